Context: an optimization exercise on an open-source flow, tuned for small area, a short achievable clock period and few clock cycles per item. The choices shown serve that exercise and are no tape-out recipe.
The RTL was checked by simulation tests, not by an equivalence proof against the original design.
Order is by start time. A run may have started before the one above it ended, and the first run may already hold edits.
Some runs may be left out. An edit can pass the tests and still lose a function that they never use.
Power is estimated from default activity; no workload was simulated.

==> design/flow/run.sh <==
#!/bin/bash
# synth_recipe.tcl (not shown) runs the flow's synth.tcl, then flattens the netlist and writes it again
# the make line also repeats each setting of config.mk as NAME=value (left out here)
make -C /OpenROAD-flow-scripts/flow DESIGN_CONFIG=/design/flow/config.mk WORK_HOME=/design/flow/orfs CLKGATE_MAP_FILE= SYNTH_SCRIPT=/design/flow/synth_recipe.tcl finish
==> design/flow/config.mk <==
export PLATFORM = sky130hd
export DESIGN_NAME = mxdot_acc
export DESIGN_NICKNAME = mxdot_acc
export VERILOG_FILES = /design/flow/design.v
export SDC_FILE = /design/flow/constraint.sdc
export NUM_CORES = 4
export LEC_CHECK = 0
export CAP_MARGIN = 20
export CORE_MARGIN = 2
export CORE_UTILIZATION = 30
export SLEW_MARGIN = 20
==> design/flow/constraint.sdc <==
create_clock -name core_clock -period 22.0 [get_ports {clk}]
set_input_delay 4.4000 -clock core_clock [delete_from_list [all_inputs] [get_ports {clk}]]
set_output_delay 4.4000 -clock core_clock [all_outputs]
set_load 0.01 [all_outputs]
==> design/flow/design.v <==
module mxdot_acc (
    input  wire        clk,
    input  wire        rst,           
    input  wire        in_valid,
    output wire        in_ready,
    input  wire        in_drain,      
    input  wire [7:0]  in_a,
    input  wire [7:0]  in_a_scale,
    input  wire [2:0]  in_a_fmt,
    input  wire [7:0]  in_b,
    input  wire [7:0]  in_b_scale,
    input  wire [2:0]  in_b_fmt,
    input  wire [9:0]  in_anchor,     
    input  wire [1:0]  in_dfmt,       
    input  wire        in_rmode,      
    output wire        out_valid,
    input  wire        out_ready,
    output wire [31:0] out_result,
    output wire [15:0] out_sat,
    output wire [15:0] out_flush,
    output wire        out_nan
);
    function [19:0] decode(input [7:0] code, input [2:0] f, input [7:0] scale);
        reg        nan;
        reg        sgn;
        reg [4:0]  e;
        reg [2:0]  fr;
        reg [2:0]  m;
        reg [4:0]  bias;
        reg [7:0]  n;
        reg [9:0]  ex;
        reg [7:0]  c;
        begin
            nan = 1'b0;
            sgn = 1'b0;
            n   = 8'd0;
            ex  = 10'd0;
            e   = 5'd0;
            fr  = 3'd0;
            m   = 3'd0;
            bias = 5'd0;
            case (f)
                3'd0: begin sgn = code[3]; e = {3'd0, code[2:1]}; fr = {2'd0, code[0]}; m = 3'd1; bias = 5'd1; end
                3'd1: begin sgn = code[5]; e = {3'd0, code[4:3]}; fr = code[2:0];        m = 3'd3; bias = 5'd1; end
                3'd2: begin sgn = code[5]; e = {2'd0, code[4:2]}; fr = {1'b0, code[1:0]}; m = 3'd2; bias = 5'd3; end
                3'd3: begin sgn = code[7]; e = {1'd0, code[6:3]}; fr = code[2:0];        m = 3'd3; bias = 5'd7;
                            nan = (code[6:0] == 7'h7F); end
                3'd4: begin sgn = code[7]; e = code[6:2];         fr = {1'b0, code[1:0]}; m = 3'd2; bias = 5'd15;
                            nan = (code[6:2] == 5'h1F); end
                default: ;
            endcase
            if (f == 3'd5) begin
                sgn = code[7];
                c   = code[7] ? (8'd0 - code) : code;
                n   = c;                         
                ex  = 10'd0 - 10'd6 + {2'd0, scale} - 10'd127;
            end else begin
                if (e == 5'd0)
                    n = {5'd0, fr};
                else
                    n = (8'd1 << m) | {5'd0, fr};
                ex = ((e == 5'd0) ? 10'd1 : {5'd0, e}) - {5'd0, bias} - {7'd0, m}
                     + {2'd0, scale} - 10'd127;
            end
            if (scale == 8'hFF)
                nan = 1'b1;
            if (n == 8'd0)
                ex = 10'd0;
            decode = {nan, sgn, ex, n};
        end
    endfunction
    function [3:0] bitlen8(input [7:0] n);
        integer k;
        begin
            bitlen8 = 4'd0;
            for (k = 0; k < 8; k = k + 1)
                if (n[k]) bitlen8 = k + 1;
        end
    endfunction
    reg  [159:0] sum;
    reg  [9:0]   anchor;
    reg          aset;
    reg          pinf, ninf, nanp;
    reg  [15:0]  sat_cnt, flush_cnt;
    reg          o_valid;
    reg  [31:0]  o_result;
    reg  [15:0]  o_sat, o_flush;
    reg          o_nan;
    assign in_ready = !o_valid || out_ready;
    wire fire = in_valid && in_ready;
    wire [19:0] da = decode(in_a, in_a_fmt, in_a_scale);
    wire [19:0] db = decode(in_b, in_b_fmt, in_b_scale);
    wire        a_nan = da[19], b_nan = db[19];
    wire        psign = da[18] ^ db[18];
    wire signed [9:0] ea = da[17:8];
    wire signed [9:0] eb = db[17:8];
    wire [7:0]  na = da[7:0], nb = db[7:0];
    wire signed [9:0] a_use = aset ? $signed(anchor) : $signed(in_anchor);
    wire signed [11:0] t_sum = ea + eb + $signed({1'b0, bitlen8(na)}) + $signed({1'b0, bitlen8(nb)});
    wire        p_zero  = (na == 8'd0) || (nb == 8'd0);
    wire        p_above = (t_sum > a_use + 12'sd1);
    wire [15:0] prod    = na * nb;
    wire signed [11:0] sh = ea + eb - a_use + 12'sd138;
    reg  [159:0] term;
    reg          dropped;
    always @(*) begin
        term    = 160'd0;
        dropped = 1'b0;
        if (sh >= 0) begin
            term = {144'd0, prod} << sh;
        end else if (sh > -12'sd16) begin
            term    = {144'd0, prod} >> (-sh);
            dropped = ((prod & ((16'd1 << (-sh)) - 16'd1)) != 16'd0);
        end else begin
            term    = 160'd0;
            dropped = 1'b1;
        end
    end
    wire [159:0] sum_add = psign ? (sum - term) : (sum + term);
    wire         s_neg = sum[159];
    wire [159:0] s_mag = s_neg ? (160'd0 - sum) : sum;
    reg  [7:0]   lead;            
    integer k;
    always @(*) begin
        lead = 8'd0;
        for (k = 0; k < 160; k = k + 1)
            if (s_mag[k]) lead = k;
    end
    reg [31:0] d_result;
    reg        d_sat, d_flush;
    reg [4:0]  fm;            
    reg [7:0]  fb;            
    reg [9:0]  emaxd;
    reg [159:0] norm;         
    reg [24:0] q;             
    reg        guard, sticky, up;
    reg signed [11:0] top;    
    reg [25:0] qr;
    reg signed [11:0] ex;
    reg [31:0] enc;
    always @(*) begin
        d_sat   = 1'b0;
        d_flush = 1'b0;
        case (in_dfmt)
            2'd1:    begin fm = 5'd7;  fb = 8'd127; emaxd = 10'd127; end
            2'd2:    begin fm = 5'd10; fb = 8'd15;  emaxd = 10'd15;  end
            default: begin fm = 5'd23; fb = 8'd127; emaxd = 10'd127; end
        endcase
        norm   = s_mag << (8'd159 - lead);
        q      = {1'b0, norm[159:136]} >> (5'd23 - fm);
        guard  = norm[158 - fm];
        sticky = 1'b0;
        for (k = 0; k < 159; k = k + 1)
            if (k < 158 - fm && norm[k]) sticky = 1'b1;
        up     = !in_rmode && guard && (sticky || q[0]);
        qr     = {1'b0, q} + {25'd0, up};
        top    = $signed({4'd0, lead}) + $signed(anchor) - 12'sd138;
        ex     = top;
        if (qr[fm + 1]) begin
            qr = qr >> 1;
            ex = ex + 12'sd1;
        end
        enc = 32'd0;
        if (ex > $signed({2'd0, emaxd})) begin
            d_sat = 1'b1;
            enc   = (in_dfmt == 2'd2) ? 32'h7C00 : (in_dfmt == 2'd1) ? 32'h7F80 : 32'h7F80_0000;
        end else if (ex < 12'sd1 - $signed({4'd0, fb})) begin
            d_flush = 1'b1;
            enc     = 32'd0;
        end else begin
            case (in_dfmt)
                2'd1:    enc = {16'd0, 1'b0, ex[7:0] + fb, qr[6:0]};
                2'd2:    enc = {16'd0, 1'b0, ex[4:0] + fb[4:0], qr[9:0]};
                default: enc = {1'b0, ex[7:0] + fb, qr[22:0]};
            endcase
        end
        case (in_dfmt)
            2'd1, 2'd2: enc[15] = s_neg;
            default:    enc[31] = s_neg;
        endcase
        if (nanp || (pinf && ninf))
            d_result = (in_dfmt == 2'd2) ? 32'h7E00 : (in_dfmt == 2'd1) ? 32'h7FC0 : 32'h7FC0_0000;
        else if (pinf)
            d_result = (in_dfmt == 2'd2) ? 32'h7C00 : (in_dfmt == 2'd1) ? 32'h7F80 : 32'h7F80_0000;
        else if (ninf)
            d_result = (in_dfmt == 2'd2) ? 32'hFC00 : (in_dfmt == 2'd1) ? 32'hFF80 : 32'hFF80_0000;
        else if (sum == 160'd0)
            d_result = 32'd0;
        else
            d_result = enc;
    end
    wire d_special = nanp || pinf || ninf;
    wire d_cnt_sat   = !d_special && (sum != 160'd0) && d_sat;
    wire d_cnt_flush = !d_special && (sum != 160'd0) && d_flush;
    function [15:0] sat_inc(input [15:0] c, input inc);
        sat_inc = (inc && c != 16'hFFFF) ? c + 16'd1 : c;
    endfunction
    always @(posedge clk) begin
        if (rst) begin
            sum       <= 160'd0;
            anchor    <= 10'd0;
            aset      <= 1'b0;
            pinf      <= 1'b0;
            ninf      <= 1'b0;
            nanp      <= 1'b0;
            sat_cnt   <= 16'd0;
            flush_cnt <= 16'd0;
            o_valid   <= 1'b0;
            o_result  <= 32'd0;
            o_sat     <= 16'd0;
            o_flush   <= 16'd0;
            o_nan     <= 1'b0;
        end else begin
            if (o_valid && out_ready)
                o_valid <= 1'b0;
            if (fire) begin
                if (in_drain) begin
                    o_valid   <= 1'b1;
                    o_result  <= d_result;
                    o_sat     <= sat_inc(sat_cnt, d_cnt_sat);
                    o_flush   <= sat_inc(flush_cnt, d_cnt_flush);
                    o_nan     <= pinf && ninf;
                    sum       <= 160'd0;
                    aset      <= 1'b0;
                    pinf      <= 1'b0;
                    ninf      <= 1'b0;
                    nanp      <= 1'b0;
                    sat_cnt   <= 16'd0;
                    flush_cnt <= 16'd0;
                end else begin
                    if (!aset) begin
                        anchor <= in_anchor;
                        aset   <= 1'b1;
                    end
                    if (a_nan || b_nan) begin
                        nanp <= 1'b1;
                    end else if (!p_zero) begin
                        if (p_above) begin
                            if (psign) ninf <= 1'b1;
                            else       pinf <= 1'b1;
                            sat_cnt <= sat_inc(sat_cnt, 1'b1);
                        end else begin
                            sum       <= sum_add;
                            flush_cnt <= sat_inc(flush_cnt, dropped);
                        end
                    end
                end
            end
        end
    end
    assign out_valid  = o_valid;
    assign out_result = o_result;
    assign out_sat    = o_sat;
    assign out_flush  = o_flush;
    assign out_nan    = o_nan;
endmodule
==> results.tsv, run 1 <==
metric	value	unit
status	finished clean	
Slowest-stage cell, CP	or4b_2	
Initial Util	0.3014	
Worst EP required	22540	ps
Synth area leaders	dfxtp_1 9.0%, ha_1 6.9%, nor2_1 5.8%, xnor2_1 5.5%, o21ai_0 5.2%	
Slew headroom	0.1636	
Die Ht	451.9	um
Synth cell types	126	
TritonRoute pass-1 iters	7	
ys async rst share	0	
DR vias/cell	6.330	
Post-Route WL	299700	um
most frequent cell after synthesis	nor2_1	
DRT iter0 DRCs	9354	
dpl hpwl	237500	um
wire length per cell	26.07	um
Placed Area	64830	um^2
nets	9255	
Crit Path Max Fanout	9	
Synth warnings	1	
width of the die	451.9	um
Antenna Violating Nets Remaining	0	
Gate Count Post-Synth	8924	
pin count of the biggest net entering global routing	152	
Arrival @ worst endpoint	21510	ps
Critical Path Source Type	primary input	
Max stage delay on crit path	660	ps
TritonCTS Sinks	272	
unrepaired setup endpoints after global routing	no	
post-route cell area	66220	um^2
Hold Violations, Final	0	
TritonCTS Buffers	37	
core box area	199700	um^2
post-synth top area share	0.09048	
Main synth FF type	dfxtp_1	
initial antenna violation count	2	
leading area contributor after synthesis	dfxtp_1	
gpl congestion	1.073	
worst skew pair latency	640	ps
post_cts resized	0	
post-synthesis cell area	60180	um^2
vias in the first global route	67120	
post-CTS setup buffer count	0	
Tcrit/Tclk final	0.9534	
vias	72760	
CTS clk-pin slew, worst paths	70	ps
Seq cells post-synth	272	
die area	204200	um^2
Post-Syn Area per Cell	6.744	um^2
Max Cap Viol	0	
io pins	123	
Final Critical Period	20980	ps
Crit. End Element	register	
H-Tree Depth	2	
Post-Syn Nets	9368	
CTS Hold Bufs	0	
first-pass GRT wire length	443400	um
# DRC	0	
worst min-delay path class	reg2reg	
row count	164	
Crit path top cell by count	inv_1	
CTS tree	built	
Setup Skew	57.45	ps
total congestion overflow	0	
GRT Util Overall	0.2787	
share of post-route cells with drive strength above 1	0.08565	
max-slew violations	0	
sequential share of the synthesized area	0.09048	
worst slew pin tran	1255	ps
fmax	47.68	MHz
Post-synth top cells	922 x nor2_1, 776 x nand2_1, 629 x o21ai_0	
IO Port Bufs	122	
# setup viols final	0	
EDFF count, synth	0	
CTS root buf	clkbuf_16	
hold_ws	448.0	ps
deepest clock path buffer count	3	
setup TNS	0	ps
CP Class	in2reg	
Synth-to-Final Area Change	10.03	%
-- cells in the final DEF, fill, tap and decap left out, drive strengths merged, types with 116 or more instances in the layout --
master / count
ha: 333
nand2: 779
o21ai: 689
o211ai: 175
nor4: 116
a21o: 181
a21oi: 610
a22oi: 159
nor3: 252
nand3: 618
mux2i: 166
nand4: 129
xor2: 240
nor2: 928
inv: 297
xnor2: 377
clkdlybuf4s50: 120
dfxtp: 272
buf: 381
-- worst paths after layout --
kind | cells past startpoint | start | slack (ps) | endpoint
max reg2reg | 41 | sum[0]$_SDFFE_PP0P_ | 6360 | o_sat[6]$_SDFFE_PP0P_
min reg2reg | 2 | o_sat[4]$_SDFFE_PP0P_ | 450 | o_sat[4]$_SDFFE_PP0P_
max | 84 | in_a_fmt[2] | 1020 | sum[158]$_SDFFE_PP0P_
min | 2 | o_sat[4]$_SDFFE_PP0P_ | 450 | o_sat[4]$_SDFFE_PP0P_
-- metrics by stage --
stage                     instances    util  setup slack [ps]
after CTS                     11490  0.3311             360.0
after global routing          11490  0.3316             44.42
after global placement        11430  0.3247             8.180
after detailed placement      11430  0.3247            -240.1
after floorplan                8924       -              1121
final                         11500  0.3317              1025
-- layout make-up --
type	instances	area [um^2]
clock inverter	13	206.4
multi-input combinational	7698	50940
tap	2656	3323
inverter	299	1132
clock buffer	53	1066
timing repair buffer	503	4098
fill	21680	133400
sequential	272	5449
antenna	1	2.502
-- cells by family after synthesis --
| kind of cell | count (synthesis) | share of synthesized area |
|---|---|---|
| flops | 272 | 0.09048 |
| compound gates | 2984 | 0.3350 |
| buf+inv | 954 | 0.06780 |
| mux | 248 | 0.04538 |
| xor+xnor | 617 | 0.08992 |
| simple gates | 3461 | 0.2839 |
| fa+ha+maj | 388 | 0.08753 |
-- flip-flops by register name (all words and copies together), names as in the netlist, 10 cells and up --
signal,count
sat_cnt,16
flush_cnt,16
anchor,10
o_sat,16
sum,160
o_result,32
o_flush,16
-- critical path, delay by kind of cell --
kind	cells	cell delay, ps
and+or+nand+nor	17	3970
buffers and inverters	16	2530
AOI/OAI and AO/OA	37	7220
adders and majority gates	10	2780
xor gates and xnor gates	4	620
-- layer usage --
layer,vias to the layer above,part of all wire,global-route usage
li1,33220,-,-
met1,34710,0.42,0.3719
met2,4091,0.43,0.4352
met3,735,0.090,0.04076
met4,2,0.060,0.1403
met5,-,0.000043,0
Testbench counts, summed over its fixed seeds: cycles 12,680, items 12,288.
Power of run 1 is not shown: default switching activity piles up to over one toggle a cycle in this logic, so the estimate is an artifact.
==> run 2, diff against run 1 <==
==> design/flow/design.v (replaced) <==
module mxdot_acc (
    input  wire        clk,
    input  wire        rst,           
    input  wire        in_valid,
    output wire        in_ready,
    input  wire        in_drain,      
    input  wire [7:0]  in_a,
    input  wire [7:0]  in_a_scale,
    input  wire [2:0]  in_a_fmt,
    input  wire [7:0]  in_b,
    input  wire [7:0]  in_b_scale,
    input  wire [2:0]  in_b_fmt,
    input  wire [9:0]  in_anchor,     
    input  wire [1:0]  in_dfmt,       
    input  wire        in_rmode,      
    output wire        out_valid,
    input  wire        out_ready,
    output wire [31:0] out_result,
    output wire [15:0] out_sat,
    output wire [15:0] out_flush,
    output wire        out_nan
);
    function [19:0] decode(input [7:0] code, input [2:0] f, input [7:0] scale);
        reg        nan;
        reg        sgn;
        reg [4:0]  e;
        reg [2:0]  fr;
        reg [2:0]  m;
        reg [4:0]  bias;
        reg [7:0]  n;
        reg [9:0]  ex;
        begin
            nan = 1'b0;
            sgn = 1'b0;
            n   = 8'd0;
            e   = 5'd0;
            fr  = 3'd0;
            m   = 3'd0;
            bias = 5'd0;
            case (f)
                3'd0: begin sgn = code[3]; e = {3'd0, code[2:1]}; fr = {2'd0, code[0]}; m = 3'd1; bias = 5'd1; end
                3'd1: begin sgn = code[5]; e = {3'd0, code[4:3]}; fr = code[2:0];        m = 3'd3; bias = 5'd1; end
                3'd2: begin sgn = code[5]; e = {2'd0, code[4:2]}; fr = {1'b0, code[1:0]}; m = 3'd2; bias = 5'd3; end
                3'd3: begin sgn = code[7]; e = {1'd0, code[6:3]}; fr = code[2:0];        m = 3'd3; bias = 5'd7;
                            nan = (code[6:0] == 7'h7F); end
                3'd4: begin sgn = code[7]; e = code[6:2];         fr = {1'b0, code[1:0]}; m = 3'd2; bias = 5'd15;
                            nan = (code[6:2] == 5'h1F); end
                default: begin sgn = code[7]; end
            endcase
            if (f == 3'd5) begin
                n  = code[7] ? (8'd0 - code) : code;        
                ex = {2'd0, scale} - 10'd133;
            end else begin
                n  = (e == 5'd0) ? {5'd0, fr} : ((8'd1 << m) | {5'd0, fr});
                ex = ((e == 5'd0) ? 10'd1 : {5'd0, e}) - {5'd0, bias} - {7'd0, m}
                     + {2'd0, scale} - 10'd127;
            end
            if (scale == 8'hFF)
                nan = 1'b1;
            decode = {nan, sgn, ex, n};
        end
    endfunction
    function [3:0] bitlen8(input [7:0] n);
        integer k;
        begin
            bitlen8 = 4'd0;
            for (k = 0; k < 8; k = k + 1)
                if (n[k]) bitlen8 = k + 1;
        end
    endfunction
    function [15:0] sat_inc(input [15:0] c, input inc);
        sat_inc = (inc && c != 16'hFFFF) ? c + 16'd1 : c;
    endfunction
    reg  [1:0]  outst;            
    reg         rdy;
    reg         o_valid;
    wire        fire  = in_valid && rdy && !rst;
    wire        taken = o_valid && out_ready && !rst;
    assign in_ready = rdy;
    wire [1:0]  outst_nx = outst + {1'b0, fire && in_drain} - {1'b0, taken};
    always @(posedge clk) begin
        if (rst) begin
            outst <= 2'd0;
            rdy   <= 1'b1;
        end else begin
            outst <= outst_nx;
            rdy   <= (outst_nx < 2'd2);
        end
    end
    reg        v0, d0;
    reg [7:0]  a0, as0, b0, bs0;
    reg [2:0]  af0, bf0;
    reg [9:0]  an0;
    reg [1:0]  df0;
    reg        rm0;
    always @(posedge clk) begin
        v0  <= fire;
        d0  <= in_drain;
        a0  <= in_a;  as0 <= in_a_scale; af0 <= in_a_fmt;
        b0  <= in_b;  bs0 <= in_b_scale; bf0 <= in_b_fmt;
        an0 <= in_anchor;
        df0 <= in_dfmt;
        rm0 <= in_rmode;
    end
    reg        aset;              
    reg [9:0]  anc;               
    wire [19:0] da = decode(a0, af0, as0);
    wire [19:0] db = decode(b0, bf0, bs0);
    wire        s1_nan  = da[19] | db[19];
    wire        s1_sign = da[18] ^ db[18];
    wire [7:0]  na = da[7:0], nb = db[7:0];
    wire        s1_zero = (na == 8'd0) || (nb == 8'd0);
    wire [9:0]  a_use = aset ? anc : an0;
    wire signed [11:0] k16 = $signed({da[17], da[17], da[17:8]}) + $signed({db[17], db[17], db[17:8]})
                             - $signed({a_use[9], a_use[9], a_use}) + 12'sd154;
    wire [4:0]  blsum = {1'b0, bitlen8(na)} + {1'b0, bitlen8(nb)};
    wire signed [12:0] topk = $signed({k16[11], k16}) + $signed({8'd0, blsum});
    wire        s1_above = topk > 13'sd155;
    wire [14:0] s1_prod = na * nb;
    reg        v1, d1;
    reg [1:0]  c1;                
    reg        sg1;
    reg [14:0] p1;
    reg signed [11:0] k1;
    reg [9:0]  an1;
    reg [1:0]  df1;
    reg        rm1;
    always @(posedge clk) begin
        if (rst) begin
            aset <= 1'b0;
            v1   <= 1'b0;
        end else begin
            v1 <= v0;
            if (v0 && d0)
                aset <= 1'b0;
            else if (v0 && !aset) begin
                aset <= 1'b1;
                anc  <= an0;
            end
        end
        d1  <= d0;
        c1  <= s1_nan ? 2'd3 : s1_zero ? 2'd0 : s1_above ? 2'd2 : 2'd1;
        sg1 <= s1_sign;
        p1  <= s1_prod;
        k1  <= k16;
        an1 <= anc;
        df1 <= df0;
        rm1 <= rm0;
    end
    wire        lowk  = k1 < 12'sd0;            
    wire [3:0]  ch    = k1[7:4];                
    wire [29:0] q2    = {15'd0, p1} << k1[3:0];
    wire [29:0] qt2   = (ch == 4'd0) ? {q2[29:16], 16'd0} : q2;
    wire        drop2 = lowk || ((ch == 4'd0) && (q2[15:0] != 16'd0));
    wire [31:0] v2    = (lowk || c1 != 2'd1) ? 32'd0 :
                        sg1 ? (32'd0 - {2'd0, qt2}) : {2'd0, qt2};
    reg        v2r, d2;
    reg [1:0]  c2;
    reg        sg2, dr2;
    reg [31:0] t2;
    reg [3:0]  ch2;
    reg [9:0]  an2;
    reg [1:0]  df2;
    reg        rm2;
    always @(posedge clk) begin
        if (rst)
            v2r <= 1'b0;
        else
            v2r <= v1;
        d2  <= d1;
        c2  <= c1;
        sg2 <= sg1;
        dr2 <= drop2;
        t2  <= v2;
        ch2 <= ch;
        an2 <= an1;
        df2 <= df1;
        rm2 <= rm1;
    end
    reg  [159:0] sum;
    reg          pinf, ninf, nanp;
    reg  [15:0]  sat_cnt, flush_cnt;
    reg  [159:0] term;
    integer i;
    always @(*) begin
        for (i = 0; i < 10; i = i + 1) begin
            if (ch2 == i + 1)
                term[16*i +: 16] = t2[15:0];
            else if (ch2 == i)
                term[16*i +: 16] = t2[31:16];
            else if (ch2 < i)
                term[16*i +: 16] = {16{t2[31]}};
            else
                term[16*i +: 16] = 16'd0;
        end
    end
    wire         p_add   = v2r && !d2 && c2 == 2'd1;
    wire         p_drain = v2r && d2;
    wire [159:0] sum_add = sum + term;
    wire         s_neg = sum[159];
    wire [159:0] xs    = sum ^ {160{s_neg}};
    reg  [7:0]   lead;
    integer k;
    always @(*) begin
        lead = 8'd0;
        for (k = 0; k < 160; k = k + 1)
            if (xs[k]) lead = k;
    end
    wire         found = |xs;
    wire [183:0] w0   = {sum, 24'd0};
    wire [152:0] w7   = lead[7] ? w0[183:128]  : w0[152:0];
    wire         st7  = lead[7] & (|w0[127:0]);
    wire [88:0]  w6   = lead[6] ? w7[152:64]   : w7[88:0];
    wire         st6  = lead[6] & (|w7[63:0]);
    wire [56:0]  w5   = lead[5] ? w6[88:32]    : w6[56:0];
    wire         st5  = lead[5] & (|w6[31:0]);
    wire [40:0]  w4   = lead[4] ? w5[56:16]    : w5[40:0];
    wire         st4  = lead[4] & (|w5[15:0]);
    wire [32:0]  w3   = lead[3] ? w4[40:8]     : w4[32:0];
    wire         st3  = lead[3] & (|w4[7:0]);
    wire [28:0]  w2   = lead[2] ? w3[32:4]     : w3[28:0];
    wire         st2  = lead[2] & (|w3[3:0]);
    wire [26:0]  w1   = lead[1] ? w2[28:2]     : w2[26:0];
    wire         st1  = lead[1] & (|w2[1:0]);
    wire [24:0]  wn   = lead[0] ? w1[25:1]     : w1[24:0];
    wire         st0  = lead[0] & w1[0];
    wire         stk  = st7 | st6 | st5 | st4 | st3 | st2 | st1 | st0;
    always @(posedge clk) begin
        if (rst) begin
            sum       <= 160'd0;
            pinf      <= 1'b0;
            ninf      <= 1'b0;
            nanp      <= 1'b0;
            sat_cnt   <= 16'd0;
            flush_cnt <= 16'd0;
        end else if (p_drain) begin
            sum       <= 160'd0;
            pinf      <= 1'b0;
            ninf      <= 1'b0;
            nanp      <= 1'b0;
            sat_cnt   <= 16'd0;
            flush_cnt <= 16'd0;
        end else if (v2r && !d2) begin
            case (c2)
                2'd3: nanp <= 1'b1;
                2'd2: begin
                    if (sg2) ninf <= 1'b1;
                    else     pinf <= 1'b1;
                    sat_cnt <= sat_inc(sat_cnt, 1'b1);
                end
                2'd1: begin
                    sum       <= sum_add;
                    flush_cnt <= sat_inc(flush_cnt, dr2);
                end
                default: ;
            endcase
        end
    end
    reg         v3;
    reg         neg3, zero3, stk3;
    reg  [24:0] w3r;
    reg  [7:0]  lead3;
    reg  [9:0]  an3;
    reg  [1:0]  df3;
    reg         rm3;
    reg         nan3, pinf3, ninf3;
    reg  [15:0] sat3, flush3;
    wire        load_o = v3 && !o_valid;
    always @(posedge clk) begin
        if (rst)
            v3 <= 1'b0;
        else if (p_drain)
            v3 <= 1'b1;
        else if (load_o)
            v3 <= 1'b0;
        if (p_drain) begin
            neg3   <= s_neg;
            zero3  <= !found && !s_neg;
            stk3   <= stk;
            w3r    <= wn;
            lead3  <= lead;
            an3    <= an2;
            df3    <= df2;
            rm3    <= rm2;
            nan3   <= nanp;
            pinf3  <= pinf;
            ninf3  <= ninf;
            sat3   <= sat_cnt;
            flush3 <= flush_cnt;
        end
    end
    wire [25:0] wa = {1'b0, neg3 ? ~w3r : w3r} + {25'd0, neg3 && !stk3};
    reg [31:0] d_result;
    reg        d_sat, d_flush;
    reg [23:0] q;
    reg        guard, sticky, up;
    reg [24:0] qr;
    reg signed [11:0] ex;
    reg [31:0] enc;
    always @(*) begin
        d_sat   = 1'b0;
        d_flush = 1'b0;
        case (df3)
            2'd1: begin
                q      = {16'd0, wa[25] | wa[24], wa[23:17]};
                guard  = wa[16];
                sticky = stk3 | (|wa[15:0]);
            end
            2'd2: begin
                q      = {13'd0, wa[25] | wa[24], wa[23:14]};
                guard  = wa[13];
                sticky = stk3 | (|wa[12:0]);
            end
            default: begin
                q      = {wa[25] | wa[24], wa[23:1]};
                guard  = wa[0];
                sticky = stk3;
            end
        endcase
        up = !rm3 && guard && (sticky || q[0]);
        qr = {1'b0, q} + {24'd0, up};
        ex = $signed({4'd0, lead3}) + $signed({an3[9], an3[9], an3}) - 12'sd138 + $signed({11'd0, wa[25]});
        case (df3)
            2'd1: if (qr[8])  begin ex = ex + 12'sd1; qr = 25'd0; end
            2'd2: if (qr[11]) begin ex = ex + 12'sd1; qr = 25'd0; end
            default: if (qr[24]) begin ex = ex + 12'sd1; qr = 25'd0; end
        endcase
        enc = 32'd0;
        if (ex > ((df3 == 2'd2) ? 12'sd15 : 12'sd127)) begin
            d_sat = 1'b1;
            enc   = (df3 == 2'd2) ? 32'h7C00 : (df3 == 2'd1) ? 32'h7F80 : 32'h7F80_0000;
        end else if (ex < ((df3 == 2'd2) ? -12'sd14 : -12'sd126)) begin
            d_flush = 1'b1;
            enc     = 32'd0;
        end else begin
            case (df3)
                2'd1:    enc = {16'd0, 1'b0, ex[7:0] + 8'd127, qr[6:0]};
                2'd2:    enc = {16'd0, 1'b0, ex[4:0] + 5'd15, qr[9:0]};
                default: enc = {1'b0, ex[7:0] + 8'd127, qr[22:0]};
            endcase
        end
        case (df3)
            2'd1, 2'd2: enc[15] = neg3;
            default:    enc[31] = neg3;
        endcase
        if (nan3 || (pinf3 && ninf3))
            d_result = (df3 == 2'd2) ? 32'h7E00 : (df3 == 2'd1) ? 32'h7FC0 : 32'h7FC0_0000;
        else if (pinf3)
            d_result = (df3 == 2'd2) ? 32'h7C00 : (df3 == 2'd1) ? 32'h7F80 : 32'h7F80_0000;
        else if (ninf3)
            d_result = (df3 == 2'd2) ? 32'hFC00 : (df3 == 2'd1) ? 32'hFF80 : 32'hFF80_0000;
        else if (zero3)
            d_result = 32'd0;
        else
            d_result = enc;
    end
    wire d_special   = nan3 || pinf3 || ninf3;
    wire d_cnt_sat   = !d_special && !zero3 && d_sat;
    wire d_cnt_flush = !d_special && !zero3 && d_flush;
    reg  [31:0] o_result;
    reg  [15:0] o_sat, o_flush;
    reg         o_nan;
    always @(posedge clk) begin
        if (rst)
            o_valid <= 1'b0;
        else if (load_o)
            o_valid <= 1'b1;
        else if (out_ready)
            o_valid <= 1'b0;
        if (load_o) begin
            o_result <= d_result;
            o_sat    <= sat_inc(sat3, d_cnt_sat);
            o_flush  <= sat_inc(flush3, d_cnt_flush);
            o_nan    <= pinf3 && ninf3;
        end
    end
    assign out_valid  = o_valid;
    assign out_result = o_result;
    assign out_sat    = o_sat;
    assign out_flush  = o_flush;
    assign out_nan    = o_nan;
endmodule
--- a/design/flow/config.mk
+++ b/design/flow/config.mk
@@ -5,7 +5,8 @@
 export SDC_FILE = /design/flow/constraint.sdc
 export NUM_CORES = 4
 export LEC_CHECK = 0
+export ABC_CLOCK_PERIOD_IN_PS = 8000
 export CAP_MARGIN = 20
 export CORE_MARGIN = 2
-export CORE_UTILIZATION = 30
+export CORE_UTILIZATION = 45
 export SLEW_MARGIN = 20
==> run 2 against run 1 <==
- largest cell class unchanged
- cell area fell by 23%
- synthesized cell count fell by 30%
- die area fell by 48%
- wire length fell by 45%
- critical endpoint is now o_result[19]$_SDFFCE_PP0P_
==> results.tsv, run 2 <==
metric	value	unit	change
ys async rst share	0		unchanged
setup TNS	0	ps	unchanged
Synth cell types	114		-9.5%
worst min-delay path class	reg2reg		
post-synthesis cell area	46860	um^2	-22%
pre-CTS WS	13280	ps	+13520 ps
Initial Util	0.4534		+0.1520
post-synth top area share	0.1495		+0.05905
CTS Hold Bufs	0		unchanged
Setup Skew	33.56	ps	-23.89 ps
IO Port Bufs	122		unchanged
# DRC	0		unchanged
initial antenna violation count	5		+3
dpl hpwl	122900	um	-48%
die area	106700	um^2	-48%
max-slew violations	0		unchanged
Crit. End Element	register		
Post-Syn Area per Cell	7.506	um^2	+11%
Post-Route WL	164600	um	-45%
Int Pwr	2.632	mW	
Tcrit/Tclk final	0.3969		-0.5565
# setup viols final	0		unchanged
nets	6522		-30%
Util after Layout	0.4944		+0.1627
Gate Count Post-Synth	6243		-30%
io pins	123		unchanged
CP Class	reg2reg		
Synth area leaders	dfxtp_1 15%, edfxtp_1 10%, ha_1 8.4%, nand2_1 7.0%, a21oi_1 6.0%		
worst skew pair latency	700	ps	+60 ps
Post-synth top cells	876 x nand2_1, 569 x nor2_1, 562 x a21oi_1		
H-Tree Depth	2		unchanged
post-CTS setup buffer count	0		unchanged
Net Sw Frac	0.4453		
Antenna Violating Nets Remaining	0		unchanged
status	finished clean		
mux cell area share after synthesis	0.04208		-0.003304
TritonCTS Buffers	59		+59%
Hold Violations, Final	0		unchanged
Main synth FF type	dfxtp_1		
Most flops, register	sum		
Reg2Reg Setup Slack	13270	ps	+6910 ps
TritonRoute pass-1 iters	9		+2
vias in the first global route	41940		-38%
Simple-Gate Fraction of Synth Area	0.2361		-0.04787
Placed Area	48930	um^2	-25%
Synth warnings	1		unchanged
CTS root buf	clkbuf_16		
GRT Util Overall	0.2981		+0.01945
first-pass GRT wire length	251400	um	-43%
XOR/XNOR share of the synthesized area	0.06651		-0.02341
Final Worst Setup Slack	13270	ps	+12240 ps
wire length per cell	21.88	um	-16%
sequential share of the synthesized area	0.2514		+0.1609
diodes inserted	0		-1
Flop pwr share	0.234		
cell family with most CP delay	simple AND/OR/NAND/NOR gates		
width of the die	326.7	um	-28%
Slowest-stage cell, CP	o21ai_1		
deepest clock path buffer count	3		unchanged
Arrival @ worst endpoint	9260	ps	-12250 ps
gpl congestion	1.037		-3.4%
leading area contributor after synthesis	dfxtp_1		
Adder-Cell Fraction of Synth Area	0.1095		+0.02195
Seq cells post-synth	509		+87%
P_sw	2.113	mW	
share of post-route cells with drive strength above 1	0.05096		-0.03469
core box area	103300	um^2	-48%
number of buffers and inverters on the critical path	2		-14
Final Critical Period	8732	ps	-12240 ps
post_cts resized	0		unchanged
most frequent cell after synthesis	nand2_1		
clock share of power	0.226		
unrepaired setup endpoints after global routing	no		
worst vdd ir	0.1870	mV	
vias	45820		-37%
row count	118		-28%
Die Ht	326.7	um	-28%
CTS tree	built		
Max stage delay on crit path	770	ps	+110 ps
worst slew pin tran	1082	ps	-172.6 ps
total congestion overflow	0		unchanged
leading cell type in the layout, fill and taps excluded	nand2_1		
Compound-Gate Fraction of Synth Area	0.2357		-0.09928
Leakage	21.46	nW	
placed cell count	7410		-35%
Max Cap Viol	0		unchanged
largest family of logic cells by synthesized area	simple AND/OR/NAND/NOR gates		
total power	4.745	mW	
Crit Path Max Fanout	66		+57
fmax	114.5	MHz	+140%
CTS clk-pin slew, worst paths	60	ps	about the same
Synth-to-Final Area Change	9.030	%	
Worst EP required	22530	ps	about the same
DR vias/cell	6.091		-3.8%
post-route insts no fill	7522		-35%
Slew headroom	0.2738		+0.1102
Crit path top cell by count	ha_1		
Largest register FFs	160		unchanged
most frequent cells in the layout	875 x nand2_1, 567 x nor2_1, 561 x a21oi_1, 365 x o21ai_0, 349 x dfxtp_1		
TritonCTS Sinks	509		+87%
hold_ws	327.1	ps	-120.9 ps
EDFF count, synth	159		+159
Logic pwr share	0.540		
Top Registers	sum (160), o_result (32), t2 (31)		
Critical Path Source Type	register		
DRT iter0 DRCs	5237		-44%
pin count of the biggest net entering global routing	147		-3.3%
post-route cell area	51090	um^2	-23%
pwr dens	92.88	nW/um^2	
Post-Syn Nets	6673		-29%
## run 2: power by group through the flow
stage	clock network, mW	logic, mW	registers (mW)
2_1_floorplan	0	1.93	1.07
3_3_place_gp	0	2.48	1.13
3_5_place_dp	0	2.50	1.13
4_1_cts	1.09	2.52	1.11
5_1_grt	1.13	2.83	1.12
6_report	1.07	2.56	1.11
## run 2: layer usage
layer	routed length [um]	track usage
met1	73050	0.4234
met2	69440	0.4453
met3	15400	0.05878
met4	6627	0.1108
met5	41	0
## run 2: final timing paths
path,to,startpoint,cells after the start
hold reg to reg,an2[6]$_DFF_P_,an1[6]$_DFF_P_,0
setup reg to reg,o_result[19]$_SDFFCE_PP0P_,neg3$_DFFE_PP_,27
hold / removal,an2[6]$_DFF_P_,an1[6]$_DFF_P_,0
setup / recovery,o_result[19]$_SDFFCE_PP0P_,neg3$_DFFE_PP_,27
## run 2: layout make-up
class | count | area [um^2]
inverter | 298 | 1119
multi-input combinational | 5013 | 32400
clock inverter | 32 | 440.4
timing repair buffer | 211 | 1922
fill | 10250 | 52260
sequential | 509 | 11790
tap | 1380 | 1727
clock buffer | 79 | 1695
## run 2: cells by family after synthesis
group | after synthesis
and+or+nand+nor | 2366
xor gates and xnor gates | 355
AOI/OAI and AO/OA | 1726
muxes | 192
DFF | 509
adders and majority gates | 374
buffers and inverters | 721
Testbench counts for the RTL of run 2, summed over its fixed seeds: cycles 12,712, items 12,288.
==> run 3, diff against run 2 <==
--- a/design/flow/config.mk
+++ b/design/flow/config.mk
@@ -5,7 +5,7 @@
 export SDC_FILE = /design/flow/constraint.sdc
 export NUM_CORES = 4
 export LEC_CHECK = 0
-export ABC_CLOCK_PERIOD_IN_PS = 8000
+export ABC_CLOCK_PERIOD_IN_PS = 4000
 export CAP_MARGIN = 20
 export CORE_MARGIN = 2
 export CORE_UTILIZATION = 45
==> run 3 against run 2 <==
- final cell count is the same
- clock skew unchanged
- worst hold slack unchanged
- largest power group unchanged
- wire length unchanged
- die area stayed put
- cell area did not move
- largest cell class unchanged
- clock power hardly changed
- synthesized cell count stayed put
- worst setup slack did not move
- critical path depth stayed put
- critical path type unchanged
- register-to-register slack about the same
==> results.tsv, run 3 <==
metric	value	unit	change
Crit Path Max Fanout	66		unchanged
mux cell area share after synthesis	0.04208		unchanged
deepest clock path buffer count	3		unchanged
Antenna Violating Nets Remaining	0		unchanged
fmax	114.5	MHz	unchanged
TritonCTS Sinks	509		unchanged
most frequent cells in the layout	875 x nand2_1, 567 x nor2_1, 561 x a21oi_1, 365 x o21ai_0, 349 x dfxtp_1		
share of post-route cells with drive strength above 1	0.05096		unchanged
TritonRoute pass-1 iters	9		unchanged
status	finished clean		
# DRC	0		unchanged
wire length per cell	21.88	um	unchanged
Slew headroom	0.2738		unchanged
Synth warnings	1		unchanged
pwr dens	92.88	nW/um^2	unchanged
GRT Util Overall	0.2981		unchanged
setup TNS	0	ps	unchanged
H-Tree Depth	2		unchanged
sequential share of the synthesized area	0.2514		unchanged
Gate Count Post-Synth	6243		unchanged
IO Port Bufs	122		unchanged
DRT iter0 DRCs	5237		unchanged
Leakage	21.46	nW	unchanged
Adder-Cell Fraction of Synth Area	0.1095		unchanged
Critical Path Source Type	register		
most frequent cell after synthesis	nand2_1		
Die Ht	326.7	um	unchanged
total congestion overflow	0		unchanged
total power	4.745	mW	unchanged
worst skew pair latency	700	ps	about the same
Hold Violations, Final	0		unchanged
Synth area leaders	dfxtp_1 15%, edfxtp_1 10%, ha_1 8.4%, nand2_1 7.0%, a21oi_1 6.0%		
Largest register FFs	160		unchanged
Synth-to-Final Area Change	9.030	%	unchanged
core box area	103300	um^2	unchanged
CTS tree	built		
Final Critical Period	8732	ps	unchanged
Initial Util	0.4534		unchanged
max-slew violations	0		unchanged
worst slew pin tran	1082	ps	unchanged
diodes inserted	0		unchanged
CTS root buf	clkbuf_16		
post-synthesis cell area	46860	um^2	unchanged
CTS clk-pin slew, worst paths	60	ps	about the same
first-pass GRT wire length	251400	um	unchanged
die area	106700	um^2	unchanged
largest family of logic cells by synthesized area	simple AND/OR/NAND/NOR gates		
vias in the first global route	41940		unchanged
width of the die	326.7	um	unchanged
ys async rst share	0		unchanged
Compound-Gate Fraction of Synth Area	0.2357		unchanged
gpl congestion	1.037		unchanged
Top Registers	sum (160), o_result (32), t2 (31)		
Main synth FF type	dfxtp_1		
worst min-delay path class	reg2reg		
Max Cap Viol	0		unchanged
EDFF count, synth	159		unchanged
vias	45820		unchanged
initial antenna violation count	5		unchanged
post-CTS setup buffer count	0		unchanged
nets	6522		unchanged
leading cell type in the layout, fill and taps excluded	nand2_1		
post-synth top area share	0.1495		unchanged
Simple-Gate Fraction of Synth Area	0.2361		unchanged
leading area contributor after synthesis	dfxtp_1		
Post-Syn Area per Cell	7.506	um^2	unchanged
io pins	123		unchanged
Tcrit/Tclk final	0.3969		unchanged
pin count of the biggest net entering global routing	147		unchanged
Setup Skew	33.56	ps	unchanged
Post-Route WL	164600	um	unchanged
Crit. End Element	register		
Post-Syn Nets	6673		unchanged
worst vdd ir	0.1870	mV	unchanged
row count	118		unchanged
XOR/XNOR share of the synthesized area	0.06651		unchanged
CTS Hold Bufs	0		unchanged
Worst EP required	22530	ps	about the same
Most flops, register	sum		
TritonCTS Buffers	59		unchanged
DR vias/cell	6.091		unchanged
dpl hpwl	122900	um	unchanged
Post-synth top cells	876 x nand2_1, 569 x nor2_1, 562 x a21oi_1		
post_cts resized	0		unchanged
Synth cell types	114		unchanged
# setup viols final	0		unchanged
unrepaired setup endpoints after global routing	no		
Arrival @ worst endpoint	9260	ps	about the same
CP Class	reg2reg		
Seq cells post-synth	509		unchanged
run 3: worst paths after layout:
check                                    start                          to  slack, ps  cells past startpoint
worst max-delay path            neg3$_DFFE_PP_  o_result[19]$_SDFFCE_PP0P_      13270                     27
worst min-delay path            an1[6]$_DFF_P_              an2[6]$_DFF_P_        330                      0
worst max register to register  neg3$_DFFE_PP_  o_result[19]$_SDFFCE_PP0P_      13270                     27
worst min register to register  an1[6]$_DFF_P_              an2[6]$_DFF_P_        330                      0
run 3: stage by stage:
step / area (um^2) / hold slack (ps) / instances / setup WS, ps / util
floorplan: 46860 / 309.6 / 6243 / 13980 / -
global placement: 48930 / 311.4 / 7410 / 13500 / 0.4734
detailed placement: 48930 / 312.1 / 7410 / 13280 / 0.4734
CTS: 51060 / 326.7 / 7521 / 13260 / 0.4941
global route: 51090 / 336.9 / 7522 / 12240 / 0.4944
finish: 51090 / 327.1 / 7522 / 13270 / 0.4944
run 3: report_power, final:
group          total (mW)  switching, mW  internal (mW)
Sequential           1.11         0.0766           1.04
Clock                1.07          0.443          0.629
Combinational        2.56           1.59          0.968
Total                4.75           2.11           2.63
run 3: cell families (layout without fill, tap and decap cells):
kind of cell               after synthesis  in the layout
and+or+nand+nor                       2366           2366
AOI/OAI and AO/OA                     1726           1726
buffers and inverters                  721            620
DFF                                    509            509
adders and majority gates              374            374
xor gates and xnor gates               355            355
muxes                                  192            192
run 3: final cells by class:
cell class,instances,area (um^2)
fill,10250,52260
multi-input combinational,5013,32400
sequential,509,11790
timing repair buffer,211,1922
tap,1380,1727
clock buffer,79,1695
inverter,298,1119
clock inverter,32,440.4
run 3: layer usage:
metal | wire [um] | vias to the layer above | share of wire | global-route usage
li1 | - | 21990 | - | -
met1 | 73050 | 21640 | 0.44 | 0.4234
met2 | 69440 | 1869 | 0.42 | 0.4453
met3 | 15400 | 312 | 0.094 | 0.05878
met4 | 6627 | 6 | 0.040 | 0.1108
met5 | 41 | - | 0.00025 | 0
run 3: critical path, cell delays in order (launching register included):
cell and delay (ps):
edfxtp_1 320, buf_4 530, nor2b_1 220, ha_1 350, ha_1 430, inv_1 150, nor2_1 150, xnor2_1 260
nor2_1 100, a21oi_1 170, nor3_1 80, a41oi_1 220, nor3_1 70, nor3_1 190, ha_1 230, ha_1 240
o2111a_1 290, nand4_1 660, nand2_1 550, nand3_1 120, a221oi_1 690, ha_1 380, nor4b_1 280, a31oi_1 180
o21ai_1 770, and3_1 460, nand3_1 270, nor2_1 190
==> run 4, diff against run 3 <==
==> design/flow/design.v (replaced) <==
module mxdot_acc (
    input  wire        clk,
    input  wire        rst,           
    input  wire        in_valid,
    output wire        in_ready,
    input  wire        in_drain,      
    input  wire [7:0]  in_a,
    input  wire [7:0]  in_a_scale,
    input  wire [2:0]  in_a_fmt,
    input  wire [7:0]  in_b,
    input  wire [7:0]  in_b_scale,
    input  wire [2:0]  in_b_fmt,
    input  wire [9:0]  in_anchor,     
    input  wire [1:0]  in_dfmt,       
    input  wire        in_rmode,      
    output wire        out_valid,
    input  wire        out_ready,
    output wire [31:0] out_result,
    output wire [15:0] out_sat,
    output wire [15:0] out_flush,
    output wire        out_nan
);
    localparam integer CW  = 5;           
    localparam integer NCH = 160 / CW;    
    function [3:0] bitlen8(input [7:0] n);
        integer k;
        begin
            bitlen8 = 4'd0;
            for (k = 0; k < 8; k = k + 1)
                if (n[k]) bitlen8 = k + 1;
        end
    endfunction
    function [16:0] fdec(input [4:0] e, input [2:0] fr, input [2:0] m, input [4:0] bias);
        reg        enz;
        reg [3:0]  n;
        reg [5:0]  es, ts;
        begin
            enz = (e != 5'd0);
            n   = enz ? ((4'd1 << m) | {1'b0, fr}) : {1'b0, fr};
            es  = (enz ? {1'b0, e} : 6'd1) - {1'b0, bias} - {3'd0, m};
            ts  = enz ? ({1'b0, e} - {1'b0, bias} + 6'd1)
                      : (6'd1 - {1'b0, bias} - {3'd0, m} + {2'd0, bitlen8({5'd0, fr})});
            fdec = {n == 4'd0, es, ts, n};
        end
    endfunction
    function [23:0] decode(input [7:0] code, input [2:0] f);
        reg [16:0] d;
        reg [7:0]  n8;
        begin
            n8 = code[7] ? (8'd0 - code) : code;        
            case (f)
                3'd0: begin
                    d = fdec({3'd0, code[2:1]}, {2'd0, code[0]}, 3'd1, 5'd1);
                    decode = {1'b0, d[16], code[3], 1'b0, d[15:4], 4'd0, d[3:0]};
                end
                3'd1: begin
                    d = fdec({3'd0, code[4:3]}, code[2:0], 3'd3, 5'd1);
                    decode = {1'b0, d[16], code[5], 1'b0, d[15:4], 4'd0, d[3:0]};
                end
                3'd2: begin
                    d = fdec({2'd0, code[4:2]}, {1'b0, code[1:0]}, 3'd2, 5'd3);
                    decode = {1'b0, d[16], code[5], 1'b0, d[15:4], 4'd0, d[3:0]};
                end
                3'd3: begin
                    d = fdec({1'd0, code[6:3]}, code[2:0], 3'd3, 5'd7);
                    decode = {code[6:0] == 7'h7F, d[16], code[7], 1'b0, d[15:4], 4'd0, d[3:0]};
                end
                3'd4: begin
                    d = fdec(code[6:2], {1'b0, code[1:0]}, 3'd2, 5'd15);
                    decode = {code[6:2] == 5'h1F, d[16], code[7], 1'b0, d[15:4], 4'd0, d[3:0]};
                end
                3'd5: begin
                    d = 17'd0;
                    decode = {1'b0, code == 8'd0, code[7], code[7], -6'sd6,
                              6'd58 + {2'd0, bitlen8(n8)}, code ^ {8{code[7]}}};
                end
                default: begin
                    d = 17'd0;
                    decode = {1'b0, 1'b1, 22'd0};
                end
            endcase
        end
    endfunction
    function [15:0] sat_inc(input [15:0] c, input inc);
        sat_inc = (inc && c != 16'hFFFF) ? c + 16'd1 : c;
    endfunction
    reg  [1:0]  outst;            
    reg         rdy;
    reg         o_valid;
    wire        fire  = in_valid && rdy && !rst;
    wire        taken = o_valid && out_ready && !rst;
    assign in_ready = rdy;
    wire [1:0]  outst_nx = outst + {1'b0, fire && in_drain} - {1'b0, taken};
    always @(posedge clk) begin
        if (rst) begin
            outst <= 2'd0;
            rdy   <= 1'b1;
        end else begin
            outst <= outst_nx;
            rdy   <= (outst_nx < 2'd2);
        end
    end
    reg        v0, d0;
    reg [7:0]  a0, as0, b0, bs0;
    reg [2:0]  af0, bf0;
    reg [9:0]  an0;
    reg [1:0]  df0;
    reg        rm0;
    always @(posedge clk) begin
        v0  <= fire;
        d0  <= in_drain;
        a0  <= in_a;  as0 <= in_a_scale; af0 <= in_a_fmt;
        b0  <= in_b;  bs0 <= in_b_scale; bf0 <= in_b_fmt;
        an0 <= in_anchor;
        df0 <= in_dfmt;
        rm0 <= in_rmode;
    end
    reg        aset;              
    reg [9:0]  anc;               
    reg [9:0]  anc_d;             
    wire [23:0] da = decode(a0, af0);
    wire [23:0] db = decode(b0, bf0);
    wire        s1_nan  = da[23] | db[23] | (as0 == 8'hFF) | (bs0 == 8'hFF);
    wire        s1_zero = da[22] | db[22];
    wire        s1_sign = da[21] ^ db[21];
    wire        ia = da[20], ib = db[20];
    wire [7:0]  ma = da[7:0], mb = db[7:0];
    wire [9:0]  a_use = aset ? anc : an0;
    wire signed [11:0] xsum = $signed({4'd0, as0}) + $signed({4'd0, bs0})
                            - $signed({{2{a_use[9]}}, a_use});
    wire signed [11:0] es2  = $signed({{6{da[19]}}, da[19:14]}) + $signed({{6{db[19]}}, db[19:14]}) - 12'sd100;
    wire signed [11:0] ts2  = $signed({{6{da[13]}}, da[13:8]}) + $signed({{6{db[13]}}, db[13:8]}) - 12'sd256;
    wire signed [11:0] k16  = xsum + es2;
    wire signed [11:0] tcmp = xsum + ts2;
    wire        s1_above = !tcmp[11];
    wire [14:0] pp0 = mb[0] ? {7'd0, ma}       : 15'd0;
    wire [14:0] pp1 = mb[1] ? {6'd0, ma, 1'd0} : 15'd0;
    wire [14:0] pp2 = mb[2] ? {5'd0, ma, 2'd0} : 15'd0;
    wire [14:0] pp3 = mb[3] ? {4'd0, ma, 3'd0} : 15'd0;
    wire [14:0] pp4 = mb[4] ? {3'd0, ma, 4'd0} : 15'd0;
    wire [14:0] pp5 = mb[5] ? {2'd0, ma, 5'd0} : 15'd0;
    wire [14:0] pp6 = mb[6] ? {1'd0, ma, 6'd0} : 15'd0;
    wire [14:0] pp7 = mb[7] ? {ma[7:0], 7'd0}  : 15'd0;
    wire [14:0] ppa = ia ? {7'd0, mb} : 15'd0;
    wire [14:0] ppb = ib ? {7'd0, ma} : 15'd0;
    wire [14:0] s1_prod = pp0 + pp1 + pp2 + pp3 + pp4 + pp5 + pp6 + pp7 + ppa + ppb
                        + {14'd0, ia & ib};
    reg        v1, d1;
    reg        nan1, abv1, add1, low1, sg1;
    reg [14:0] p1;
    reg [3:0]  f1, ch1;
    reg [1:0]  df1;
    reg        rm1;
    always @(posedge clk) begin
        if (rst) begin
            aset <= 1'b0;
            v1   <= 1'b0;
        end else begin
            v1 <= v0;
            if (v0 && d0) begin
                aset  <= 1'b0;
                anc_d <= anc;
            end else if (v0 && !aset) begin
                aset <= 1'b1;
                anc  <= an0;
            end
        end
        d1   <= d0;
        nan1 <= s1_nan;
        abv1 <= !s1_nan && !s1_zero && s1_above;
        add1 <= !s1_nan && !s1_zero && !s1_above;
        low1 <= k16 < 12'sd0;
        sg1  <= s1_sign;
        p1   <= s1_prod;
        f1   <= k16[3:0];
        ch1  <= k16[7:4];
        df1  <= df0;
        rm1  <= rm0;
    end
    reg  [159:0]   sum;
    reg  [NCH-2:0] cy;            
    reg            fresh;         
    reg            pend;          
    reg            pinf, ninf, nanp;
    reg  [15:0]    sat_cnt, flush_cnt;
    wire        p_act   = v1 && !d1;
    wire        p_add   = p_act && add1 && !low1;
    wire        p_drain = v1 && d1;
    wire [29:0] vt = {15'd0, p1} << f1;
    wire [31:0] vx = {2'd0, vt} ^ {32{sg1}};
    reg  [159:0] term;
    integer i;
    always @(*) begin
        for (i = 0; i < 10; i = i + 1) begin
            if (!p_add)
                term[16*i +: 16] = 16'd0;
            else if (ch1 == i + 1)
                term[16*i +: 16] = vx[15:0];
            else if (ch1 == i)
                term[16*i +: 16] = vx[31:16];
            else
                term[16*i +: 16] = {16{sg1}};
        end
    end
    wire        cin0 = p_add && sg1;
    wire        drop = low1 || ((ch1 == 4'd0) && (vt[15:0] != 16'd0));
    wire [159:0]   base = fresh ? 160'd0 : sum;
    wire [NCH-2:0] cyb  = fresh ? {NCH-1{1'b0}} : cy;
    reg  [NCH-1:0] gen, prp;
    integer j, l;
    always @(*) begin
        gen[0] = 1'b0;
        prp[0] = 1'b0;
        for (j = 1; j < NCH; j = j + 1) begin
            gen[j] = cyb[j-1] && (&base[CW*j +: CW]);
            prp[j] = cyb[j-1] ? (&base[CW*j+1 +: CW-1] && !base[CW*j])
                              : (&base[CW*j +: CW]);
        end
    end
    reg  [NCH-1:0] pg [0:6];
    reg  [NCH-1:0] pp [0:6];
    always @(*) begin
        pg[0] = gen;
        pp[0] = prp;
        for (l = 0; l < 6; l = l + 1) begin
            for (j = 0; j < NCH; j = j + 1) begin
                if (j >= (1 << l)) begin
                    pg[l+1][j] = pg[l][j] | (pp[l][j] & pg[l][j - (1 << l)]);
                    pp[l+1][j] = pp[l][j] & pp[l][j - (1 << l)];
                end else begin
                    pg[l+1][j] = pg[l][j];
                    pp[l+1][j] = pp[l][j];
                end
            end
        end
    end
    wire [NCH-1:0] g = pg[6];     
    reg  [159:0]   sum_nx;
    reg  [NCH-2:0] cy_nx;
    reg            c, ta, tb;
    integer b;
    always @(*) begin
        for (j = 0; j < NCH; j = j + 1) begin
            if (j == 0)
                c = cin0;
            else
                c = p_drain ? g[j-1] : cyb[j-1];
            for (b = 0; b < CW; b = b + 1) begin
                ta = base[CW*j + b];
                tb = term[CW*j + b];
                if (b == 0 && j > 0 && p_drain)
                    tb = cyb[j-1];
                sum_nx[CW*j + b] = ta ^ tb ^ c;
                c = (ta & tb) | (c & (ta ^ tb));
            end
            if (j < NCH - 1)
                cy_nx[j] = c && !p_drain;
        end
    end
    wire [15:0] sat_base   = fresh ? 16'd0 : sat_cnt;
    wire [15:0] flush_base = fresh ? 16'd0 : flush_cnt;
    always @(posedge clk) begin
        sum       <= sum_nx;
        cy        <= cy_nx;
        nanp      <= (nanp && !fresh) || (p_act && nan1);
        pinf      <= (pinf && !fresh) || (p_act && abv1 && !sg1);
        ninf      <= (ninf && !fresh) || (p_act && abv1 && sg1);
        sat_cnt   <= sat_inc(sat_base, p_act && abv1);
        flush_cnt <= sat_inc(flush_base, p_act && add1 && drop);
        fresh     <= rst || p_drain;
        pend      <= !rst && p_drain;
    end
    reg [1:0] df_s;
    reg       rm_s;
    always @(posedge clk)
        if (p_drain) begin
            df_s <= df1;
            rm_s <= rm1;
        end
    wire         s_neg = sum[159];
    wire [158:0] dd    = sum[158:0] ^ sum[159:1];
    wire [255:0] lzv0 = {97'd0, dd};
    wire [127:0] lzv1;  wire [127:0] lzp1;
    wire [63:0]  lzv2;  wire [127:0] lzp2;
    wire [31:0]  lzv3;  wire [95:0]  lzp3;
    wire [15:0]  lzv4;  wire [63:0]  lzp4;
    wire [7:0]   lzv5;  wire [39:0]  lzp5;
    wire [3:0]   lzv6;  wire [23:0]  lzp6;
    wire [1:0]   lzv7;  wire [13:0]  lzp7;
    genvar gn;
    generate
        for (gn = 0; gn < 128; gn = gn + 1) begin : lz1
            assign lzv1[gn] = lzv0[2*gn+1] | lzv0[2*gn];
            assign lzp1[gn] = lzv0[2*gn+1];
        end
        for (gn = 0; gn < 64; gn = gn + 1) begin : lz2
            assign lzv2[gn] = lzv1[2*gn+1] | lzv1[2*gn];
            assign lzp2[2*gn +: 2] = lzv1[2*gn+1] ? {1'b1, lzp1[2*gn+1]} : {1'b0, lzp1[2*gn]};
        end
        for (gn = 0; gn < 32; gn = gn + 1) begin : lz3
            assign lzv3[gn] = lzv2[2*gn+1] | lzv2[2*gn];
            assign lzp3[3*gn +: 3] = lzv2[2*gn+1] ? {1'b1, lzp2[2*(2*gn+1) +: 2]} : {1'b0, lzp2[2*(2*gn) +: 2]};
        end
        for (gn = 0; gn < 16; gn = gn + 1) begin : lz4
            assign lzv4[gn] = lzv3[2*gn+1] | lzv3[2*gn];
            assign lzp4[4*gn +: 4] = lzv3[2*gn+1] ? {1'b1, lzp3[3*(2*gn+1) +: 3]} : {1'b0, lzp3[3*(2*gn) +: 3]};
        end
        for (gn = 0; gn < 8; gn = gn + 1) begin : lz5
            assign lzv5[gn] = lzv4[2*gn+1] | lzv4[2*gn];
            assign lzp5[5*gn +: 5] = lzv4[2*gn+1] ? {1'b1, lzp4[4*(2*gn+1) +: 4]} : {1'b0, lzp4[4*(2*gn) +: 4]};
        end
        for (gn = 0; gn < 4; gn = gn + 1) begin : lz6
            assign lzv6[gn] = lzv5[2*gn+1] | lzv5[2*gn];
            assign lzp6[6*gn +: 6] = lzv5[2*gn+1] ? {1'b1, lzp5[5*(2*gn+1) +: 5]} : {1'b0, lzp5[5*(2*gn) +: 5]};
        end
        for (gn = 0; gn < 2; gn = gn + 1) begin : lz7
            assign lzv7[gn] = lzv6[2*gn+1] | lzv6[2*gn];
            assign lzp7[7*gn +: 7] = lzv6[2*gn+1] ? {1'b1, lzp6[6*(2*gn+1) +: 6]} : {1'b0, lzp6[6*(2*gn) +: 6]};
        end
    endgenerate
    wire [7:0]   lead  = lzv7[1] ? {1'b1, lzp7[13:7]} : {1'b0, lzp7[6:0]};
    wire         found = lzv7[1] | lzv7[0];
    wire [183:0] w0   = {sum, 24'd0};
    wire [152:0] w7   = lead[7] ? w0[183:128]  : w0[152:0];
    wire         st7  = lead[7] & (|w0[127:0]);
    wire [88:0]  w6   = lead[6] ? w7[152:64]   : w7[88:0];
    wire         st6  = lead[6] & (|w7[63:0]);
    wire [56:0]  w5   = lead[5] ? w6[88:32]    : w6[56:0];
    wire         st5  = lead[5] & (|w6[31:0]);
    wire [40:0]  w4   = lead[4] ? w5[56:16]    : w5[40:0];
    wire         st4  = lead[4] & (|w5[15:0]);
    wire [32:0]  w3   = lead[3] ? w4[40:8]     : w4[32:0];
    wire         st3  = lead[3] & (|w4[7:0]);
    wire [28:0]  w2   = lead[2] ? w3[32:4]     : w3[28:0];
    wire         st2  = lead[2] & (|w3[3:0]);
    wire [26:0]  w1   = lead[1] ? w2[28:2]     : w2[26:0];
    wire         st1  = lead[1] & (|w2[1:0]);
    wire [24:0]  wn   = lead[0] ? w1[25:1]     : w1[24:0];
    wire         st0  = lead[0] & w1[0];
    wire         stk  = st7 | st6 | st5 | st4 | st3 | st2 | st1 | st0;
    reg         v3;
    reg         neg3, zero3, stk3;
    reg  [24:0] xw3;              
    reg         e13;              
    reg  [7:0]  lead3;
    reg  [11:0] anb3;             
    reg  [1:0]  df3;
    reg         rm3;
    reg         nan3, pinf3, ninf3;
    reg  [15:0] sat3, flush3;
    wire        load_o = v3 && !o_valid;
    always @(posedge clk) begin
        if (rst)
            v3 <= 1'b0;
        else if (pend)
            v3 <= 1'b1;
        else if (load_o)
            v3 <= 1'b0;
        if (pend) begin
            neg3   <= s_neg;
            zero3  <= !found && !s_neg;
            stk3   <= stk;
            xw3    <= wn ^ {25{s_neg}};
            e13    <= s_neg && !stk;
            lead3  <= lead;
            anb3   <= {{2{anc_d[9]}}, anc_d} - 12'd11;
            df3    <= df_s;
            rm3    <= rm_s;
            nan3   <= nanp;
            pinf3  <= pinf;
            ninf3  <= ninf;
            sat3   <= sat_cnt;
            flush3 <= flush_cnt;
        end
    end
    wire [24:0] xw = xw3;
    wire        e1 = e13;
    wire        ce32 = e1 && xw[0];
    wire        g32  = xw[0] ^ e1;
    wire        up32 = !rm3 && g32 && (stk3 || (xw[1] ^ ce32));
    wire [24:0] q32  = {1'b0, xw[24:1]};
    wire [24:0] q32a = q32 + 25'd1;
    wire [24:0] q32b = q32 + 25'd2;
    wire [24:0] r32  = (ce32 && up32) ? q32b : (ce32 || up32) ? q32a : q32;
    wire        o15  = &xw[15:0];
    wire        ce16 = e1 && xw[16] && o15;
    wire        g16  = xw[16] ^ (e1 && o15);
    wire        s16  = e1 ? !o15 : (stk3 || (|xw[15:0]));
    wire        up16 = !rm3 && g16 && (s16 || (xw[17] ^ ce16));
    wire [8:0]  qb   = {1'b0, xw[24:17]};
    wire [8:0]  qba  = qb + 9'd1;
    wire [8:0]  qbb  = qb + 9'd2;
    wire [8:0]  rb   = (ce16 && up16) ? qbb : (ce16 || up16) ? qba : qb;
    wire        o12  = &xw[12:0];
    wire        ceh  = e1 && xw[13] && o12;
    wire        gh   = xw[13] ^ (e1 && o12);
    wire        sh   = e1 ? !o12 : (stk3 || (|xw[12:0]));
    wire        uph  = !rm3 && gh && (sh || (xw[14] ^ ceh));
    wire [11:0] qh   = {1'b0, xw[24:14]};
    wire [11:0] qha  = qh + 12'd1;
    wire [11:0] qhb  = qh + 12'd2;
    wire [11:0] rh   = (ceh && uph) ? qhb : (ceh || uph) ? qha : qh;
    wire        ovf = (df3 == 2'd1) ? rb[8] : (df3 == 2'd2) ? rh[11] : r32[24];
    wire signed [11:0] x0 = $signed({4'd0, lead3}) + $signed(anb3);
    wire signed [11:0] x1 = x0 + 12'sd1;
    wire sat0  = (df3 == 2'd2) ? (x0 > 12'sd142) : (x0 > 12'sd254);
    wire sat1  = (df3 == 2'd2) ? (x1 > 12'sd142) : (x1 > 12'sd254);
    wire fl0   = (df3 == 2'd2) ? (x0 < 12'sd113) : (x0 < 12'sd1);
    wire fl1   = (df3 == 2'd2) ? (x1 < 12'sd113) : (x1 < 12'sd1);
    wire d_sat   = ovf ? sat1 : sat0;
    wire d_flush = ovf ? fl1 : fl0;
    wire [7:0] xb  = ovf ? x1[7:0] : x0[7:0];
    wire [4:0] xh  = xb[4:0] - 5'd16;           
    reg [31:0] enc;
    reg [31:0] d_result;
    always @(*) begin
        case (df3)
            2'd1:    enc = d_sat ? 32'h7F80 : d_flush ? 32'd0 : {16'd0, 1'b0, xb, rb[6:0]};
            2'd2:    enc = d_sat ? 32'h7C00 : d_flush ? 32'd0 : {16'd0, 1'b0, xh, rh[9:0]};
            default: enc = d_sat ? 32'h7F80_0000 : d_flush ? 32'd0 : {1'b0, xb, r32[22:0]};
        endcase
        case (df3)
            2'd1, 2'd2: enc[15] = neg3;
            default:    enc[31] = neg3;
        endcase
        if (nan3 || (pinf3 && ninf3))
            d_result = (df3 == 2'd2) ? 32'h7E00 : (df3 == 2'd1) ? 32'h7FC0 : 32'h7FC0_0000;
        else if (pinf3)
            d_result = (df3 == 2'd2) ? 32'h7C00 : (df3 == 2'd1) ? 32'h7F80 : 32'h7F80_0000;
        else if (ninf3)
            d_result = (df3 == 2'd2) ? 32'hFC00 : (df3 == 2'd1) ? 32'hFF80 : 32'hFF80_0000;
        else if (zero3)
            d_result = 32'd0;
        else
            d_result = enc;
    end
    wire d_special   = nan3 || pinf3 || ninf3;
    wire d_cnt_sat   = !d_special && !zero3 && d_sat;
    wire d_cnt_flush = !d_special && !zero3 && d_flush;
    reg  [31:0] o_result;
    reg  [15:0] o_sat, o_flush;
    reg         o_nan;
    always @(posedge clk) begin
        if (rst)
            o_valid <= 1'b0;
        else if (load_o)
            o_valid <= 1'b1;
        else if (out_ready)
            o_valid <= 1'b0;
        if (load_o) begin
            o_result <= d_result;
            o_sat    <= sat_inc(sat3, d_cnt_sat);
            o_flush  <= sat_inc(flush3, d_cnt_flush);
            o_nan    <= pinf3 && ninf3;
        end
    end
    assign out_valid  = o_valid;
    assign out_result = o_result;
    assign out_sat    = o_sat;
    assign out_flush  = o_flush;
    assign out_nan    = o_nan;
endmodule
--- a/design/flow/config.mk
+++ b/design/flow/config.mk
@@ -5,7 +5,6 @@
 export SDC_FILE = /design/flow/constraint.sdc
 export NUM_CORES = 4
 export LEC_CHECK = 0
-export ABC_CLOCK_PERIOD_IN_PS = 4000
 export CAP_MARGIN = 20
 export CORE_MARGIN = 2
 export CORE_UTILIZATION = 45
==> run 4 against run 3 <==
- clock skew grew 24 ps
- synthesized cell count shrank 15%
- largest cell class unchanged
- largest power group unchanged
- area after synthesis shrank 6.2%
- critical endpoint is now sum[159]$_DFF_P_
- sequential power is essentially flat
==> results.tsv, run 4 <==
metric	value	unit	change
Seq cells post-synth	494		-2.9%
io pins	123		unchanged
TritonCTS Sinks	494		-2.9%
Synth area leaders	dfxtp_1 15%, edfxtp_1 12%, fa_1 10%, ha_1 6.3%, nor2_1 5.1%		
Crit path top cell by count	fa_1		
share of post-route cells with drive strength above 1	0.06235		+0.01139
Leakage	19.41	nW	-9.6%
die area	100200	um^2	-6.1%
cell family with most CP delay	compound AO/OA/AOI/OAI gates		
Tcrit/Tclk final	0.3223		-0.07456
number of buffers and inverters on the critical path	4		+2
hold_ws	329.1	ps	+2.067 ps
max-slew violations	0		unchanged
worst skew pair latency	700	ps	about the same
vias in the first global route	38400		-8.4%
Final Critical Period	7091	ps	-1640 ps
Reg2Reg Setup Slack	14910	ps	+1640 ps
status	finished clean		
deepest clock path buffer count	3		unchanged
CTS clk-pin slew, worst paths	60	ps	about the same
CTS Hold Bufs	0		unchanged
Post-Syn Nets	5832		-13%
Flop pwr share	0.190		-0.044
Setup crit end	sum[159]$_DFF_P_		
CTS tree	built		
worst slew pin tran	1125	ps	+43.25 ps
vias	40370		-12%
Initial Util	0.4545		+0.001109
sequential share of the synthesized area	0.2646		+0.01319
Hold Violations, Final	0		unchanged
CP Class	reg2reg		
Synth warnings	8		+7
CP Cell Sequence	buf_4, buf_4, buf_4, nor2b_1, xnor2_1, nand3b_1, nor4b_1, o211ai_1, nand3_1, a21oi_1, o31a_1, a21o_1, a21boi_1, a22oi_1, o41ai_1, a32oi_1, fa_1, fa_1, fa_1, inv_1, fa_1, xnor2_1, xnor2_1		
Net Sw Frac	0.4998		+0.05443
post_cts resized	0		unchanged
clock share of power	0.182		-0.044
Gate Count Post-Synth	5334		-15%
core box area	96710	um^2	-6.4%
DR vias/cell	6.099		+0.12%
post-synthesis cell area	43960	um^2	-6.2%
# setup viols final	0		unchanged
Int Pwr	3.002	mW	+14%
dpl hpwl	127900	um	+4.1%
EDFF count, synth	174		+9.4%
Placed Area	46290	um^2	-5.4%
Crit Path Max Fanout	51		-23%
Max Cap Viol	0		unchanged
# DRC	0		unchanged
Final Worst Setup Slack	14910	ps	+1640 ps
Top Registers	sum (160), o_result (32), cy (31)		
GRT Max-Usage Layer	met2		
Post-Route WL	166400	um	+1.1%
Main synth FF type	dfxtp_1		
most frequent cell after synthesis	nor2_1		
fill cell count	9436		-8.0%
IO Port Bufs	122		unchanged
Slew headroom	0.2466		-0.02729
Synth cell types	109		-4.4%
H-Tree Depth	2		unchanged
Setup Skew	57.98	ps	+24.42 ps
initial antenna violation count	6		+1
fmax	141.0	MHz	+23%
Die Ht	316.5	um	-3.1%
gpl congestion	1.056		+1.8%
Worst R2R Start	fresh$_DFF_P_		
setup TNS	0	ps	unchanged
wire length per cell	25.13	um	+15%
Stages on worst setup path	23		-15%
pwr dens	123.8	nW/um^2	+33%
worst vdd ir	0.1146	mV	-39%
Synth-to-Final Area Change	10.25	%	
Util after Layout	0.5011		+0.006742
Reg2Reg Depth	23		-15%
most frequent cells in the layout	596 x nor2_1, 506 x nand2_1, 431 x inv_1, 316 x dfxtp_1, 278 x o21ai_0		
leading area contributor after synthesis	dfxtp_1		
Critical Path Source Type	register		
Largest register FFs	160		unchanged
met3 usage	0.07364		+0.01486
nets	5788		-11%
unrepaired setup endpoints after global routing	no		
Post-Syn Area per Cell	8.241	um^2	+9.8%
DRT iter0 DRCs	4891		-6.6%
met1 usage	0.4450		+0.02161
Antenna Violating Nets Remaining	0		unchanged
Max stage delay on crit path	620	ps	-150 ps
Slowest-stage cell, CP	buf_4		
first-pass GRT wire length	247300	um	-1.6%
pin count of the biggest net entering global routing	73		-50%
met2 usage in global routing	0.4929		+0.04757
post-synth top area share	0.1457		-0.003784
post-CTS setup buffer count	0		unchanged
pre-CTS WS	15070	ps	+1788 ps
Crit. End Element	register		
width of the die	316.5	um	-3.1%
post-route cell area	48460	um^2	-5.2%
GRT Util Overall	0.3281		+0.02997
leading cell type in the layout, fill and taps excluded	nor2_1		
ys async rst share	0		unchanged
Logic pwr share	0.627		+0.087
Arrival @ worst endpoint	7700	ps	-1560 ps
FF-to-FF End	sum[159]$_DFF_P_		
worst min-delay path class	reg2reg		
TritonCTS Buffers	60		+1.7%
Worst EP required	22610	ps	+80 ps
Most flops, register	sum		
CTS root buf	clkbuf_16		
P_sw	2.999	mW	+42%
total congestion overflow	0		unchanged
Worst Setup SP	fresh$_DFF_P_		
TritonRoute pass-1 iters	8		-1
Post-synth top cells	598 x nor2_1, 507 x nand2_1, 432 x inv_1		
row count	114		-3.4%
-- run 4: changes by cell type after synthesis, sizes merged, moves of 34 or more --
cell    before  now
a21oi      564  259
clkbuf     347  250
or3         58   12
o21bai      78   15
a211oi      37   82
nand3      215  160
inv        293  439
ha         314  222
mux2i      158  192
o21ai      374  293
a21o       159   25
nand2      877  507
a221o       69    5
fa          60  220
-- run 4: power by group through the flow --
| stage | Sequential, mW | Combinational, mW | Clock, mW |
|---|---|---|---|
| 2_1_floorplan | 1.09 | 2.69 | 0 |
| 3_3_place_gp | 1.16 | 3.65 | 0 |
| 3_5_place_dp | 1.16 | 3.65 | 0 |
| 4_1_cts | 1.14 | 3.68 | 1.12 |
| 5_1_grt | 1.15 | 4.01 | 1.15 |
| 6_report | 1.14 | 3.76 | 1.09 |
-- run 4: routing by layer --
metal / wire length (um) / vias to the layer above
li1: - / 18640
met1: 69650 / 19240
met2: 70810 / 2033
met3: 16380 / 448
met4: 9473 / 6
met5: 37 / -
-- run 4: stage by stage --
stage | std cells | power, mW
final | 6619 | 6.001
after global routing | 6617 | 6.304
after CTS | 6617 | 5.930
after detailed placement | 6504 | 4.813
after global placement | 6504 | 4.807
after floorplan | 5334 | 3.779
-- run 4: how the worst min path moves through the flow --
stage	from	endpoint	depth (start not counted)
after floorplan	df0[0]$_DFF_P_	df1[0]$_DFF_P_	0
after global placement	df0[1]$_DFF_P_	df1[1]$_DFF_P_	0
after detailed placement	rm0$_DFF_P_	rm1$_DFF_P_	0
after CTS	rm0$_DFF_P_	rm1$_DFF_P_	0
after global routing	rm0$_DFF_P_	rm1$_DFF_P_	0
final	rm0$_DFF_P_	rm1$_DFF_P_	0
-- run 4: final cells by class --
| class | count | area [um^2] | share of cell area |
|---|---|---|---|
| Antenna cell | 2 | 5.005 | 0.0001033 |
| Sequential cell | 494 | 11640 | 0.2403 |
| Clock inverter | 40 | 508.0 | 0.01048 |
| Multi-Input combinational cell | 4069 | 29420 | 0.6072 |
| Inverter | 445 | 1674 | 0.03455 |
| Timing Repair Buffer | 220 | 1957 | 0.04038 |
| Clock buffer | 73 | 1653 | 0.03411 |
| Tap cell | 1276 | 1597 | 0.03295 |
-- run 4: worst reg2reg max path: stages (launching register included) --
cell and delay [ps]:
dfxtp_4 530, buf_4 490, buf_4 540, buf_4 650, nor2b_1 200, xnor2_1 180, nand3b_1 160, nor4b_1 330
o211ai_1 160, nand3_1 170, a21oi_1 120, o31a_1 400, a21o_1 180, a21boi_1 290, a22oi_1 210, o41ai_1 530
a32oi_1 150, fa_1 430, fa_1 390, fa_1 380, inv_1 80, fa_1 170, xnor2_1 140, xnor2_1 150
-- run 4: kinds of logic after synthesis --
logic type	after synthesis	share of synthesized area
flops	494	0.2646
buf+inv	771	0.06883
simple gates	1863	0.2007
mux	242	0.05756
xor+xnor	338	0.06735
fa+ha+maj	450	0.1652
compound gates	1176	0.1757
Testbench counts for the RTL of run 4, summed over its fixed seeds: cycles 12,712, items 12,288.
==> run 5, diff against run 4 <==
==> design/flow/flow/run.sh (new file) <==
#!/bin/bash
# Standard layout, with the timing repair steps aiming for setup slack
# well beyond the constraint (the SDC and clock period are unchanged).
set -euo pipefail
bash standard.sh SETUP_SLACK_MARGIN=16.5 SKIP_GATE_CLONING=1 finish > make_finish.log 2>&1
==> design/flow/standard.sh (new file) <==
#!/bin/bash
# synth_recipe.tcl (not shown) runs the flow's synth.tcl, then flattens the netlist and writes it again
# the make line also repeats each setting of config.mk as NAME=value (left out here)
make -C /OpenROAD-flow-scripts/flow DESIGN_CONFIG=/design/flow/config.mk WORK_HOME=/design/flow/orfs CLKGATE_MAP_FILE= SYNTH_SCRIPT=/design/flow/synth_recipe.tcl "${@:-finish}"
--- a/design/flow/config.mk
+++ b/design/flow/config.mk
@@ -7,5 +7,5 @@
 export LEC_CHECK = 0
 export CAP_MARGIN = 20
 export CORE_MARGIN = 2
-export CORE_UTILIZATION = 45
+export CORE_UTILIZATION = 55
 export SLEW_MARGIN = 20
removed: design/flow/run.sh
==> run 5 against run 4 <==
- synthesized cell count is the same
- worst setup slack better by 1500 ps
- wire length increased by 1.8%
- via count rose by 5.3%
- utilization rose by 14 points
- largest cell class unchanged
- cell area is 4.3% higher
- sequential power about the same
- sequential share of layout area shrank 0.83 points
- clock power about the same
- first-iteration DRC count grew 25%
==> results.tsv, run 5 <==
metric	value	unit	change
status	finished clean		
Critical Path Source Type	register		
Post-synth top cells	598 x nor2_1, 507 x nand2_1, 432 x inv_1		
most frequent cells in the layout	571 x nor2_1, 497 x nand2_1, 414 x inv_1, 288 x dfxtp_1, 266 x o21ai_0		
leading area contributor after synthesis	dfxtp_1		
setup TNS	0	ps	unchanged
vias in the first global route	39190		+2.1%
gpl congestion	1.128		+6.9%
Crit. End Element	output port		
width of the die	286.7	um	-9.4%
TritonCTS Buffers	58		-3.3%
Stages on worst setup path	1		-96%
# setup viols final	0		unchanged
H-Tree Depth	2		unchanged
dpl hpwl	123400	um	-3.5%
CP Cell Sequence	buf_2		
Hold Violations, Final	0		unchanged
DR vias/cell	6.505		+6.7%
CP Class	reg2out		
Worst Setup SP	o_result[28]$_DFFE_PP_		
EDFF count, synth	174		unchanged
GRT Util Overall	0.3975		+0.06945
cell family with most CP delay	flip-flops		
Setup crit end	out_result[28]		
Main synth FF type	dfxtp_1		
max-slew violations	0		unchanged
total power	6.166	mW	+2.8%
fmax	177.5	MHz	+26%
pwr dens	122.0	nW/um^2	-1.4%
FF-to-FF End	xw3[14]$_DFFE_PP_		
Max stage delay on crit path	400	ps	-220 ps
Worst EP required	17600	ps	-5010 ps
post-synthesis cell area	43960	um^2	unchanged
Tcrit/Tclk final	0.2560		-0.06631
share of post-route cells with drive strength above 1	0.1383		+0.07600
Max Cap Viol	0		unchanged
pre-CTS WS	14930	ps	-143.8 ps
Reg2Reg Depth	16		-30%
most frequent cell after synthesis	nor2_1		
worst slew pin tran	1210	ps	+85.14 ps
first-pass GRT wire length	247600	um	+0.11%
number of buffers and inverters on the critical path	1		-3
Post-Route WL	169400	um	+1.8%
Slowest-stage cell, CP	edfxtp_1		
ys async rst share	0		unchanged
TritonCTS Sinks	494		unchanged
leading cell type in the layout, fill and taps excluded	nor2_1		
Gate Count Post-Synth	5334		unchanged
Antenna Violating Nets Remaining	0		unchanged
Synth cell types	109		unchanged
unrepaired setup endpoints after global routing	yes		
Final Worst Setup Slack	16370	ps	+1459 ps
nets	5928		+2.4%
DRT iter0 DRCs	6108		+25%
CTS clk-pin slew, worst paths	60	ps	about the same
CTS tree	built		
Initial Util	0.5564		+0.1019
Largest register FFs	160		unchanged
Post-Syn Area per Cell	8.241	um^2	unchanged
wire length per cell	25.92	um	+3.1%
Hold Crit Depth	0		unchanged
worst skew pair latency	680	ps	-20 ps
core box area	79000	um^2	-18%
initial antenna violation count	4		-2
worst min-delay path class	reg2reg		
worst vdd ir	0.1667	mV	+45%
pin count of the biggest net entering global routing	73		unchanged
vias	42500		+5.3%
Util after Layout	0.6395		+0.1384
CTS Hold Bufs	0		unchanged
die area	82200	um^2	-18%
# DRC	0		unchanged
TritonRoute pass-1 iters	11		+3
Seq cells post-synth	494		unchanged
row count	103		-9.6%
sequential share of the synthesized area	0.2646		unchanged
Synth-to-Final Area Change	14.94	%	
total congestion overflow	0		unchanged
Slew headroom	0.1857		-0.06090
CTS root buf	clkbuf_16		
Die Ht	286.7	um	-9.4%
Reg2Reg Setup Slack	16470	ps	+1560 ps
io pins	123		unchanged
Final Critical Period	5632	ps	-1459 ps
Post-Syn Nets	5832		unchanged
deepest clock path buffer count	3		unchanged
Leakage	20.49	nW	+5.6%
Arrival @ worst endpoint	1230	ps	-6470 ps
Synth area leaders	dfxtp_1 15%, edfxtp_1 12%, fa_1 10%, ha_1 6.3%, nor2_1 5.1%		
Synth warnings	8		unchanged
Most flops, register	sum		
fill cell count	6984		-26%
Top Registers	sum (160), o_result (32), cy (31)		
Setup Skew	30.69	ps	-27.29 ps
Crit Path Max Fanout	1		-98%
IO Port Bufs	122		unchanged
Worst R2R Start	sum[86]$_DFF_P_		
post-synth top area share	0.1457		unchanged
-- run 5: cell counts after synthesis --
No cell type changed its count.
-- run 5: cell families after synthesis --
logic type / Yosys count / synth area share
and+or+nand+nor: 1863 / 0.2007
AOI/OAI and AO/OA: 1176 / 0.1757
buffers and inverters: 771 / 0.06883
DFF: 494 / 0.2646
adders and majority gates: 450 / 0.1652
xor gates and xnor gates: 338 / 0.06735
muxes: 242 / 0.05756
-- run 5: per-stage QoR --
step	cell area [um^2]	instances	hold slack, ps
floorplan	44050	5334	309.6
global placement	46040	6269	311.5
detailed placement	46050	6269	315.0
CTS	49090	6439	326.2
global route	50510	6529	329.3
finish	50520	6534	326.7
-- run 5: worst min path at each step --
stage                         from             end  slack, ps
floorplan           df0[0]$_DFF_P_  df1[0]$_DFF_P_        310
global placement       rm0$_DFF_P_     rm1$_DFF_P_        310
detailed placement  df0[1]$_DFF_P_  df1[1]$_DFF_P_        310
CTS                    rm0$_DFF_P_     rm1$_DFF_P_        330
global route           rm0$_DFF_P_     rm1$_DFF_P_        330
finish                 rm0$_DFF_P_     rm1$_DFF_P_        330
-- run 5: area by class of cell --
| type | instances | area [um^2] | share of cell area |
|---|---|---|---|
| multi-input combinational | 4069 | 30530 | 0.6042 |
| sequential | 494 | 11720 | 0.2320 |
| timing repair buffer | 362 | 3015 | 0.05969 |
| inverter | 445 | 1785 | 0.03534 |
| clock buffer | 79 | 1714 | 0.03393 |
| tap | 1050 | 1314 | 0.02600 |
| clock inverter | 30 | 432.9 | 0.008569 |
| antenna | 5 | 12.51 | 0.0002477 |
-- run 5: worst reg2reg max path, cell delays in order (launching register included) --
cell	delay [ps]
dfxtp_2	500
inv_1	240
ha_1	440
or4b_2	720
a211oi_1	740
o2111a_1	310
o21bai_1	90
o311a_2	140
buf_4	330
inv_6	360
a211oi_1	80
a31oi_1	330
mux2i_1	190
mux2_2	310
mux2i_1	210
mux2i_1	140
xor2_1	160
-- run 5: report_power, final --
part | switching (mW) | total (mW) | internal, mW
clock network | 0.444 | 1.07 | 0.625
logic | 2.59 | 3.96 | 1.37
registers | 0.0905 | 1.14 | 1.05
-- run 5: layer usage --
layer	track usage	part of all wire	vias up
li1	-	-	18940
met1	0.5238	0.39	20300
met2	0.5963	0.43	2662
met3	0.1268	0.13	599
met4	0.1743	0.054	6
met5	0.01279	0.0013	-
-- run 5: repair_timing --
action,in CTS,in global routing
pin swaps,26,83
gates resized for setup,446,168
setup endpoints to repair,217,125
setup buffers,61,90
==> run 6, diff against run 5 <==
==> design/flow/flow/run.sh (replaced) <==
#!/bin/bash
# Standard layout, with the timing repair steps aiming for setup slack
# well beyond the constraint (the SDC and clock period are unchanged).
set -euo pipefail
bash standard.sh SETUP_SLACK_MARGIN=15.5 SKIP_GATE_CLONING=1 finish > make_finish.log 2>&1
--- a/design/flow/config.mk
+++ b/design/flow/config.mk
@@ -7,5 +7,5 @@
 export LEC_CHECK = 0
 export CAP_MARGIN = 20
 export CORE_MARGIN = 2
-export CORE_UTILIZATION = 55
+export CORE_UTILIZATION = 45
 export SLEW_MARGIN = 20
==> run 6 against run 5 <==
- non-clock buffer count decreased by 131
- critical path depth increased by 19
- clock skew increased by 24 ps
- fmax decreased by 12%
- cell area decreased by 3.5%
- sequential power about the same
- power decreased by 2.1%
- still clean on timing, DRC and antenna
- largest cell class unchanged
==> results.tsv, run 6 <==
metric	value	unit	change
status	finished clean		
post-synth top area share	0.1457		unchanged
most frequent cell after synthesis	nor2_1		
post-synthesis cell area	43960	um^2	unchanged
Seq cells post-synth	494		unchanged
fill cell count	9406		+35%
Initial Util	0.4545		-0.1019
Final Worst Setup Slack	15590	ps	-781.9 ps
Reg2Reg Depth	20		+4
io pins	123		unchanged
Most flops, register	sum		
largest family of logic cells by synthesized area	simple AND/OR/NAND/NOR gates		
hold_ws	328.9	ps	+2.145 ps
Max Cap Viol	0		unchanged
Placed Area	46290	um^2	+0.52%
Compound-Gate Fraction of Synth Area	0.1757		unchanged
post-route cell area	48730	um^2	-3.5%
# setup viols final	0		unchanged
worst slew pin tran	1152	ps	-57.92 ps
Reg2Reg Setup Slack	15590	ps	-880 ps
Antenna Violating Nets Remaining	0		unchanged
Synth cell types	109		unchanged
row count	114		+11%
share of post-route cells with drive strength above 1	0.06988		-0.06847
Gate Count Post-Synth	5334		unchanged
setup TNS	0	ps	unchanged
worst min-delay path class	reg2reg		
Synth area leaders	dfxtp_1 15%, edfxtp_1 12%, fa_1 10%, ha_1 6.3%, nor2_1 5.1%		
pin count of the biggest net entering global routing	73		unchanged
Setup Skew	55.03	ps	+24.34 ps
CTS clk-pin slew, worst paths	60	ps	about the same
placed cell count	6504		+3.7%
max-slew violations	0		unchanged
Final Critical Period	6414	ps	+781.9 ps
nets	5799		-2.2%
most frequent cells in the layout	594 x nor2_1, 506 x nand2_1, 429 x inv_1, 309 x dfxtp_1, 277 x o21ai_0		
Worst EP required	22610	ps	+5010 ps
Hold Crit Depth	0		unchanged
post-route insts no fill	6631		+1.5%
width of the die	316.5	um	+10%
IO Port Bufs	122		unchanged
Reg area	11650	um^2	-0.57%
FF-to-FF End	sum[159]$_DFF_P_		
Synth-to-Final Area Change	10.86	%	
Leakage	19.49	nW	-4.9%
Largest register FFs	160		unchanged
Die Ht	316.5	um	+10%
Synth warnings	8		unchanged
Logic pwr share	0.630		-0.012
# DRC	0		unchanged
Main synth FF type	dfxtp_1		
Worst R2R Start	sum[15]$_DFF_P_		
XOR/XNOR share of the synthesized area	0.06735		unchanged
initial antenna violation count	5		+1
leading area contributor after synthesis	dfxtp_1		
deepest clock path buffer count	3		unchanged
Int Pwr	3.027	mW	-0.48%
Arrival @ worst endpoint	7030	ps	+5800 ps
Simple-Gate Fraction of Synth Area	0.2007		unchanged
CTS tree	built		
Slew headroom	0.2289		+0.04321
vias	40340		-5.1%
Hold Violations, Final	0		unchanged
sequential share of the synthesized area	0.2646		unchanged
Top Registers	sum (160), o_result (32), cy (31)		
Crit. End Element	register		
H-Tree Depth	2		unchanged
Post-Syn Area per Cell	8.241	um^2	unchanged
DRT iter0 DRCs	4730		-23%
dpl hpwl	127900	um	+3.7%
mux cell area share after synthesis	0.05756		unchanged
Tcrit/Tclk final	0.2916		+0.03554
ys async rst share	0		unchanged
CTS root buf	clkbuf_16		
Flop pwr share	0.189		+0.005
fmax	155.9	MHz	-12%
GRT Util Overall	0.3283		-0.06919
Adder-Cell Fraction of Synth Area	0.1652		unchanged
worst skew pair latency	700	ps	+20 ps
pwr dens	123.9	nW/um^2	+1.5%
core box area	96710	um^2	+22%
leading cell type in the layout, fill and taps excluded	nor2_1		
total power	6.038	mW	-2.1%
total congestion overflow	0		unchanged
worst vdd ir	0.1653	mV	-0.81%
Util after Layout	0.5039		-0.1356
gpl congestion	1.056		-6.4%
Worst Hold Launch	rm0$_DFF_P_		
Critical Path Source Type	register		
Post-Syn Nets	5832		unchanged
wire length per cell	25.08	um	-3.2%
DR vias/cell	6.084		-6.5%
clock share of power	0.181		+0.008
Crit Path Max Fanout	7		+6
unrepaired setup endpoints after global routing	yes		
pre-CTS WS	15070	ps	+143.8 ps
TritonCTS Buffers	60		+3.4%
CP Class	reg2reg		
EDFF count, synth	174		unchanged
P_sw	3.011	mW	-3.6%
Post-Route WL	166300	um	-1.8%
vias in the first global route	38410		-2.0%
first-pass GRT wire length	247500	um	about the same
TritonRoute pass-1 iters	9		-2
Net Sw Frac	0.4987		-0.008082
multi-input logic area	29530	um^2	-3.3%
Worst Hold Endpoint	rm1$_DFF_P_		
TritonCTS Sinks	494		unchanged
die area	100200	um^2	+22%
Post-synth top cells	598 x nor2_1, 507 x nand2_1, 432 x inv_1		
-- run 6: cell counts after synthesis --
Identical to the previous run, type by type.
-- run 6: cell families after synthesis --
group	after synthesis
simple gates	1863
compound gates	1176
xor+xnor	338
fa+ha+maj	450
flops	494
mux	242
buf+inv	771
-- run 6: power by group through the flow --
stage	sequential [mW]	combinational (mW)	clock, mW
3_3_place_gp	1.16	3.65	0
6_report	1.14	3.80	1.09
4_1_cts	1.14	3.68	1.12
3_5_place_dp	1.16	3.65	0
5_1_grt	1.15	4.04	1.15
2_1_floorplan	1.09	2.69	0
-- run 6: metal layers --
metal  up-vias  part of all wire  GRT usage
met4         4             0.055     0.1603
met3       420             0.096    0.07181
met1     19310              0.42     0.4467
met2      1923              0.43     0.4934
met5         -           0.00014          0
li1      18690                 -          -
-- run 6: worst max-delay path by stage --
stage | depth (start not counted) | endpoint | slack, ps | from
floorplan | 30 | p1[14]$_DFF_P_ | 15860 | a0[4]$_DFF_P_
detailed placement | 21 | sum[158]$_DFF_P_ | 15070 | fresh$_DFF_P_
global route | 27 | p1[14]$_DFF_P_ | 15370 | a0[1]$_DFF_P_
global placement | 23 | sum[159]$_DFF_P_ | 15200 | fresh$_DFF_P_
CTS | 26 | p1[14]$_DFF_P_ | 15520 | b0[4]$_DFF_P_
finish | 20 | sum[159]$_DFF_P_ | 15590 | sum[15]$_DFF_P_
-- run 6: repair_timing --
item	in CTS	in global routing
hold buffers	0	0
pin swaps	0	2
setup buffers	0	11
resized for setup	9	41
setup endpoints to repair	10	39
-- run 6: final cells by class --
| cell class | count | area share |
|---|---|---|
| clock buffer | 73 | 0.03392 |
| inverter | 445 | 0.03471 |
| sequential | 494 | 0.2392 |
| multi-input combinational | 4069 | 0.6060 |
| timing repair buffer | 231 | 0.04285 |
| clock inverter | 40 | 0.01042 |
| antenna | 3 | 0.0001541 |
| tap | 1276 | 0.03276 |
-- run 6: worst max-delay path, cell delays in order, from the launching register on --
cell       delay [ps]
dfxtp_1           540
inv_1             160
or4_1             540
maj3_1            490
a2111oi_4         630
o211ai_1          180
nand3_1           150
a21oi_1           110
o31a_1            400
a21o_1            180
a21boi_1          310
a22oi_1           230
o41ai_1           540
a32oi_1           150
fa_1              430
fa_1              390
fa_1              380
inv_1              80
fa_1              170
xnor2_1           130
xnor2_1           150
==> run 7, diff against run 6 <==
--- a/design/flow/design.v
+++ b/design/flow/design.v
@@ -30,57 +30,64 @@
                 if (n[k]) bitlen8 = k + 1;
         end
     endfunction
-    function [16:0] fdec(input [4:0] e, input [2:0] fr, input [2:0] m, input [4:0] bias);
+    function [13:0] fdec(input [4:0] e, input [2:0] fr, input [2:0] m);
         reg        enz;
         reg [3:0]  n;
-        reg [5:0]  es, ts;
         begin
-            enz = (e != 5'd0);
-            n   = enz ? ((4'd1 << m) | {1'b0, fr}) : {1'b0, fr};
-            es  = (enz ? {1'b0, e} : 6'd1) - {1'b0, bias} - {3'd0, m};
-            ts  = enz ? ({1'b0, e} - {1'b0, bias} + 6'd1)
-                      : (6'd1 - {1'b0, bias} - {3'd0, m} + {2'd0, bitlen8({5'd0, fr})});
-            fdec = {n == 4'd0, es, ts, n};
+            enz  = (e != 5'd0);
+            n    = enz ? ((4'd1 << m) | {1'b0, fr}) : {1'b0, fr};
+            fdec = {n == 4'd0, enz ? e : 5'd1, enz ? ({1'b0, m} + 4'd1) : bitlen8({5'd0, fr}), n};
         end
     endfunction
-    function [23:0] decode(input [7:0] code, input [2:0] f);
-        reg [16:0] d;
+    function [20:0] decode(input [7:0] code, input [2:0] f);
+        reg [13:0] d;
         reg [7:0]  n8;
         begin
             n8 = code[7] ? (8'd0 - code) : code;        
             case (f)
                 3'd0: begin
-                    d = fdec({3'd0, code[2:1]}, {2'd0, code[0]}, 3'd1, 5'd1);
-                    decode = {1'b0, d[16], code[3], 1'b0, d[15:4], 4'd0, d[3:0]};
+                    d = fdec({3'd0, code[2:1]}, {2'd0, code[0]}, 3'd1);
+                    decode = {1'b0, d[13], code[3], 1'b0, d[12:4], 4'd0, d[3:0]};
                 end
                 3'd1: begin
-                    d = fdec({3'd0, code[4:3]}, code[2:0], 3'd3, 5'd1);
-                    decode = {1'b0, d[16], code[5], 1'b0, d[15:4], 4'd0, d[3:0]};
+                    d = fdec({3'd0, code[4:3]}, code[2:0], 3'd3);
+                    decode = {1'b0, d[13], code[5], 1'b0, d[12:4], 4'd0, d[3:0]};
                 end
                 3'd2: begin
-                    d = fdec({2'd0, code[4:2]}, {1'b0, code[1:0]}, 3'd2, 5'd3);
-                    decode = {1'b0, d[16], code[5], 1'b0, d[15:4], 4'd0, d[3:0]};
+                    d = fdec({2'd0, code[4:2]}, {1'b0, code[1:0]}, 3'd2);
+                    decode = {1'b0, d[13], code[5], 1'b0, d[12:4], 4'd0, d[3:0]};
                 end
                 3'd3: begin
-                    d = fdec({1'd0, code[6:3]}, code[2:0], 3'd3, 5'd7);
-                    decode = {code[6:0] == 7'h7F, d[16], code[7], 1'b0, d[15:4], 4'd0, d[3:0]};
+                    d = fdec({1'd0, code[6:3]}, code[2:0], 3'd3);
+                    decode = {code[6:0] == 7'h7F, d[13], code[7], 1'b0, d[12:4], 4'd0, d[3:0]};
                 end
                 3'd4: begin
-                    d = fdec(code[6:2], {1'b0, code[1:0]}, 3'd2, 5'd15);
-                    decode = {code[6:2] == 5'h1F, d[16], code[7], 1'b0, d[15:4], 4'd0, d[3:0]};
+                    d = fdec(code[6:2], {1'b0, code[1:0]}, 3'd2);
+                    decode = {code[6:2] == 5'h1F, d[13], code[7], 1'b0, d[12:4], 4'd0, d[3:0]};
                 end
                 3'd5: begin
-                    d = 17'd0;
-                    decode = {1'b0, code == 8'd0, code[7], code[7], -6'sd6,
-                              6'd58 + {2'd0, bitlen8(n8)}, code ^ {8{code[7]}}};
+                    d = 14'd0;
+                    decode = {1'b0, code == 8'd0, code[7], code[7], 5'd0,
+                              bitlen8(n8), code ^ {8{code[7]}}};
                 end
                 default: begin
-                    d = 17'd0;
-                    decode = {1'b0, 1'b1, 22'd0};
+                    d = 14'd0;
+                    decode = {1'b0, 1'b1, 19'd0};
                 end
             endcase
         end
     endfunction
+    function [4:0] fcst(input [2:0] f);
+        case (f)
+            3'd0:    fcst = 5'd2;
+            3'd1:    fcst = 5'd4;
+            3'd2:    fcst = 5'd5;
+            3'd3:    fcst = 5'd10;
+            3'd4:    fcst = 5'd17;
+            3'd5:    fcst = 5'd6;
+            default: fcst = 5'd0;
+        endcase
+    endfunction
     function [15:0] sat_inc(input [15:0] c, input inc);
         sat_inc = (inc && c != 16'hFFFF) ? c + 16'd1 : c;
     endfunction
@@ -103,36 +110,49 @@
     reg        v0, d0;
     reg [7:0]  a0, as0, b0, bs0;
     reg [2:0]  af0, bf0;
-    reg [9:0]  an0;
     reg [1:0]  df0;
     reg        rm0;
+    reg        aset;              
+    reg [9:0]  anc;               
     always @(posedge clk) begin
         v0  <= fire;
         d0  <= in_drain;
         a0  <= in_a;  as0 <= in_a_scale; af0 <= in_a_fmt;
         b0  <= in_b;  bs0 <= in_b_scale; bf0 <= in_b_fmt;
-        an0 <= in_anchor;
         df0 <= in_dfmt;
         rm0 <= in_rmode;
+        if (rst)
+            aset <= 1'b0;
+        else if (fire && in_drain)
+            aset <= 1'b0;
+        else if (fire && !aset) begin
+            aset <= 1'b1;
+            anc  <= in_anchor;
+        end
     end
-    reg        aset;              
-    reg [9:0]  anc;               
     reg [9:0]  anc_d;             
-    wire [23:0] da = decode(a0, af0);
-    wire [23:0] db = decode(b0, bf0);
-    wire        s1_nan  = da[23] | db[23] | (as0 == 8'hFF) | (bs0 == 8'hFF);
-    wire        s1_zero = da[22] | db[22];
-    wire        s1_sign = da[21] ^ db[21];
-    wire        ia = da[20], ib = db[20];
+    wire [20:0] da = decode(a0, af0);
+    wire [20:0] db = decode(b0, bf0);
+    wire        s1_nan  = da[20] | db[20] | (as0 == 8'hFF) | (bs0 == 8'hFF);
+    wire        s1_zero = da[19] | db[19];
+    wire        s1_sign = da[18] ^ db[18];
+    wire        ia = da[17], ib = db[17];
     wire [7:0]  ma = da[7:0], mb = db[7:0];
-    wire [9:0]  a_use = aset ? anc : an0;
-    wire signed [11:0] xsum = $signed({4'd0, as0}) + $signed({4'd0, bs0})
-                            - $signed({{2{a_use[9]}}, a_use});
-    wire signed [11:0] es2  = $signed({{6{da[19]}}, da[19:14]}) + $signed({{6{db[19]}}, db[19:14]}) - 12'sd100;
-    wire signed [11:0] ts2  = $signed({{6{da[13]}}, da[13:8]}) + $signed({{6{db[13]}}, db[13:8]}) - 12'sd256;
-    wire signed [11:0] k16  = xsum + es2;
-    wire signed [11:0] tcmp = xsum + ts2;
-    wire        s1_above = !tcmp[11];
+    wire signed [11:0] xs = $signed({4'd0, as0}) + $signed({4'd0, bs0})
+                          - $signed({{2{anc[9]}}, anc})
+                          - $signed({7'd0, fcst(af0)}) - $signed({7'd0, fcst(bf0)});
+    wire signed [11:0] xk = xs - 12'sd100;
+    wire [5:0]  ww  = {1'b0, da[16:12]} + {1'b0, db[16:12]};
+    wire [6:0]  vv  = {1'b0, ww} + {3'd0, da[11:8]} + {3'd0, db[11:8]};
+    wire [6:0]  uk  = {1'b0, xk[5:0]} + {1'b0, ww};
+    wire [5:0]  hk0 = xk[11:6];
+    wire [5:0]  hk1 = xk[11:6] + 6'd1;
+    wire [11:0] k16 = {uk[6] ? hk1 : hk0, uk[5:0]};
+    wire [7:0]  ut  = {1'b0, xs[6:0]} + {1'b0, vv};
+    wire [4:0]  ht  = xs[11:7];
+    wire        ht_ge1 = !ht[4] && (ht[3:0] != 4'd0);
+    wire        ht_ge2 = !ht[4] && (ht[3:1] != 3'd0);
+    wire        s1_above = ut[7] ? ht_ge1 : ht_ge2;
     wire [14:0] pp0 = mb[0] ? {7'd0, ma}       : 15'd0;
     wire [14:0] pp1 = mb[1] ? {6'd0, ma, 1'd0} : 15'd0;
     wire [14:0] pp2 = mb[2] ? {5'd0, ma, 2'd0} : 15'd0;
@@ -153,23 +173,17 @@
     reg        rm1;
     always @(posedge clk) begin
         if (rst) begin
-            aset <= 1'b0;
             v1   <= 1'b0;
         end else begin
             v1 <= v0;
-            if (v0 && d0) begin
-                aset  <= 1'b0;
+            if (v0 && d0)
                 anc_d <= anc;
-            end else if (v0 && !aset) begin
-                aset <= 1'b1;
-                anc  <= an0;
-            end
         end
         d1   <= d0;
         nan1 <= s1_nan;
         abv1 <= !s1_nan && !s1_zero && s1_above;
         add1 <= !s1_nan && !s1_zero && !s1_above;
-        low1 <= k16 < 12'sd0;
+        low1 <= k16[11];
         sg1  <= s1_sign;
         p1   <= s1_prod;
         f1   <= k16[3:0];
==> design/flow/flow/run.sh (replaced) <==
#!/bin/bash
# Standard layout, with the timing repair steps aiming for setup slack
# well beyond the constraint (the SDC and clock period are unchanged).
set -euo pipefail
bash standard.sh SETUP_SLACK_MARGIN=16.5 SKIP_GATE_CLONING=1 finish > make_finish.log 2>&1
--- a/design/flow/config.mk
+++ b/design/flow/config.mk
@@ -7,5 +7,5 @@
 export LEC_CHECK = 0
 export CAP_MARGIN = 20
 export CORE_MARGIN = 2
-export CORE_UTILIZATION = 45
+export CORE_UTILIZATION = 55
 export SLEW_MARGIN = 20
==> run 7 against run 6 <==
- critical endpoint is now out_flush[2]
- critical path type is now reg2out
- clock power down 12%
- largest power group unchanged
- flip-flop and latch count down 10
- largest cell class unchanged
- worst hold slack better by 2.5 ps
==> results.tsv, run 7 <==
metric	value	unit	change
vias	40770		+1.0%
dpl hpwl	121500	um	-5.0%
worst slew pin tran	1323	ps	+170.5 ps
CP Cell Sequence	buf_2		
TritonCTS Buffers	55		-8.3%
total congestion overflow	0		unchanged
nets	5570		-3.9%
multi-input logic area	29110	um^2	-1.4%
Tcrit/Tclk final	0.2563		-0.03522
Arrival @ worst endpoint	1240	ps	-5790 ps
row count	101		-11%
Hold Violations, Final	0		unchanged
post-route insts no fill	6203		-6.5%
FF-to-FF End	xw3[24]$_DFFE_PP_		
Synth warnings	8		unchanged
# setup viols final	0		unchanged
number of buffers and inverters on the critical path	1		-1
worst skew pair latency	680	ps	-20 ps
max-slew violations	0		unchanged
Slew headroom	0.1099		-0.1190
Util after Layout	0.6308		+0.1269
Main synth FF type	dfxtp_1		
core box area	75950	um^2	-21%
Slowest-stage cell, CP	edfxtp_1		
Reg area	11500	um^2	-1.3%
fmax	177.3	MHz	+14%
IO Port Bufs	122		unchanged
Post-synth top cells	513 x nor2_1, 462 x nand2_1, 406 x inv_1		
# DRC	0		unchanged
pin count of the biggest net entering global routing	72		-1.4%
Seq cells post-synth	484		-2.0%
share of post-route cells with drive strength above 1	0.1267		+0.05679
wire length per cell	26.47	um	+5.5%
most frequent cells in the layout	497 x nor2_1, 457 x nand2_1, 400 x inv_1, 306 x o21ai_0, 281 x dfxtp_1		
vias in the first global route	37350		-2.8%
Die Ht	281.1	um	-11%
setup TNS	0	ps	unchanged
pwr dens	113.8	nW/um^2	-8.1%
deepest clock path buffer count	3		unchanged
Post-Syn Nets	5527		-5.2%
CTS clk-pin slew, worst paths	60	ps	about the same
Synth cell types	108		-0.92%
Max stage delay on crit path	410	ps	-220 ps
initial antenna violation count	7		+2
Max Cap Viol	0		unchanged
hold_ws	331.4	ps	+2.494 ps
total power	5.453	mW	-9.7%
sequential share of the synthesized area	0.2708		+0.006143
ys async rst share	0		unchanged
status	finished clean		
Setup Skew	91.14	ps	+36.10 ps
io pins	123		unchanged
worst min-delay path class	reg2reg		
CP Class	reg2out		
Post-Route WL	164200	um	-1.3%
Placed Area	44250	um^2	-4.4%
Worst EP required	17600	ps	-5010 ps
first-pass GRT wire length	238500	um	-3.6%
TritonCTS Sinks	484		-2.0%
Leakage	18.83	nW	-3.4%
placed cell count	6001		-7.7%
worst vdd ir	0.1308	mV	-21%
gpl congestion	1.105		+4.7%
pre-CTS WS	14850	ps	-221.3 ps
Gate Count Post-Synth	5081		-4.7%
Antenna Violating Nets Remaining	0		unchanged
Worst Hold Launch	rm0$_DFF_P_		
Initial Util	0.5559		+0.1014
H-Tree Depth	2		unchanged
CTS tree	built		
Post-Syn Area per Cell	8.309	um^2	+0.83%
Final Worst Setup Slack	16360	ps	+774.8 ps
Most flops, register	sum		
post-route cell area	47910	um^2	-1.7%
Hold Crit Depth	0		unchanged
Largest register FFs	160		unchanged
Synth-to-Final Area Change	13.48	%	
leading cell type in the layout, fill and taps excluded	nor2_1		
Critical Path Source Type	register		
DR vias/cell	6.572		+8.0%
fill cell count	6725		-29%
Top Registers	sum (160), o_result (32), cy (31)		
Reg2Reg Setup Slack	16490	ps	+900 ps
DRT iter0 DRCs	5629		+19%
leading area contributor after synthesis	dfxtp_1		
width of the die	281.1	um	-11%
Crit. End Element	output port		
die area	78990	um^2	-21%
CTS Hold Bufs	0		unchanged
Worst R2R Start	sum[65]$_DFF_P_		
unrepaired setup endpoints after global routing	yes		
Worst Hold Endpoint	rm1$_DFF_P_		
Final Critical Period	5639	ps	-774.8 ps
Synth area leaders	dfxtp_1 15%, edfxtp_1 12%, fa_1 10%, ha_1 5.0%, nor2_1 4.6%		
cell family with most CP delay	flip-flops		
most frequent cell after synthesis	nor2_1		
Reg2Reg Depth	15		-25%
GRT Util Overall	0.4023		+0.07398
post-synthesis cell area	42220	um^2	-4.0%
CTS root buf	clkbuf_16		
post-synth top area share	0.1470		+0.001253
EDFF count, synth	174		unchanged
Crit Path Max Fanout	1		-6
TritonRoute pass-1 iters	12		+3
run 7: cell count changes after synthesis, sizes merged, moves of 18 or more:
cell	before	now
a222oi	30	51
a31oi	71	43
and2	24	46
ha	222	169
inv	439	409
mux2i	192	100
mux4	4	22
nand2	507	463
nor2	599	514
o21ai	293	322
or3	12	38
xnor2	203	167
run 7: repair_timing:
action,4_1_cts,5_1_grt
pin swaps,21,62
resized for setup,410,149
setup buffers,34,62
endpoints found under the setup margin,199,134
run 7: cells by family after synthesis:
kind of cell / after synthesis / share of synthesized area
and+or+nand+nor: 1789 / 0.2050
adders and majority gates: 410 / 0.1596
xor gates and xnor gates: 287 / 0.05972
muxes: 159 / 0.04549
DFF: 484 / 0.2708
buffers and inverters: 730 / 0.06724
AOI/OAI and AO/OA: 1222 / 0.1922
run 7: power breakdown:
| part | internal [mW] | switching [mW] |
|---|---|---|
| clock | 0.547 | 0.416 |
| combinational | 1.19 | 2.21 |
| sequential | 1.01 | 0.0824 |
| total | 2.75 | 2.71 |
run 7: area by class of cell:
cell class / count / share of cell area
Clock inverter: 31 / 0.007966
Tap cell: 1030 / 0.02690
Sequential cell: 484 / 0.2401
Antenna cell: 2 / 0.0001045
Inverter: 413 / 0.03267
Clock buffer: 73 / 0.03142
Multi-Input combinational cell: 3867 / 0.6076
Timing Repair Buffer: 303 / 0.05328
run 7: metal layers:
metal / share of wire / vias up / GRT usage
li1: - / 18220 / -
met2: 0.41 / 2510 / 0.5709
met5: 0.00040 / - / 0
met1: 0.40 / 19500 / 0.5437
met3: 0.14 / 525 / 0.1442
met4: 0.056 / 10 / 0.1883
run 7: how the worst max path moves through the flow:
stage                                     from          endpoint  slack (ps)  cells past startpoint
after global routing            bf0[0]$_DFF_P_    p1[14]$_DFF_P_       16300                     24
after CTS                 o_flush[0]$_DFFE_PP_      out_flush[0]       16330                      1
after detailed placement         fresh$_DFF_P_  sum[119]$_DFF_P_       14850                     21
after floorplan                            rst  anc[0]$_DFFE_PP_       16360                      2
after global placement           fresh$_DFF_P_  sum[119]$_DFF_P_       14950                     21
final                     o_flush[2]$_DFFE_PP_      out_flush[2]       16360                      1
Testbench counts for the RTL of run 7, summed over its fixed seeds: cycles 12,712, items 12,288.
==> run 8, diff against run 7 <==
==> design/flow/flow/run.sh (replaced) <==
#!/bin/bash
# Standard layout, with the timing repair steps aiming for setup slack
# well beyond the constraint (the SDC and clock period are unchanged), and
# plain buffers on the ports.
set -euo pipefail
bash standard.sh SETUP_SLACK_MARGIN=16.5 SKIP_GATE_CLONING=1 \
    "BUFFER_PORTS_ARGS=-buffer_cell sky130_fd_sc_hd__buf_2" finish > make_finish.log 2>&1
--- a/design/flow/config.mk
+++ b/design/flow/config.mk
@@ -8,4 +8,5 @@
 export CAP_MARGIN = 20
 export CORE_MARGIN = 2
 export CORE_UTILIZATION = 55
+export CTS_BUF_LIST = sky130_fd_sc_hd__clkbuf_4 sky130_fd_sc_hd__clkbuf_8
 export SLEW_MARGIN = 20
==> run 8 against run 7 <==
- clock skew is 25 ps lower
- clock-buffer cell count up 62
- via count grew 1.2%
- highest routed layer unchanged
- worst setup slack got worse by 59 ps
- combinational power shrank 1%
- largest power group unchanged
- flip-flop and latch count unchanged
- worst hold slack lost 0.69 ps
==> results.tsv, run 8 <==
metric	value	unit	change
Die Ht	281.1	um	unchanged
TritonRoute pass-1 iters	14		+2
io pins	123		unchanged
Post-Syn Area per Cell	8.309	um^2	unchanged
Post-Syn Nets	5527		unchanged
post-synthesis cell area	42220	um^2	unchanged
deepest clock path buffer count	3		unchanged
total congestion overflow	0		unchanged
TritonCTS Sinks	484		unchanged
# setup viols final	0		unchanged
EDFF count, synth	174		unchanged
Stages on worst setup path	1		unchanged
pwr dens	114.4	nW/um^2	+0.47%
CTS tree	built		
Largest register FFs	160		unchanged
initial antenna violation count	9		+2
Gate Count Post-Synth	5081		unchanged
CTS root buf	clkbuf_8		
number of buffers and inverters on the critical path	1		unchanged
Synth-to-Final Area Change	12.17	%	
unrepaired setup endpoints after global routing	yes		
post-synth top area share	0.1470		unchanged
Crit Path Max Fanout	1		unchanged
total power	5.416	mW	-0.69%
CTS clk-pin slew, worst paths	60	ps	about the same
DRT iter0 DRCs	6102		+8.4%
CP Class	reg2out		
status	finished clean		
ys async rst share	0		unchanged
cell family with most CP delay	flip-flops		
pin count of the biggest net entering global routing	70		-2.8%
DR vias/cell	6.608		+0.55%
Initial Util	0.5559		unchanged
Slew headroom	0.2351		+0.1252
Max stage delay on crit path	420	ps	about the same
Crit. End Element	output port		
sequential share of the synthesized area	0.2708		unchanged
Reg2Reg Depth	15		unchanged
leading area contributor after synthesis	dfxtp_1		
# DRC	0		unchanged
nets	5586		+0.29%
Max Cap Viol	0		unchanged
core box area	75950	um^2	unchanged
Critical Path Source Type	register		
Final Critical Period	5698	ps	+58.70 ps
wire length per cell	26.45	um	about the same
gpl congestion	1.072		-3.0%
leading cell type in the layout, fill and taps excluded	nor2_1		
width of the die	281.1	um	unchanged
Antenna Violating Nets Remaining	0		unchanged
Setup Skew	65.84	ps	-25.30 ps
GRT Util Overall	0.4071		+0.004797
share of post-route cells with drive strength above 1	0.1411		+0.01441
Tcrit/Tclk final	0.2590		+0.002668
vias in the first global route	37520		+0.46%
Synth cell types	108		unchanged
Most flops, register	sum		
Hold Crit Depth	0		unchanged
IO Port Bufs	122		unchanged
worst slew pin tran	1135	ps	-187.6 ps
Worst EP required	17600	ps	about the same
Hold Violations, Final	0		unchanged
Arrival @ worst endpoint	1300	ps	+60 ps
max-slew violations	0		unchanged
most frequent cells in the layout	497 x nor2_1, 458 x nand2_1, 402 x inv_1, 304 x o21ai_0, 286 x dfxtp_1		
Post-Route WL	165200	um	+0.62%
Post-synth top cells	513 x nor2_1, 462 x nand2_1, 406 x inv_1		
setup TNS	0	ps	unchanged
Synth warnings	8		unchanged
Synth area leaders	dfxtp_1 15%, edfxtp_1 12%, fa_1 10%, ha_1 5.0%, nor2_1 4.6%		
fmax	175.5	MHz	-1.0%
Slowest-stage cell, CP	edfxtp_1		
die area	78990	um^2	unchanged
H-Tree Depth	3		+1
TritonCTS Buffers	88		+60%
vias	41260		+1.2%
most frequent cell after synthesis	nor2_1		
worst vdd ir	0.1740	mV	+33%
row count	101		unchanged
Main synth FF type	dfxtp_1		
dpl hpwl	124000	um	+2.0%
Seq cells post-synth	484		unchanged
worst min-delay path class	reg2reg		
CTS Hold Bufs	0		unchanged
CP Cell Sequence	buf_2		
worst skew pair latency	750	ps	+70 ps
Leakage	18.80	nW	-0.16%
first-pass GRT wire length	240000	um	+0.64%
Top Registers	sum (160), o_result (32), cy (31)		
[run 8: area by class of cell]
cell class                 count  area, um^2
antenna                        4       10.01
clock buffer                 135        1658
clock inverter                25       299.0
fill                        6762       28590
inverter                     413        1592
multi-input combinational   3867       28920
sequential                   484       11490
tap                         1030        1289
timing repair buffer         286        2097
[run 8: cells by family (layout without fill, tap and decap cells)]
family                   after synthesis  in the layout  synth area share
other                                  0              4                 0
AND/OR/NAND/NOR                     1789           1789            0.2050
flip-flops                           484            484            0.2708
buffers and inverters                730            859           0.06724
adder cells (fa/ha/maj)              410            410            0.1596
XOR/XNOR                             287            287           0.05972
AO/OA/AOI/OAI                       1222           1222            0.1922
multiplexers                         159            159           0.04549
[run 8: final timing paths]
path	from	to	slack [ps]
worst max-delay path	o_flush[0]$_DFFE_PP_	out_flush[0]	16300
worst min-delay path	rm0$_DFF_P_	rm1$_DFF_P_	330
worst max register to register	sum[19]$_DFF_P_	xw3[0]$_DFFE_PP_	16390
worst min register to register	rm0$_DFF_P_	rm1$_DFF_P_	330
[run 8: power breakdown]
group	total (mW)	internal [mW]	switching (mW)
combinational	3.36	1.16	2.21
clock	0.958	0.536	0.422
sequential	1.09	1.01	0.0847
total	5.42	2.70	2.72
[run 8: metrics by stage]
step	std cells	hold slack, ps	worst slack (ps)	instance area (um^2)	utilization
final	6244	330.7	16300	47360	0.6235
after global routing	6241	341.5	16250	47350	0.6234
after CTS	6192	332.7	16210	46320	0.6098
after detailed placement	6004	314.3	15160	43670	0.5750
after global placement	6004	310.6	15370	43660	0.5748
after floorplan	5081	309.6	16360	42270	-
[run 8: metal layers]
| metal | share of wire | routed length, um | GRT usage |
|---|---|---|---|
| met1 | 0.39 | 65160 | 0.5457 |
| met5 | 0.0011 | 188 | 0 |
| met2 | 0.41 | 67720 | 0.5835 |
| met4 | 0.053 | 8683 | 0.1650 |
| met3 | 0.14 | 23430 | 0.1605 |
[run 8: timing repair]
action | in CTS | in global routing
pin swaps | 15 | 54
gates resized for setup | 105 | 139
setup buffers | 28 | 48
endpoints found under the setup margin | 167 | 152

[re-timing with driven ports]
Ports are ideal in the flow. The routed layouts listed here were re-timed in OpenROAD.
Step 1 assumes that a clkbuf_16 drives the clock port and a buf_2 every other input.
Step 2 adds t to the input delays and takes it off the output delays; t is the mean of the earliest and latest rising clock arrival at the registers after step 1. Input paths then give back, and output paths get back, about the clock's delay inside the block.
a / b / c = no drivers / after step 1 / after step 2; a / b = the first two.
run | t, ns | slack for setup (ns) | worst data-port slew with drivers (ns)
run 1 | 0.692 | 1.025 / 1.081 / 0.389 | 0.06
run 2 | 0.755 | 13.268 / 13.268 / 13.268 | 0.05
run 3 | 0.755 | 13.268 / 13.268 / 13.268 | 0.05
run 4 | 0.745 | 14.909 / 14.909 / 14.909 | 0.04
run 5 | 0.736 | 16.368 / 16.294 / 15.976 | 0.06
run 6 | 0.743 | 15.586 / 15.586 / 15.586 | 0.04
run 7 | 0.707 | 16.361 / 16.287 / 15.977 | 0.06
run 8 | 0.786 | 16.302 / 16.236 / 16.182 | 0.07
After both steps setup and hold are still met in every run listed. For run 1, which loses most, drivers alone change the setup slack by +0.056 ns; drivers and shift together by -0.636 ns.
